Source: an optimization exercise on an open RTL-to-GDS flow (aim: small area, a short achievable clock period and few clock cycles per item). Production flows keep margins and buffers that such runs may drop. The RTL was checked by simulation tests, not by an equivalence proof against the original design. Order is by start time. A run may have started before the one above it ended, and the first run may already hold edits. Not every run is shown, and edits may drop behaviour that the tests do not exercise.

==> flow/design.v <==
module aes_sbox (
    input  wire [7:0] a,
    output wire [7:0] y
);
    wire [7:0] t;
    assign t[0] = a[0] ^ a[5] ^ a[7];
    assign t[1] = a[2];
    assign t[2] = a[2] ^ a[3] ^ a[4] ^ a[5] ^ a[6] ^ a[7];
    assign t[3] = a[3] ^ a[4];
    assign t[4] = a[4] ^ a[5] ^ a[6];
    assign t[5] = a[1] ^ a[4] ^ a[6] ^ a[7];
    assign t[6] = a[2] ^ a[3] ^ a[5] ^ a[7];
    assign t[7] = a[5] ^ a[7];
    wire [3:0] g1 = t[7:4];
    wire [3:0] g0 = t[3:0];
    wire [3:0] g1s, g0g1, g0s, g1sl, d, di, o1, o0;
    gf16_sq  u_sq1 (.a(g1), .y(g1s));
    gf16_mulc u_lam (.a(g1s), .y(g1sl));
    gf16_mul u_m0  (.a(g1), .b(g0), .y(g0g1));
    gf16_sq  u_sq0 (.a(g0), .y(g0s));
    assign d = g1sl ^ g0g1 ^ g0s;
    gf16_inv u_inv (.a(d), .y(di));
    gf16_mul u_m1  (.a(g1), .b(di), .y(o1));
    gf16_mul u_m2  (.a(g0 ^ g1), .b(di), .y(o0));
    wire [7:0] u = {o1, o0};
    assign y[0] = u[0] ^ u[2] ^ u[6] ^ 1'b1;
    assign y[1] = u[0] ^ u[1] ^ u[2] ^ u[3] ^ u[4] ^ u[5] ^ 1'b1;
    assign y[2] = u[0] ^ u[3] ^ u[5] ^ u[6];
    assign y[3] = u[0] ^ u[2] ^ u[5];
    assign y[4] = u[0] ^ u[1] ^ u[3] ^ u[4] ^ u[5];
    assign y[5] = u[1] ^ u[2] ^ u[3] ^ u[5] ^ u[6] ^ u[7] ^ 1'b1;
    assign y[6] = u[4] ^ u[6] ^ u[7] ^ 1'b1;
    assign y[7] = u[1] ^ u[2];
endmodule
module gf16_mul (
    input  wire [3:0] a,
    input  wire [3:0] b,
    output wire [3:0] y
);
    wire [6:0] p = ({3'b000, a & {4{b[0]}}})
                 ^ ({2'b00, a & {4{b[1]}}, 1'b0})
                 ^ ({1'b0, a & {4{b[2]}}, 2'b00})
                 ^ ({a & {4{b[3]}}, 3'b000});
    assign y[0] = p[0] ^ p[4];
    assign y[1] = p[1] ^ p[4] ^ p[5];
    assign y[2] = p[2] ^ p[5] ^ p[6];
    assign y[3] = p[3] ^ p[6];
endmodule
module gf16_sq (input wire [3:0] a, output wire [3:0] y);
    assign y[0] = a[0] ^ a[2];
    assign y[1] = a[2];
    assign y[2] = a[1] ^ a[3];
    assign y[3] = a[3];
endmodule
module gf16_mulc (input wire [3:0] a, output wire [3:0] y);
    assign y[0] = a[1];
    assign y[1] = a[1] ^ a[2];
    assign y[2] = a[2] ^ a[3];
    assign y[3] = a[0] ^ a[3];
endmodule
module gf16_inv (input wire [3:0] a, output reg [3:0] y);
    always @(*) begin
        case (a)
            4'h0: y = 4'h0;
            4'h1: y = 4'h1;
            4'h2: y = 4'h9;
            4'h3: y = 4'he;
            4'h4: y = 4'hd;
            4'h5: y = 4'hb;
            4'h6: y = 4'h7;
            4'h7: y = 4'h6;
            4'h8: y = 4'hf;
            4'h9: y = 4'h2;
            4'ha: y = 4'hc;
            4'hb: y = 4'h5;
            4'hc: y = 4'ha;
            4'hd: y = 4'h4;
            4'he: y = 4'h3;
            4'hf: y = 4'h8;
            default: y = 4'h0;
        endcase
    end
endmodule
module aes_mixcol (
    input  wire [31:0] col_in,
    output wire [31:0] col_out
);
    wire [7:0] a0 = col_in[31:24];
    wire [7:0] a1 = col_in[23:16];
    wire [7:0] a2 = col_in[15:8];
    wire [7:0] a3 = col_in[7:0];
    wire [7:0] x0 = {a0[6:0], 1'b0} ^ (a0[7] ? 8'h1b : 8'h00);
    wire [7:0] x1 = {a1[6:0], 1'b0} ^ (a1[7] ? 8'h1b : 8'h00);
    wire [7:0] x2 = {a2[6:0], 1'b0} ^ (a2[7] ? 8'h1b : 8'h00);
    wire [7:0] x3 = {a3[6:0], 1'b0} ^ (a3[7] ? 8'h1b : 8'h00);
    assign col_out[31:24] = x0 ^ (x1 ^ a1) ^ a2 ^ a3;
    assign col_out[23:16] = a0 ^ x1 ^ (x2 ^ a2) ^ a3;
    assign col_out[15:8]  = a0 ^ a1 ^ x2 ^ (x3 ^ a3);
    assign col_out[7:0]   = (x0 ^ a0) ^ a1 ^ a2 ^ x3;
endmodule
module aes_round (
    input  wire [127:0] state_in,
    input  wire [127:0] round_key,
    input  wire         last,
    output wire [127:0] state_out
);
    wire [127:0] sub;
    wire [127:0] shifted;
    wire [127:0] mixed;
    genvar i;
    generate
        for (i = 0; i < 16; i = i + 1) begin : g_sub
            aes_sbox u_sbox (.a(state_in[127-8*i -: 8]), .y(sub[127-8*i -: 8]));
        end
    endgenerate
    generate
        for (i = 0; i < 16; i = i + 1) begin : g_shift
            localparam integer ROW = i % 4;
            localparam integer COL = i / 4;
            localparam integer SRC = ROW + 4 * ((COL + ROW) % 4);
            assign shifted[127-8*i -: 8] = sub[127-8*SRC -: 8];
        end
    endgenerate
    generate
        for (i = 0; i < 4; i = i + 1) begin : g_mix
            aes_mixcol u_mix (.col_in(shifted[127-32*i -: 32]), .col_out(mixed[127-32*i -: 32]));
        end
    endgenerate
    assign state_out = (last ? shifted : mixed) ^ round_key;
endmodule
module aes_key_step (
    input  wire [255:0] key_in,
    input  wire         use_rcon,
    input  wire [7:0]   rcon,
    output wire [255:0] key_out
);
    wire [31:0] w0 = key_in[255:224];
    wire [31:0] w1 = key_in[223:192];
    wire [31:0] w2 = key_in[191:160];
    wire [31:0] w3 = key_in[159:128];
    wire [31:0] w7 = key_in[31:0];
    wire [31:0] rot = use_rcon ? {w7[23:0], w7[31:24]} : w7;
    wire [31:0] sub;
    aes_sbox u_s0 (.a(rot[31:24]), .y(sub[31:24]));
    aes_sbox u_s1 (.a(rot[23:16]), .y(sub[23:16]));
    aes_sbox u_s2 (.a(rot[15:8]),  .y(sub[15:8]));
    aes_sbox u_s3 (.a(rot[7:0]),   .y(sub[7:0]));
    wire [31:0] temp = sub ^ (use_rcon ? {rcon, 24'h000000} : 32'h00000000);
    wire [31:0] n0 = w0 ^ temp;
    wire [31:0] n1 = w1 ^ n0;
    wire [31:0] n2 = w2 ^ n1;
    wire [31:0] n3 = w3 ^ n2;
    assign key_out = {key_in[127:0], n0, n1, n2, n3};
endmodule
module holly_aes256 (
    input  wire         clk,
    input  wire         rst,         
    input  wire         in_valid,
    output wire         in_ready,
    input  wire [255:0] in_key,
    input  wire [127:0] in_block,
    output reg          out_valid,
    input  wire         out_ready,
    output wire [127:0] out_block
);
    reg          busy;
    reg  [3:0]   round;       
    reg  [127:0] state;
    reg  [255:0] key_sched;   
    wire [127:0] round_out;
    wire [255:0] key_next;
    reg  [7:0]   rcon;
    always @(*) begin
        case (round)
            4'd1:    rcon = 8'h01;
            4'd3:    rcon = 8'h02;
            4'd5:    rcon = 8'h04;
            4'd7:    rcon = 8'h08;
            4'd9:    rcon = 8'h10;
            4'd11:   rcon = 8'h20;
            4'd13:   rcon = 8'h40;
            default: rcon = 8'h00;
        endcase
    end
    aes_round u_round (
        .state_in  (state),
        .round_key (key_sched[127:0]),
        .last      (round == 4'd14),
        .state_out (round_out)
    );
    aes_key_step u_key (
        .key_in   (key_sched),
        .use_rcon (round[0]),
        .rcon     (rcon),
        .key_out  (key_next)
    );
    assign in_ready  = !busy && !out_valid;
    assign out_block = state;
    always @(posedge clk) begin
        if (rst) begin
            busy      <= 1'b0;
            out_valid <= 1'b0;
            round     <= 4'd0;
        end else begin
            if (in_valid && in_ready) begin
                state     <= in_block ^ in_key[255:128];
                key_sched <= in_key;
                round     <= 4'd1;
                busy      <= 1'b1;
            end else if (busy) begin
                state     <= round_out;
                key_sched <= key_next;
                if (round == 4'd14) begin
                    busy      <= 1'b0;
                    out_valid <= 1'b1;
                end else begin
                    round <= round + 4'd1;
                end
            end else if (out_valid && out_ready) begin
                out_valid <= 1'b0;
            end
        end
    end
endmodule
==> flow/run.sh <==
#!/bin/bash
# synth_recipe.tcl (not shown) runs the flow's synth.tcl, then flattens the netlist and writes it again
# the make line also repeats each setting of config.mk as NAME=value (left out here)
make -C /OpenROAD-flow-scripts/flow DESIGN_CONFIG=/design/flow/config.mk WORK_HOME=/design/flow/orfs CLKGATE_MAP_FILE= SYNTH_SCRIPT=/design/flow/synth_recipe.tcl finish
==> flow/config.mk <==
export PLATFORM = sky130hd
export DESIGN_NAME = holly_aes256
export DESIGN_NICKNAME = holly_aes256
export VERILOG_FILES = /design/flow/design.v
export SDC_FILE = /design/flow/constraint.sdc
export NUM_CORES = 4
export LEC_CHECK = 0
export CAP_MARGIN = 20
export CORE_MARGIN = 2
export CORE_UTILIZATION = 40
export SLEW_MARGIN = 20
==> flow/constraint.sdc <==
create_clock -name core_clock -period 10.0 [get_ports {clk}]
set_input_delay 2.0000 -clock core_clock [delete_from_list [all_inputs] [get_ports {clk}]]
set_output_delay 2.0000 -clock core_clock [all_outputs]
set_load 0.01 [all_outputs]
==> impl_metrics.csv, run 1 <==
group,metric,value,unit
cts,ctsLongestPathBuffers,3,
floorplanning,num_rows,143,
cts,clock-sinks,390,
drt,drtPass1Iterations,6,
drt,drt_wl_total,240000,um
critical_path,reg2reg_depth,25,
drt,drc_errors,0,
critical_path,startpoint,"state[71]$_DFFE_PP_",
synthesis,synth_top_area_share,18.8,%
sta,report.final.slew_viol_count,0,
cts,cts_hold_buf,0,
cts,root_buffer,"clkbuf_16",
final_layout,postLayoutCellArea,69900,sq um
synthesis,netlist_area,61400,sq um
synthesis,synthDistinctLibCells,130,
cts,clk_latency,690,ps
cts,htree_levels,2,
global_routing,grt_max_degree,141,
synthesis,synth-simple-area-share,15.0,%
synthesis,synth_comb_area_leader,"XOR/XNOR gates",
floorplanning,pin_count,518,
synthesis,syn_avg_cell_area,9.00,sq um
critical_path,arrival,9260,ps
synthesis,yosys-mux-area-fraction,5.79,%
drt,vias,51900,
synthesis,ys_seq_area_share,19.0,%
sta,final-hold-violation-count,0,
outcome,status,"no timing/DRC/antenna violations",
synthesis,synth-seq-cells,390,
flow_run,drv_cap,0,
synthesis,synthArstFlopShare,0,%
final_layout,nets,7711,
critical_path,r2r_end,"state[51]$_DFFE_PP_",
synthesis,yosysWarnings,2,
drt,initialDrtViolationCount,5850,
placement,routabilityCongestion,1.03,
cts,cts_buffers,51,
sta,fmax,0.113,GHz
sta,max-slew-margin-rel,20.1,%
placement,place_area,68100,sq um
cts,clkTransAtPathRegs,60,ps
placement,place_hpwl,195000,um
synthesis,synthFlopType,"edfxtp_1",
critical_path,crit_type,"reg2reg",
floorplanning,die_area,157000,sq um
drt,routedWlPerCell,26.1,um
global_routing,antenna_found_initial,18,
global_routing,grt_pass1_wl,341000,um
floorplanning,start_util,40.3,%
sta,tns,0,ps
drt,viasPerCell,5.65,
synthesis,synthesis.nets,7419,
global_routing,grt_pass1_vias,48600,
placement,io_buffers,517,
cts,post_cts_resized,0,
sta,timing.hold.ws,511,ps
cts,cts_tree,"built",
sta,finalClockSkew,36.1,ps
cts,post_cts.repair.setup_buffers,0,
sta,tightest_slew,1190,ps
critical_path,crit_end,"state[51]$_DFFE_PP_",
synthesis,synth_xor_area_share,40.2,%
synthesis,yosys-top-cells-area,"edfxtp_1 19%, xnor2_1 16%, xnor3_1 8.7%, xor2_1 8.6%, nand2_1 6.0%",
synthesis,synthAdderAreaFrac,4.44,%
critical_path,critPathMaxFanout,10,
global_routing,grt_overflow_total,0,
synthesis,syn_inst,6825,
final_layout,area_delta_synth_final,13.9,%
sta,setup_viol_count_final,0,
sta,min_period,8860,ps
critical_path,start_kind,"register",
critical_path,r2r_slack,1140,ps
final_layout,mostFrequentLayoutCells,"1146 x xnor2_1, 984 x nand2_1, 602 x xor2_1",
synthesis,synth_enable_flop_cells,384,
floorplanning,dieWidth,396,um
sta,period_share,88.6,%
drt,drtAntennaViolNets,0,
critical_path,end_kind,"register",
sta,rsz0062_at_grt,"false",
floorplanning,fp.dieH,396,um
synthesis,synth_compound_area_share,11.7,%
critical_path,timing.rr.start,"state[71]$_DFFE_PP_",
final_layout,drive_gt1_share,7.40,%
floorplanning,core,152000,sq um
critical_path,crit_required,10400,ps
min_path,hp-class,"reg2reg",
final_layout,post-route-util,45.9,%
final_layout,final_common_cell,"xnor2_1",
synthesis,yosys.area.top_type,"edfxtp_1",
global_routing,grt_use_total,29.4,%
-- area by class of cell --
cell class                      count  area, sq um
Tap cell                         2030         2540
Fill cell                       14600        82300
Multi-Input combinational cell   5879        47400
Clock buffer                       60         1310
Inverter                          219          835
Antenna cell                        5         12.5
Sequential cell                   390        11700
Clock inverter                     34          479
Timing Repair Buffer              576         5670
-- logic make-up (layout without fill, tap and decap cells) --
logic type	after synthesis	after routing
buffers and inverters	556	889
multiplexers	321	321
adder cells (fa/ha/maj)	221	221
other	0	5
AND/OR/NAND/NOR	2077	2077
AO/OA/AOI/OAI	1072	1072
flip-flops	390	390
XOR/XNOR	2188	2188
-- cell usage after synthesis, drive strengths merged, types with 15 or more instances --
| master | number |
|---|---|
| o211a | 19 |
| ha | 206 |
| xnor2 | 1241 |
| or3 | 27 |
| nor2 | 517 |
| a21oi | 289 |
| nand2b | 61 |
| o21a | 18 |
| xnor3 | 258 |
| nand2 | 985 |
| edfxtp | 384 |
| nor4 | 15 |
| mux2i | 241 |
| buf | 172 |
| a211oi | 57 |
| a22oi | 23 |
| nor2b | 45 |
| nor3 | 112 |
| a21o | 22 |
| a221oi | 21 |
| maj3 | 15 |
| o22ai | 28 |
| mux2 | 68 |
| nand3b | 15 |
| inv | 215 |
| o21ai | 287 |
| and2 | 45 |
| clkbuf | 165 |
| o211ai | 53 |
| nand3 | 106 |
| nor3b | 25 |
| a31oi | 31 |
| or2 | 31 |
| and3 | 36 |
| o31ai | 21 |
| o221ai | 28 |
| nand4 | 15 |
| xor3 | 55 |
| a2111oi | 20 |
| xor2 | 634 |
-- layer usage --
| metal | share of wire [%] | global-route usage [%] | wire length, um |
|---|---|---|---|
| met5 | 0.016 | 0 | 38 |
| met4 | 5.0 | 13.0 | 12000 |
| met3 | 9.6 | 6.44 | 22900 |
| met2 | 43 | 43.8 | 103000 |
| met1 | 43 | 40.7 | 102000 |
-- critical path: stages (launching register included) --
cell and delay (ps):
edfxtp_1 610, xnor2_4 430, inv_2 180, nor2_1 300
or2_2 250, xnor2_1 90, ha_1 230, xnor2_1 140
xnor2_1 320, xnor3_1 530, xor2_1 490, inv_1 170
ha_1 250, or2_2 300, mux2_2 280, o21ai_1 520
o311ai_0 200, a21oi_1 220, xnor2_1 320, xnor3_1 690
xor2_1 330, xnor3_1 370, xnor2_1 130, o21ai_1 910
xor2_1 200, a21oi_1 100
-- sequential cells by signal, summed over array words and instances, names as in the netlist --
signal and flops:
busy 1, state 128, out_valid 1, key_sched 256, round 4
-- stage by stage --
step	setup slack, ps	cells
floorplan	592	6825
global placement	1520	9091
detailed placement	1400	9093
CTS	1350	9187
global route	839	9191
finish	1140	9193
-- worst min path at each step --
stage,startpoint,to,slack [ps],cells past startpoint
final,out_valid$_SDFFE_PP0P_,out_valid$_SDFFE_PP0P_,510,2
after global placement,out_valid$_SDFFE_PP0P_,out_valid$_SDFFE_PP0P_,480,2
after global routing,out_valid$_SDFFE_PP0P_,out_valid$_SDFFE_PP0P_,550,2
after CTS,out_valid$_SDFFE_PP0P_,out_valid$_SDFFE_PP0P_,500,2
after detailed placement,out_valid$_SDFFE_PP0P_,out_valid$_SDFFE_PP0P_,490,2
after floorplan,busy$_SDFF_PP0_,out_valid$_SDFFE_PP0P_,490,2
Testbench counts, summed over its fixed seeds: cycles 8,192, blocks 512.
Power of run 1 is left out: the tool's default activity adds up to more than one toggle a clock period on the data nets, which glitch-free logic cannot reach.
==> run 2, diff against run 1 <==
==> flow/design.v (replaced) <==
module g_xor (input wire a, input wire b, output wire y); assign y = a ^ b; endmodule
module g_xnor(input wire a, input wire b, output wire y); assign y = ~(a ^ b); endmodule
module g_nand(input wire a, input wire b, output wire y); assign y = ~(a & b); endmodule
module g_nor (input wire a, input wire b, output wire y); assign y = ~(a | b); endmodule
module aes_sbox_s1 (input wire [7:0] u, output wire [3:0] m, output wire [16:0] t);
    wire T5, T7, T11, T12, T14, T18, T21, T24, T25, T26, M1, M2, M3, M4, M5, M6, M7, M8, M9, M10, M11, M12, M13, M14, M15, M16, M17, M18, M19, M20, M21, M22, M23, M24, M25, M26, M27, M28, M29, M30, M31, M32, M33, M34, M35, M36;
    g_xor g0 (.a(u[7]), .b(u[4]), .y(t[16]));
    g_xor g1 (.a(u[7]), .b(u[2]), .y(t[15]));
    g_xor g2 (.a(u[7]), .b(u[1]), .y(t[14]));
    g_xor g3 (.a(u[4]), .b(u[2]), .y(t[13]));
    g_xor g4 (.a(u[3]), .b(u[1]), .y(T5));
    g_xor g5 (.a(t[16]), .b(T5), .y(t[12]));
    g_xor g6 (.a(u[6]), .b(u[5]), .y(T7));
    g_xor g7 (.a(u[0]), .b(t[12]), .y(t[11]));
    g_xor g8 (.a(u[0]), .b(T7), .y(t[10]));
    g_xor g9 (.a(t[12]), .b(T7), .y(t[9]));
    g_xor g10 (.a(u[6]), .b(u[2]), .y(T11));
    g_xor g11 (.a(u[5]), .b(u[2]), .y(T12));
    g_xor g12 (.a(t[14]), .b(t[13]), .y(t[8]));
    g_xor g13 (.a(t[12]), .b(T11), .y(T14));
    g_xor g14 (.a(T5), .b(T11), .y(t[7]));
    g_xor g15 (.a(T5), .b(T12), .y(t[6]));
    g_xor g16 (.a(t[10]), .b(t[6]), .y(t[5]));
    g_xor g17 (.a(u[4]), .b(u[0]), .y(T18));
    g_xor g18 (.a(T7), .b(T18), .y(t[4]));
    g_xor g19 (.a(t[16]), .b(t[4]), .y(t[3]));
    g_xor g20 (.a(u[1]), .b(u[0]), .y(T21));
    g_xor g21 (.a(T7), .b(T21), .y(t[2]));
    g_xor g22 (.a(t[15]), .b(t[2]), .y(t[1]));
    g_xor g23 (.a(t[15]), .b(t[9]), .y(T24));
    g_xor g24 (.a(t[3]), .b(t[5]), .y(T25));
    g_xor g25 (.a(t[14]), .b(t[6]), .y(T26));
    g_xor g26 (.a(t[16]), .b(T12), .y(t[0]));
    g_nand g27 (.a(t[8]), .b(t[12]), .y(M1));
    g_nand g28 (.a(t[1]), .b(t[11]), .y(M2));
    g_xnor g29 (.a(T14), .b(M1), .y(M3));
    g_nand g30 (.a(t[4]), .b(u[0]), .y(M4));
    g_xor g31 (.a(M4), .b(M1), .y(M5));
    g_nand g32 (.a(t[14]), .b(t[6]), .y(M6));
    g_nand g33 (.a(t[2]), .b(t[10]), .y(M7));
    g_xnor g34 (.a(T26), .b(M6), .y(M8));
    g_nand g35 (.a(t[3]), .b(t[5]), .y(M9));
    g_xor g36 (.a(M9), .b(M6), .y(M10));
    g_nand g37 (.a(t[16]), .b(t[7]), .y(M11));
    g_nand g38 (.a(t[13]), .b(t[0]), .y(M12));
    g_xor g39 (.a(M12), .b(M11), .y(M13));
    g_nand g40 (.a(t[15]), .b(t[9]), .y(M14));
    g_xor g41 (.a(M14), .b(M11), .y(M15));
    g_xnor g42 (.a(M3), .b(M2), .y(M16));
    g_xor g43 (.a(M5), .b(T24), .y(M17));
    g_xnor g44 (.a(M8), .b(M7), .y(M18));
    g_xor g45 (.a(M10), .b(M15), .y(M19));
    g_xor g46 (.a(M16), .b(M13), .y(M20));
    g_xor g47 (.a(M17), .b(M15), .y(M21));
    g_xor g48 (.a(M18), .b(M13), .y(M22));
    g_xor g49 (.a(M19), .b(T25), .y(M23));
    g_xnor g50 (.a(M22), .b(M23), .y(M24));
    g_nand g51 (.a(M22), .b(M20), .y(M25));
    g_xor g52 (.a(M21), .b(M25), .y(M26));
    g_xnor g53 (.a(M20), .b(M21), .y(M27));
    g_xor g54 (.a(M23), .b(M25), .y(M28));
    g_nor g55 (.a(M28), .b(M27), .y(M29));
    g_nor g56 (.a(M26), .b(M24), .y(M30));
    g_nand g57 (.a(M20), .b(M23), .y(M31));
    g_nor g58 (.a(M27), .b(M31), .y(M32));
    g_xor g59 (.a(M27), .b(M25), .y(M33));
    g_nand g60 (.a(M21), .b(M22), .y(M34));
    g_nor g61 (.a(M24), .b(M34), .y(M35));
    g_xor g62 (.a(M24), .b(M25), .y(M36));
    g_xor g63 (.a(M21), .b(M29), .y(m[3]));
    g_xor g64 (.a(M32), .b(M33), .y(m[2]));
    g_xor g65 (.a(M23), .b(M30), .y(m[1]));
    g_xor g66 (.a(M35), .b(M36), .y(m[0]));
endmodule
module aes_sbox_s2 (input wire [3:0] m, input wire [16:0] t, input wire u7, output wire [7:0] y);
    wire M41, M42, M43, M44, M45, M46, M47, M48, M49, M50, M51, M52, M53, M54, M55, M56, M57, M58, M59, M60, M61, M62, M63, L0, L1, L2, L3, L4, L5, L6, L7, L8, L9, L10, L11, L12, L13, L14, L15, L16, L17, L18, L19, L20, L21, L22, L23, L24, L25, L26, L27, L28, L29;
    g_xor g0 (.a(m[2]), .b(m[0]), .y(M41));
    g_xor g1 (.a(m[3]), .b(m[1]), .y(M42));
    g_xor g2 (.a(m[3]), .b(m[2]), .y(M43));
    g_xor g3 (.a(m[1]), .b(m[0]), .y(M44));
    g_xor g4 (.a(M42), .b(M41), .y(M45));
    g_nand g5 (.a(M44), .b(t[12]), .y(M46));
    g_nand g6 (.a(m[0]), .b(t[11]), .y(M47));
    g_nand g7 (.a(m[1]), .b(u7), .y(M48));
    g_nand g8 (.a(M43), .b(t[6]), .y(M49));
    g_nand g9 (.a(m[2]), .b(t[10]), .y(M50));
    g_nand g10 (.a(m[3]), .b(t[5]), .y(M51));
    g_nand g11 (.a(M42), .b(t[7]), .y(M52));
    g_nand g12 (.a(M45), .b(t[0]), .y(M53));
    g_nand g13 (.a(M41), .b(t[9]), .y(M54));
    g_nand g14 (.a(M44), .b(t[8]), .y(M55));
    g_nand g15 (.a(m[0]), .b(t[1]), .y(M56));
    g_nand g16 (.a(m[1]), .b(t[4]), .y(M57));
    g_nand g17 (.a(M43), .b(t[14]), .y(M58));
    g_nand g18 (.a(m[2]), .b(t[2]), .y(M59));
    g_nand g19 (.a(m[3]), .b(t[3]), .y(M60));
    g_nand g20 (.a(M42), .b(t[16]), .y(M61));
    g_nand g21 (.a(M45), .b(t[13]), .y(M62));
    g_nand g22 (.a(M41), .b(t[15]), .y(M63));
    g_xor g23 (.a(M61), .b(M62), .y(L0));
    g_xor g24 (.a(M50), .b(M56), .y(L1));
    g_xor g25 (.a(M46), .b(M48), .y(L2));
    g_xor g26 (.a(M47), .b(M55), .y(L3));
    g_xor g27 (.a(M54), .b(M58), .y(L4));
    g_xor g28 (.a(M49), .b(M61), .y(L5));
    g_xnor g29 (.a(M62), .b(L5), .y(L6));
    g_xnor g30 (.a(M46), .b(L3), .y(L7));
    g_xor g31 (.a(M51), .b(M59), .y(L8));
    g_xor g32 (.a(M52), .b(M53), .y(L9));
    g_xnor g33 (.a(M53), .b(L4), .y(L10));
    g_xnor g34 (.a(M60), .b(L2), .y(L11));
    g_xor g35 (.a(M48), .b(M51), .y(L12));
    g_xnor g36 (.a(M50), .b(L0), .y(L13));
    g_xor g37 (.a(M52), .b(M61), .y(L14));
    g_xnor g38 (.a(M55), .b(L1), .y(L15));
    g_xnor g39 (.a(M56), .b(L0), .y(L16));
    g_xnor g40 (.a(M57), .b(L1), .y(L17));
    g_xnor g41 (.a(M58), .b(L8), .y(L18));
    g_xnor g42 (.a(M63), .b(L4), .y(L19));
    g_xor g43 (.a(L0), .b(L1), .y(L20));
    g_xor g44 (.a(L1), .b(L7), .y(L21));
    g_xor g45 (.a(L3), .b(L12), .y(L22));
    g_xor g46 (.a(L18), .b(L2), .y(L23));
    g_xor g47 (.a(L15), .b(L9), .y(L24));
    g_xor g48 (.a(L6), .b(L10), .y(L25));
    g_xor g49 (.a(L7), .b(L9), .y(L26));
    g_xor g50 (.a(L8), .b(L10), .y(L27));
    g_xor g51 (.a(L11), .b(L14), .y(L28));
    g_xor g52 (.a(L11), .b(L17), .y(L29));
    g_xor g53 (.a(L6), .b(L24), .y(y[7]));
    g_xnor g54 (.a(L16), .b(L26), .y(y[6]));
    g_xnor g55 (.a(L19), .b(L28), .y(y[5]));
    g_xor g56 (.a(L6), .b(L21), .y(y[4]));
    g_xor g57 (.a(L20), .b(L22), .y(y[3]));
    g_xor g58 (.a(L25), .b(L29), .y(y[2]));
    g_xnor g59 (.a(L13), .b(L27), .y(y[1]));
    g_xnor g60 (.a(L6), .b(L23), .y(y[0]));
endmodule
module aes_sbox_s1k (input wire [7:0] u, output wire [3:0] m);
    wire T1, T2, T3, T4, T5, T6, T7, T8, T9, T10, T11, T12, T13, T14, T15, T16, T17, T18, T19, T20, T21, T22, T23, T24, T25, T26, T27, M1, M2, M3, M4, M5, M6, M7, M8, M9, M10, M11, M12, M13, M14, M15, M16, M17, M18, M19, M20, M21, M22, M23, M24, M25, M26, M27, M28, M29, M30, M31, M32, M33, M34, M35, M36;
    g_xor g0 (.a(u[7]), .b(u[4]), .y(T1));
    g_xor g1 (.a(u[7]), .b(u[2]), .y(T2));
    g_xor g2 (.a(u[7]), .b(u[1]), .y(T3));
    g_xor g3 (.a(u[4]), .b(u[2]), .y(T4));
    g_xor g4 (.a(u[3]), .b(u[1]), .y(T5));
    g_xor g5 (.a(T1), .b(T5), .y(T6));
    g_xor g6 (.a(u[6]), .b(u[5]), .y(T7));
    g_xor g7 (.a(u[0]), .b(T6), .y(T8));
    g_xor g8 (.a(u[0]), .b(T7), .y(T9));
    g_xor g9 (.a(T6), .b(T7), .y(T10));
    g_xor g10 (.a(u[6]), .b(u[2]), .y(T11));
    g_xor g11 (.a(u[5]), .b(u[2]), .y(T12));
    g_xor g12 (.a(T3), .b(T4), .y(T13));
    g_xor g13 (.a(T6), .b(T11), .y(T14));
    g_xor g14 (.a(T5), .b(T11), .y(T15));
    g_xor g15 (.a(T5), .b(T12), .y(T16));
    g_xor g16 (.a(T9), .b(T16), .y(T17));
    g_xor g17 (.a(u[4]), .b(u[0]), .y(T18));
    g_xor g18 (.a(T7), .b(T18), .y(T19));
    g_xor g19 (.a(T1), .b(T19), .y(T20));
    g_xor g20 (.a(u[1]), .b(u[0]), .y(T21));
    g_xor g21 (.a(T7), .b(T21), .y(T22));
    g_xor g22 (.a(T2), .b(T22), .y(T23));
    g_xor g23 (.a(T2), .b(T10), .y(T24));
    g_xor g24 (.a(T20), .b(T17), .y(T25));
    g_xor g25 (.a(T3), .b(T16), .y(T26));
    g_xor g26 (.a(T1), .b(T12), .y(T27));
    g_nand g27 (.a(T13), .b(T6), .y(M1));
    g_nand g28 (.a(T23), .b(T8), .y(M2));
    g_xnor g29 (.a(T14), .b(M1), .y(M3));
    g_nand g30 (.a(T19), .b(u[0]), .y(M4));
    g_xor g31 (.a(M4), .b(M1), .y(M5));
    g_nand g32 (.a(T3), .b(T16), .y(M6));
    g_nand g33 (.a(T22), .b(T9), .y(M7));
    g_xnor g34 (.a(T26), .b(M6), .y(M8));
    g_nand g35 (.a(T20), .b(T17), .y(M9));
    g_xor g36 (.a(M9), .b(M6), .y(M10));
    g_nand g37 (.a(T1), .b(T15), .y(M11));
    g_nand g38 (.a(T4), .b(T27), .y(M12));
    g_xor g39 (.a(M12), .b(M11), .y(M13));
    g_nand g40 (.a(T2), .b(T10), .y(M14));
    g_xor g41 (.a(M14), .b(M11), .y(M15));
    g_xnor g42 (.a(M3), .b(M2), .y(M16));
    g_xor g43 (.a(M5), .b(T24), .y(M17));
    g_xnor g44 (.a(M8), .b(M7), .y(M18));
    g_xor g45 (.a(M10), .b(M15), .y(M19));
    g_xor g46 (.a(M16), .b(M13), .y(M20));
    g_xor g47 (.a(M17), .b(M15), .y(M21));
    g_xor g48 (.a(M18), .b(M13), .y(M22));
    g_xor g49 (.a(M19), .b(T25), .y(M23));
    g_xnor g50 (.a(M22), .b(M23), .y(M24));
    g_nand g51 (.a(M22), .b(M20), .y(M25));
    g_xor g52 (.a(M21), .b(M25), .y(M26));
    g_xnor g53 (.a(M20), .b(M21), .y(M27));
    g_xor g54 (.a(M23), .b(M25), .y(M28));
    g_nor g55 (.a(M28), .b(M27), .y(M29));
    g_nor g56 (.a(M26), .b(M24), .y(M30));
    g_nand g57 (.a(M20), .b(M23), .y(M31));
    g_nor g58 (.a(M27), .b(M31), .y(M32));
    g_xor g59 (.a(M27), .b(M25), .y(M33));
    g_nand g60 (.a(M21), .b(M22), .y(M34));
    g_nor g61 (.a(M24), .b(M34), .y(M35));
    g_xor g62 (.a(M24), .b(M25), .y(M36));
    g_xor g63 (.a(M21), .b(M29), .y(m[3]));
    g_xor g64 (.a(M32), .b(M33), .y(m[2]));
    g_xor g65 (.a(M23), .b(M30), .y(m[1]));
    g_xor g66 (.a(M35), .b(M36), .y(m[0]));
endmodule
module aes_sbox_s2k (input wire [3:0] m, input wire [7:0] u, output wire [7:0] y);
    wire T1, T2, T3, T4, T5, T6, T7, T8, T9, T10, T11, T12, T13, T15, T16, T17, T18, T19, T20, T21, T22, T23, T27, M41, M42, M43, M44, M45, M46, M47, M48, M49, M50, M51, M52, M53, M54, M55, M56, M57, M58, M59, M60, M61, M62, M63, L0, L1, L2, L3, L4, L5, L6, L7, L8, L9, L10, L11, L12, L13, L14, L15, L16, L17, L18, L19, L20, L21, L22, L23, L24, L25, L26, L27, L28, L29;
    g_xor g0 (.a(u[7]), .b(u[4]), .y(T1));
    g_xor g1 (.a(u[7]), .b(u[2]), .y(T2));
    g_xor g2 (.a(u[7]), .b(u[1]), .y(T3));
    g_xor g3 (.a(u[4]), .b(u[2]), .y(T4));
    g_xor g4 (.a(u[3]), .b(u[1]), .y(T5));
    g_xor g5 (.a(T1), .b(T5), .y(T6));
    g_xor g6 (.a(u[6]), .b(u[5]), .y(T7));
    g_xor g7 (.a(u[0]), .b(T6), .y(T8));
    g_xor g8 (.a(u[0]), .b(T7), .y(T9));
    g_xor g9 (.a(T6), .b(T7), .y(T10));
    g_xor g10 (.a(u[6]), .b(u[2]), .y(T11));
    g_xor g11 (.a(u[5]), .b(u[2]), .y(T12));
    g_xor g12 (.a(T3), .b(T4), .y(T13));
    g_xor g13 (.a(T5), .b(T11), .y(T15));
    g_xor g14 (.a(T5), .b(T12), .y(T16));
    g_xor g15 (.a(T9), .b(T16), .y(T17));
    g_xor g16 (.a(u[4]), .b(u[0]), .y(T18));
    g_xor g17 (.a(T7), .b(T18), .y(T19));
    g_xor g18 (.a(T1), .b(T19), .y(T20));
    g_xor g19 (.a(u[1]), .b(u[0]), .y(T21));
    g_xor g20 (.a(T7), .b(T21), .y(T22));
    g_xor g21 (.a(T2), .b(T22), .y(T23));
    g_xor g22 (.a(T1), .b(T12), .y(T27));
    g_xor g23 (.a(m[2]), .b(m[0]), .y(M41));
    g_xor g24 (.a(m[3]), .b(m[1]), .y(M42));
    g_xor g25 (.a(m[3]), .b(m[2]), .y(M43));
    g_xor g26 (.a(m[1]), .b(m[0]), .y(M44));
    g_xor g27 (.a(M42), .b(M41), .y(M45));
    g_nand g28 (.a(M44), .b(T6), .y(M46));
    g_nand g29 (.a(m[0]), .b(T8), .y(M47));
    g_nand g30 (.a(m[1]), .b(u[0]), .y(M48));
    g_nand g31 (.a(M43), .b(T16), .y(M49));
    g_nand g32 (.a(m[2]), .b(T9), .y(M50));
    g_nand g33 (.a(m[3]), .b(T17), .y(M51));
    g_nand g34 (.a(M42), .b(T15), .y(M52));
    g_nand g35 (.a(M45), .b(T27), .y(M53));
    g_nand g36 (.a(M41), .b(T10), .y(M54));
    g_nand g37 (.a(M44), .b(T13), .y(M55));
    g_nand g38 (.a(m[0]), .b(T23), .y(M56));
    g_nand g39 (.a(m[1]), .b(T19), .y(M57));
    g_nand g40 (.a(M43), .b(T3), .y(M58));
    g_nand g41 (.a(m[2]), .b(T22), .y(M59));
    g_nand g42 (.a(m[3]), .b(T20), .y(M60));
    g_nand g43 (.a(M42), .b(T1), .y(M61));
    g_nand g44 (.a(M45), .b(T4), .y(M62));
    g_nand g45 (.a(M41), .b(T2), .y(M63));
    g_xor g46 (.a(M61), .b(M62), .y(L0));
    g_xor g47 (.a(M50), .b(M56), .y(L1));
    g_xor g48 (.a(M46), .b(M48), .y(L2));
    g_xor g49 (.a(M47), .b(M55), .y(L3));
    g_xor g50 (.a(M54), .b(M58), .y(L4));
    g_xor g51 (.a(M49), .b(M61), .y(L5));
    g_xnor g52 (.a(M62), .b(L5), .y(L6));
    g_xnor g53 (.a(M46), .b(L3), .y(L7));
    g_xor g54 (.a(M51), .b(M59), .y(L8));
    g_xor g55 (.a(M52), .b(M53), .y(L9));
    g_xnor g56 (.a(M53), .b(L4), .y(L10));
    g_xnor g57 (.a(M60), .b(L2), .y(L11));
    g_xor g58 (.a(M48), .b(M51), .y(L12));
    g_xnor g59 (.a(M50), .b(L0), .y(L13));
    g_xor g60 (.a(M52), .b(M61), .y(L14));
    g_xnor g61 (.a(M55), .b(L1), .y(L15));
    g_xnor g62 (.a(M56), .b(L0), .y(L16));
    g_xnor g63 (.a(M57), .b(L1), .y(L17));
    g_xnor g64 (.a(M58), .b(L8), .y(L18));
    g_xnor g65 (.a(M63), .b(L4), .y(L19));
    g_xor g66 (.a(L0), .b(L1), .y(L20));
    g_xor g67 (.a(L1), .b(L7), .y(L21));
    g_xor g68 (.a(L3), .b(L12), .y(L22));
    g_xor g69 (.a(L18), .b(L2), .y(L23));
    g_xor g70 (.a(L15), .b(L9), .y(L24));
    g_xor g71 (.a(L6), .b(L10), .y(L25));
    g_xor g72 (.a(L7), .b(L9), .y(L26));
    g_xor g73 (.a(L8), .b(L10), .y(L27));
    g_xor g74 (.a(L11), .b(L14), .y(L28));
    g_xor g75 (.a(L11), .b(L17), .y(L29));
    g_xor g76 (.a(L6), .b(L24), .y(y[7]));
    g_xnor g77 (.a(L16), .b(L26), .y(y[6]));
    g_xnor g78 (.a(L19), .b(L28), .y(y[5]));
    g_xor g79 (.a(L6), .b(L21), .y(y[4]));
    g_xor g80 (.a(L20), .b(L22), .y(y[3]));
    g_xor g81 (.a(L25), .b(L29), .y(y[2]));
    g_xnor g82 (.a(L13), .b(L27), .y(y[1]));
    g_xnor g83 (.a(L6), .b(L23), .y(y[0]));
endmodule
module aes_mixcol (input wire [31:0] a, input wire [31:0] k, output wire [31:0] y);
    wire x1_0, x1_1, x1_2, x1_3, x1_4, x1_5, x1_6, x1_7, x1_8, x1_9, x1_10, x1_11, x1_12, x1_13, x1_14, x1_15, x1_16, x1_17, x1_18, x1_19, x1_20, x1_21, x1_22, x1_23, x1_24, x1_25, x1_26, x1_27, x1_28, x1_29, x1_30, x1_31, x1_32, x1_33, x1_34, x1_35, x1_36, x1_37, x1_38, x1_39, x1_40, x1_41, x1_42, x1_43, x1_44, x1_45, x1_46, x1_47, x1_48, x1_49, x1_50, x1_51, x1_52, x1_53, x1_54, x1_55, x1_56, x1_57, x1_58, x1_59, x1_60, x1_61, x1_62, x1_63, x2_64, x2_65, x2_66, x2_67, x2_68, x2_69, x2_70, x2_71, x2_72, x2_73, x2_74, x2_75, x2_76, x2_77, x2_78, x2_79, x2_80, x2_81, x2_82, x2_83, x2_84, x2_85, x2_86, x2_87, x2_88, x2_89, x2_90, x2_91, x2_92, x2_93, x2_94, x2_95, x2_96, x2_97, x2_98, x2_99, x2_100, x2_101, x2_102, x2_103, x2_104, x2_105, x2_106, x2_107;
    g_xor u0 (.a(a[15]), .b(a[7]), .y(x1_0));
    g_xor u1 (.a(a[31]), .b(a[23]), .y(x1_1));
    g_xor u2 (.a(a[23]), .b(a[15]), .y(x1_2));
    g_xor u3 (.a(a[31]), .b(a[7]), .y(x1_3));
    g_xor u4 (.a(a[14]), .b(a[6]), .y(x1_4));
    g_xor u5 (.a(a[13]), .b(a[5]), .y(x1_5));
    g_xor u6 (.a(a[12]), .b(a[4]), .y(x1_6));
    g_xor u7 (.a(a[11]), .b(a[3]), .y(x1_7));
    g_xor u8 (.a(a[10]), .b(a[2]), .y(x1_8));
    g_xor u9 (.a(a[9]), .b(a[1]), .y(x1_9));
    g_xor u10 (.a(a[8]), .b(a[0]), .y(x1_10));
    g_xor u11 (.a(a[30]), .b(a[22]), .y(x1_11));
    g_xor u12 (.a(a[29]), .b(a[21]), .y(x1_12));
    g_xor u13 (.a(a[28]), .b(a[20]), .y(x1_13));
    g_xor u14 (.a(a[27]), .b(a[19]), .y(x1_14));
    g_xor u15 (.a(a[26]), .b(a[18]), .y(x1_15));
    g_xor u16 (.a(a[25]), .b(a[17]), .y(x1_16));
    g_xor u17 (.a(a[24]), .b(a[16]), .y(x1_17));
    g_xor u18 (.a(a[7]), .b(k[15]), .y(x1_18));
    g_xor u19 (.a(a[6]), .b(k[7]), .y(x1_19));
    g_xor u20 (.a(a[6]), .b(k[14]), .y(x1_20));
    g_xor u21 (.a(a[5]), .b(k[6]), .y(x1_21));
    g_xor u22 (.a(a[5]), .b(k[13]), .y(x1_22));
    g_xor u23 (.a(a[4]), .b(k[5]), .y(x1_23));
    g_xor u24 (.a(a[4]), .b(k[12]), .y(x1_24));
    g_xor u25 (.a(a[3]), .b(k[4]), .y(x1_25));
    g_xor u26 (.a(a[3]), .b(k[11]), .y(x1_26));
    g_xor u27 (.a(a[2]), .b(k[3]), .y(x1_27));
    g_xor u28 (.a(a[2]), .b(k[10]), .y(x1_28));
    g_xor u29 (.a(a[1]), .b(k[2]), .y(x1_29));
    g_xor u30 (.a(a[1]), .b(k[9]), .y(x1_30));
    g_xor u31 (.a(a[0]), .b(k[1]), .y(x1_31));
    g_xor u32 (.a(a[0]), .b(k[8]), .y(x1_32));
    g_xor u33 (.a(a[14]), .b(k[23]), .y(x1_33));
    g_xor u34 (.a(a[13]), .b(k[22]), .y(x1_34));
    g_xor u35 (.a(a[12]), .b(k[21]), .y(x1_35));
    g_xor u36 (.a(a[11]), .b(k[20]), .y(x1_36));
    g_xor u37 (.a(a[10]), .b(k[19]), .y(x1_37));
    g_xor u38 (.a(a[9]), .b(k[18]), .y(x1_38));
    g_xor u39 (.a(a[8]), .b(k[0]), .y(x1_39));
    g_xor u40 (.a(a[8]), .b(k[17]), .y(x1_40));
    g_xor u41 (.a(a[23]), .b(k[31]), .y(x1_41));
    g_xor u42 (.a(a[22]), .b(k[30]), .y(x1_42));
    g_xor u43 (.a(a[21]), .b(k[29]), .y(x1_43));
    g_xor u44 (.a(a[20]), .b(k[28]), .y(x1_44));
    g_xor u45 (.a(a[19]), .b(k[27]), .y(x1_45));
    g_xor u46 (.a(a[18]), .b(k[26]), .y(x1_46));
    g_xor u47 (.a(a[17]), .b(k[25]), .y(x1_47));
    g_xor u48 (.a(a[16]), .b(k[24]), .y(x1_48));
    g_xor u49 (.a(a[31]), .b(a[22]), .y(x1_49));
    g_xor u50 (.a(a[30]), .b(a[15]), .y(x1_50));
    g_xor u51 (.a(a[30]), .b(a[21]), .y(x1_51));
    g_xor u52 (.a(a[29]), .b(a[14]), .y(x1_52));
    g_xor u53 (.a(a[29]), .b(a[20]), .y(x1_53));
    g_xor u54 (.a(a[28]), .b(a[13]), .y(x1_54));
    g_xor u55 (.a(a[28]), .b(a[19]), .y(x1_55));
    g_xor u56 (.a(a[27]), .b(a[12]), .y(x1_56));
    g_xor u57 (.a(a[27]), .b(a[18]), .y(x1_57));
    g_xor u58 (.a(a[26]), .b(a[11]), .y(x1_58));
    g_xor u59 (.a(a[26]), .b(a[17]), .y(x1_59));
    g_xor u60 (.a(a[25]), .b(a[10]), .y(x1_60));
    g_xor u61 (.a(a[25]), .b(a[16]), .y(x1_61));
    g_xor u62 (.a(a[24]), .b(k[16]), .y(x1_62));
    g_xor u63 (.a(a[24]), .b(a[9]), .y(x1_63));
    g_xor u64 (.a(x1_61), .b(x1_9), .y(x2_64));
    g_xor u65 (.a(x1_59), .b(x1_8), .y(x2_65));
    g_xor u66 (.a(x1_57), .b(x1_7), .y(x2_66));
    g_xor u67 (.a(x1_55), .b(x1_6), .y(x2_67));
    g_xor u68 (.a(x1_5), .b(x1_53), .y(x2_68));
    g_xor u69 (.a(x1_47), .b(x1_9), .y(x2_69));
    g_xor u70 (.a(x1_46), .b(x1_8), .y(x2_70));
    g_xor u71 (.a(x1_45), .b(x1_7), .y(x2_71));
    g_xor u72 (.a(x1_44), .b(x1_6), .y(x2_72));
    g_xor u73 (.a(x1_43), .b(x1_5), .y(x2_73));
    g_xor u74 (.a(x1_4), .b(x1_51), .y(x2_74));
    g_xor u75 (.a(x1_4), .b(x1_42), .y(x2_75));
    g_xor u76 (.a(x1_33), .b(x1_49), .y(x2_76));
    g_xor u77 (.a(x1_31), .b(x1_63), .y(x2_77));
    g_xor u78 (.a(x1_3), .b(x1_58), .y(x2_78));
    g_xor u79 (.a(x1_3), .b(x1_56), .y(x2_79));
    g_xor u80 (.a(x1_3), .b(x1_39), .y(x2_80));
    g_xor u81 (.a(x1_29), .b(x1_60), .y(x2_81));
    g_xor u82 (.a(x1_28), .b(x1_9), .y(x2_82));
    g_xor u83 (.a(x1_26), .b(x1_8), .y(x2_83));
    g_xor u84 (.a(x1_24), .b(x1_7), .y(x2_84));
    g_xor u85 (.a(x1_23), .b(x1_54), .y(x2_85));
    g_xor u86 (.a(x1_22), .b(x1_6), .y(x2_86));
    g_xor u87 (.a(x1_21), .b(x1_52), .y(x2_87));
    g_xor u88 (.a(x1_20), .b(x1_5), .y(x2_88));
    g_xor u89 (.a(x1_2), .b(x1_62), .y(x2_89));
    g_xor u90 (.a(x1_2), .b(x1_40), .y(x2_90));
    g_xor u91 (.a(x1_2), .b(x1_37), .y(x2_91));
    g_xor u92 (.a(x1_2), .b(x1_36), .y(x2_92));
    g_xor u93 (.a(x1_19), .b(x1_50), .y(x2_93));
    g_xor u94 (.a(x1_18), .b(x1_4), .y(x2_94));
    g_xor u95 (.a(x1_17), .b(x1_32), .y(x2_95));
    g_xor u96 (.a(x1_16), .b(x1_30), .y(x2_96));
    g_xor u97 (.a(x1_16), .b(x1_3), .y(x2_97));
    g_xor u98 (.a(x1_14), .b(x1_27), .y(x2_98));
    g_xor u99 (.a(x1_13), .b(x1_25), .y(x2_99));
    g_xor u100 (.a(x1_11), .b(x1_41), .y(x2_100));
    g_xor u101 (.a(x1_10), .b(x1_48), .y(x2_101));
    g_xor u102 (.a(x1_1), .b(x1_17), .y(x2_102));
    g_xor u103 (.a(x1_1), .b(x1_15), .y(x2_103));
    g_xor u104 (.a(x1_1), .b(x1_14), .y(x2_104));
    g_xor u105 (.a(x1_0), .b(x1_14), .y(x2_105));
    g_xor u106 (.a(x1_0), .b(x1_13), .y(x2_106));
    g_xor u107 (.a(x1_0), .b(x1_10), .y(x2_107));
    g_xor u108 (.a(x2_79), .b(x2_99), .y(y[4]));
    g_xor u109 (.a(x2_78), .b(x2_98), .y(y[3]));
    g_xor u110 (.a(x2_77), .b(x2_97), .y(y[1]));
    g_xor u111 (.a(x2_67), .b(x2_92), .y(y[20]));
    g_xor u112 (.a(x2_66), .b(x2_91), .y(y[19]));
    g_xor u113 (.a(x2_64), .b(x2_90), .y(y[17]));
    g_xor u114 (.a(x2_107), .b(x2_96), .y(y[9]));
    g_xor u115 (.a(x2_106), .b(x2_84), .y(y[12]));
    g_xor u116 (.a(x2_105), .b(x2_83), .y(y[11]));
    g_xor u117 (.a(x2_104), .b(x2_72), .y(y[28]));
    g_xor u118 (.a(x2_103), .b(x2_71), .y(y[27]));
    g_xor u119 (.a(x2_102), .b(x2_69), .y(y[25]));
    g_xor u120 (.a(x1_38), .b(x2_65), .y(y[18]));
    g_xor u121 (.a(x1_35), .b(x2_68), .y(y[21]));
    g_xor u122 (.a(x1_34), .b(x2_74), .y(y[22]));
    g_xor u123 (.a(x1_17), .b(x2_80), .y(y[0]));
    g_xor u124 (.a(x1_16), .b(x2_70), .y(y[26]));
    g_xor u125 (.a(x1_15), .b(x2_82), .y(y[10]));
    g_xor u126 (.a(x1_15), .b(x2_81), .y(y[2]));
    g_xor u127 (.a(x1_13), .b(x2_73), .y(y[29]));
    g_xor u128 (.a(x1_12), .b(x2_86), .y(y[13]));
    g_xor u129 (.a(x1_12), .b(x2_85), .y(y[5]));
    g_xor u130 (.a(x1_12), .b(x2_75), .y(y[30]));
    g_xor u131 (.a(x1_11), .b(x2_88), .y(y[14]));
    g_xor u132 (.a(x1_11), .b(x2_87), .y(y[6]));
    g_xor u133 (.a(x1_10), .b(x2_89), .y(y[16]));
    g_xor u134 (.a(x1_1), .b(x2_94), .y(y[15]));
    g_xor u135 (.a(x1_1), .b(x2_93), .y(y[7]));
    g_xor u136 (.a(x1_1), .b(x2_101), .y(y[24]));
    g_xor u137 (.a(x1_0), .b(x2_95), .y(y[8]));
    g_xor u138 (.a(x1_0), .b(x2_76), .y(y[23]));
    g_xor u139 (.a(x1_0), .b(x2_100), .y(y[31]));
endmodule
module aes_ark (input wire [127:0] a, input wire [127:0] k, output wire [127:0] y);
    genvar i;
    generate for (i = 0; i < 128; i = i + 1) begin : g
        g_xor u (.a(a[i]), .b(k[i]), .y(y[i]));
    end endgenerate
endmodule
module aes_round_s1 (
    input  wire [127:0] s,
    output wire [63:0]  m,       
    output wire [271:0] t        
);
    genvar i;
    generate
        for (i = 0; i < 16; i = i + 1) begin : g
            aes_sbox_s1 u (.u(s[127-8*i -: 8]), .m(m[63-4*i -: 4]), .t(t[271-17*i -: 17]));
        end
    endgenerate
endmodule
module aes_round_s2 (
    input  wire [63:0]  m,
    input  wire [271:0] t,
    input  wire [15:0]  u7,      
    input  wire [127:0] rk,
    output wire [127:0] y_mc,
    output wire [127:0] y_last
);
    wire [127:0] sb;
    wire [127:0] sr;
    genvar i;
    generate
        for (i = 0; i < 16; i = i + 1) begin : g_sb
            aes_sbox_s2 u (.m(m[63-4*i -: 4]), .t(t[271-17*i -: 17]), .u7(u7[15-i]),
                           .y(sb[127-8*i -: 8]));
        end
        for (i = 0; i < 16; i = i + 1) begin : g_sr
            localparam integer ROW = i % 4;
            localparam integer COL = i / 4;
            localparam integer SRC = ROW + 4 * ((COL + ROW) % 4);
            assign sr[127-8*i -: 8] = sb[127-8*SRC -: 8];
        end
        for (i = 0; i < 4; i = i + 1) begin : g_mc
            aes_mixcol u (.a(sr[127-32*i -: 32]), .k(rk[127-32*i -: 32]), .y(y_mc[127-32*i -: 32]));
        end
    endgenerate
    aes_ark u_ark (.a(sr), .k(rk), .y(y_last));
endmodule
module aes_key_s1 (
    input  wire [31:0] w,
    output wire [15:0] m
);
    genvar i;
    generate
        for (i = 0; i < 4; i = i + 1) begin : g
            aes_sbox_s1k u (.u(w[31-8*i -: 8]), .m(m[15-4*i -: 4]));
        end
    endgenerate
endmodule
module aes_key_s2 (
    input  wire [15:0] m,
    input  wire [31:0] w,
    output wire [31:0] y         
);
    genvar i;
    generate
        for (i = 0; i < 4; i = i + 1) begin : g
            aes_sbox_s2k u (.m(m[15-4*i -: 4]), .u(w[31-8*i -: 8]), .y(y[31-8*i -: 8]));
        end
    endgenerate
endmodule
module holly_aes256 (
    input  wire         clk,
    input  wire         rst,         
    input  wire         in_valid,
    output wire         in_ready,
    input  wire [255:0] in_key,
    input  wire [127:0] in_block,
    output wire         out_valid,
    input  wire         out_ready,
    output wire [127:0] out_block
);
    reg  [127:0] s_state;
    reg  [255:0] s_key;       
    reg          s_v, s_spec, s_park;
    reg  [3:0]   s_rnd;
    reg  [63:0]  m_mid;       
    reg  [271:0] m_t;         
    reg  [15:0]  m_u7;        
    reg  [127:0] m_rk;        
    reg  [127:0] m_q;         
    reg  [15:0]  m_kmid;      
    reg          m_v, m_spec;
    reg  [3:0]   m_rnd;
    reg  [127:0] o_data;
    reg          o_v;
    reg          rdy;
    assign in_ready  = rdy;
    assign out_valid = o_v;
    assign out_block = o_data;
    wire [63:0]  s1_mid;
    wire [271:0] s1_t;
    aes_round_s1 u_r1 (.s(s_state), .m(s1_mid), .t(s1_t));
    wire [15:0]  s1_kmid;
    aes_key_s1 u_k1 (.w(s_key[31:0]), .m(s1_kmid));
    reg  [7:0]   rcon;
    always @(*) begin
        case (s_rnd)
            4'd1:    rcon = 8'h01;
            4'd3:    rcon = 8'h02;
            4'd5:    rcon = 8'h04;
            4'd7:    rcon = 8'h08;
            4'd9:    rcon = 8'h10;
            4'd11:   rcon = 8'h20;
            4'd13:   rcon = 8'h40;
            default: rcon = 8'h00;
        endcase
    end
    wire [31:0]  rc = {rcon, 24'h000000};
    wire [31:0]  q0 = s_key[255:224] ^ rc;
    wire [31:0]  q1 = q0 ^ s_key[223:192];
    wire [31:0]  q2 = q1 ^ s_key[191:160];
    wire [31:0]  q3 = q2 ^ s_key[159:128];
    wire [15:0]  s_u7;
    genvar gi;
    generate
        for (gi = 0; gi < 16; gi = gi + 1) begin : g_u7
            assign s_u7[15-gi] = s_state[120-8*gi];
        end
    endgenerate
    wire [127:0] y_mc, y_last;
    aes_round_s2 u_r2 (.m(m_mid), .t(m_t), .u7(m_u7), .rk(m_rk), .y_mc(y_mc), .y_last(y_last));
    wire [31:0]  sub;
    aes_key_s2 u_k2 (.m(m_kmid), .w(m_rk[31:0]), .y(sub));
    wire [31:0]  temp = m_rnd[0] ? {sub[23:0], sub[31:24]} : sub;
    wire [255:0] key_next = {m_rk, m_q[127:96] ^ temp, m_q[95:64] ^ temp,
                             m_q[63:32] ^ temp, m_q[31:0] ^ temp};
    wire spec_present = (s_v & s_spec) | (m_v & m_spec);
    wire m_fin  = m_v & (m_rnd == 4'd14);
    wire m_cont = m_v & (m_rnd != 4'd14);
    wire acc    = in_valid & rdy;
    wire m_fin_acc = m_fin & (~m_spec | acc);
    wire o_free = ~o_v | out_ready;
    wire can_load = ~m_cont & ~s_park & ~spec_present;
    wire s_hold = s_park & o_v & ~out_ready;
    reg        n_s_v, n_s_spec, n_s_park, n_m_v, n_m_spec, n_o_v;
    reg  [3:0] n_s_rnd, n_m_rnd;
    always @(*) begin
        n_m_v    = s_v & ~s_park;
        n_m_spec = s_spec & ~acc;
        n_m_rnd  = s_rnd;
        n_s_v    = 1'b0;
        n_s_spec = 1'b0;
        n_s_park = 1'b0;
        n_s_rnd  = s_rnd;
        n_o_v    = o_v & ~out_ready;
        if (s_park) begin
            if (o_free) begin
                n_o_v    = 1'b1;
                if (m_fin_acc) begin
                    n_s_v = 1'b1; n_s_park = 1'b1;
                end else if (m_cont) begin
                    n_s_v = 1'b1; n_s_spec = m_spec & ~acc; n_s_rnd = m_rnd + 4'd1;
                end
            end else begin
                n_s_v = 1'b1; n_s_park = 1'b1;    
            end
        end else begin
            if (m_fin_acc & o_free) begin
                n_o_v  = 1'b1;
            end
            if (m_fin_acc & ~o_free) begin
                n_s_v = 1'b1; n_s_park = 1'b1;
            end else if (m_cont) begin
                n_s_v = 1'b1; n_s_spec = m_spec & ~acc; n_s_rnd = m_rnd + 4'd1;
            end else if (can_load) begin
                n_s_v = in_valid; n_s_spec = ~rdy; n_s_rnd = 4'd1;
            end
        end
        if (rst) begin
            n_s_v = 1'b0; n_s_park = 1'b0; n_m_v = 1'b0; n_o_v = 1'b0;
        end
    end
    wire n_spec_present = (n_s_v & n_s_spec) | (n_m_v & n_m_spec);
    wire n_m_cont = n_m_v & (n_m_rnd != 4'd14);
    wire [1:0] n_cnt = (n_s_v & ~n_s_spec) + (n_m_v & ~n_m_spec) + n_o_v;
    wire n_rdy = (n_cnt < 2'd2) & (n_spec_present | (~n_m_cont & ~n_s_park));
    always @(posedge clk) begin
        s_v <= n_s_v; s_spec <= n_s_spec; s_park <= n_s_park; s_rnd <= n_s_rnd;
        m_v <= n_m_v; m_spec <= n_m_spec; m_rnd <= n_m_rnd;
        o_v <= n_o_v;
        rdy <= n_rdy;
        if (!s_hold) begin
            if (m_cont)                                  s_state <= y_mc;
            else if (m_fin & (s_park | (o_v & ~out_ready))) s_state <= y_last;
            else                                         s_state <= in_block ^ in_key[255:128];
        end
        s_key <= m_cont ? key_next : in_key;
        m_mid  <= s1_mid;
        m_t    <= s1_t;
        m_u7   <= s_u7;
        m_rk   <= s_key[127:0];
        m_q    <= {q0, q1, q2, q3};
        m_kmid <= s1_kmid;
        if (o_free) o_data <= s_park ? s_state : y_last;
    end
endmodule
--- a/flow/config.mk
+++ b/flow/config.mk
@@ -6,6 +6,9 @@
 export NUM_CORES = 4
 export LEC_CHECK = 0
+export ABC_CLOCK_PERIOD_IN_PS = 3000
 export CAP_MARGIN = 20
 export CORE_MARGIN = 2
 export CORE_UTILIZATION = 40
+export SETUP_SLACK_MARGIN = 5
 export SLEW_MARGIN = 20
+export SYNTH_HIERARCHICAL = 1
==> run 2 against run 1 <==
Against the previous run: clock-buffer cell count is 130 higher; highest routed layer is now met4; clock skew is 2.8 ps lower; sequential cell count is 761 higher; register-to-register slack better by 4700 ps; first-iteration DRC count is 38% lower; routed wire length is 9.7% lower; fmax is 98% higher; non-clock buffer count is 5 higher; sequential share of layout area is 18 points higher; largest cell class unchanged.
==> impl_metrics.csv, run 2 <==
group,metric,value,unit
final_layout,nets,7200,
synthesis,synthFlopType,"dfxtp_1",
final_layout,reg_top3,"m_t: 272 flops, s_key: 256 flops",
drt,routed-wl-met3,12800,um
critical_path,start_kind,"input port",
synthesis,synth_enable_flop_cells,260,
cts,htree_levels,4,
floorplanning,dieWidth,400,um
synthesis,yosysWarnings,7,
sta,report.final.slew_viol_count,0,
critical_path,arrival,4970,ps
critical_path,crit_end,"s_state[45]$_DFFE_PN_",
critical_path,crit_required,10490,ps
sta,final-hold-violation-count,0,
cts,post_cts_resized,0,
sta,rsz0062_at_grt,"false",
final_layout,mostFrequentLayoutCells,"2602 x xor2_1, 1243 x nand2_1, 889 x dfxtp_1",
cts,cts_hold_buf,0,
cts,cts_buffers,132,
synthesis,synthesis.nets,6604,
flow_run,drv_cap,0,
final_layout,layoutNonFillerInstCount,8981,
sta,fmax,0.223,GHz
global_routing,grt_pass1_wl,302000,um
drt,vias,43900,
drt,met1_length,96700,um
outcome,status,"no timing/DRC/antenna violations",
drt,drtPass1Iterations,5,
placement,post-place-ws,4790,ps
final_layout,largest_reg_flops,272,
floorplanning,pin_count,518,
synthesis,synth-seq-cells,1151,
placement,dpl.cell_count,8733,
min_path,hp-class,"reg2reg",
sta,tightest_slew,1280,ps
drt,drt_wl_total,216000,um
final_layout,area_delta_synth_final,19.5,%
global_routing,grt_use_total,26.4,%
placement,place_hpwl,174000,um
drt,wl_met2,97600,um
final_layout,drive_gt1_share,6.42,%
floorplanning,core,156000,sq um
cts,clock-sinks,1151,
cts,post_cts.repair.setup_buffers,0,
critical_path,r2r_slack,5830,ps
sta,period_share,44.8,%
global_routing,grt_pass1_vias,43700,
final_layout,fillCellCount,14500,
drt,viasPerCell,4.88,
critical_path,reg2reg_depth,11,
floorplanning,fp.dieH,400,um
cts,cts_tree,"built",
global_routing,antenna_found_initial,12,
drt,drc_errors,0,
final_layout,final_common_cell,"xor2_1",
synthesis,ys_seq_area_share,41.0,%
critical_path,end_kind,"register",
synthesis,syn_avg_cell_area,10.1,sq um
global_routing,grt_max_degree,182,
global_routing,grt_overflow_total,0,
critical_path,startpoint,"out_ready",
synthesis,yosys-top-cells-area,"xor2_1 36%, dfxtp_1 28%, edfxtp_1 12%, nand2_1 7.5%, xnor2_1 5.7%",
sta,setup_viol_count_final,0,
drt,drtAntennaViolNets,0,
sta,finalClockSkew,33.3,ps
critical_path,crit_type,"in2reg",
floorplanning,num_rows,145,
synthesis,syn_inst,6213,
synthesis,ys_top_cells_by_count,"2603 x xor2_1, 1244 x nand2_1, 891 x dfxtp_1",
sta,fin_ws,5520,ps
cts,root_buffer,"clkbuf_16",
drt,routedWlPerCell,24.1,um
cts,clk_latency,780,ps
drt,initialDrtViolationCount,3605,
synthesis,synthArstFlopShare,0,%
synthesis,synth_top_area_share,36.4,%
floorplanning,die_area,160000,sq um
sta,min_period,4480,ps
critical_path,critPathMaxFanout,49,
sta,tns,0,ps
synthesis,netlist_area,62600,sq um
floorplanning,start_util,40.2,%
critical_path,timing.rr.start,"m_rk[15]$_DFF_P_",
synthesis,yosys.area.top_type,"xor2_1",
final_layout,regMostFlops,"m_t",
final_layout,seqCellArea,25700,sq um
synthesis,synth.most_common_cell,"xor2_1",
cts,clkTransAtPathRegs,60,ps
critical_path,r2r_end,"s_key[12]$_DFF_P_",
placement,io_buffers,517,
sta,max-slew-margin-rel,14.5,%
placement,routabilityCongestion,0.971,
synthesis,synthDistinctLibCells,42,
cts,ctsLongestPathBuffers,3,
drt,dr.max_layer_used,"met4",
final_layout,multi_input_comb_area,36400,sq um
[run 2: cell types whose count changed after synthesis, sizes merged, moves of 81 or more]
cell    delta
nand2    +259
edfxtp   -124
a21oi    -286
nor2     -430
xnor3    -255
dfxtp    +885
nand3    -103
xor2    +1974
ha       -203
inv      -210
nor3     -112
mux2i     -81
clkbuf   -139
xnor2    -835
[run 2: worst min path at each step]
stage                             from           endpoint  slack, ps  cells past startpoint
floorplan           s_key[100]$_DFF_P_  m_rk[100]$_DFF_P_        310                      0
global placement     s_key[78]$_DFF_P_   m_rk[78]$_DFF_P_        310                      0
detailed placement   s_key[52]$_DFF_P_   m_rk[52]$_DFF_P_        310                      0
CTS                  s_key[54]$_DFF_P_   m_rk[54]$_DFF_P_        310                      0
global route         s_key[54]$_DFF_P_   m_rk[54]$_DFF_P_        320                      0
finish              s_key[121]$_DFF_P_  m_rk[121]$_DFF_P_        310                      0
[run 2: modules after synthesis, one instance, submodules excluded, excerpt]
| module | flops+latches | cells inside |
|---|---|---|
| g_nand | 0 | 1 |
| g_nor | 0 | 1 |
| g_xnor | 0 | 1 |
| g_xor | 0 | 1 |
| holly_aes256 | 1151 | 2873 |
[run 2: per-layer routing]
| layer | GRT usage [%] | vias up |
|---|---|---|
| met2 | 41.9 | 1504 |
| met3 | 3.43 | 320 |
| li1 | - | 20800 |
| met5 | 0 | - |
| met4 | 11.0 | 0 |
| met1 | 36.1 | 21200 |
[run 2: cell families (layout without fill, tap and decap cells)]
logic type                 after synthesis  in the layout  synth area share, %
muxes                                  288            288                 4.86
DFF                                   1151           1151                 41.0
other                                    0              7                    0
AOI/OAI and AO/OA                      275            275                 2.28
xor gates and xnor gates              3021           3021                 42.5
adders and majority gates                3              3               0.0600
buffers and inverters                  124            827                 1.05
and+or+nand+nor                       1351           1351                 8.25
[run 2: critical path: stages]
cell and delay, ps:
clkdlybuf4s50_1 550, nor2b_1 170, o211ai_4 300, buf_4 580
buf_4 810, mux2i_1 300, o21ai_1 80
[run 2: metrics by stage]
stage          instance area (sq um)  hold slack (ps)  util [%]
3_3_place_gp                   70300              310      45.1
3_5_place_dp                   70300              312      45.1
6_report                       74800              312      48.0
2_1_floorplan                  62600              310         -
4_1_cts                        74800              314      48.0
5_1_grt                        74800              320      48.0
[run 2: final cells by class]
type	instances	area share, %
multi-input cells	4938	48.6
diodes	7	0.0234
flip-flops and latches	1151	34.3
inverters	5	0.0301
well taps	2058	3.44
clock inverters	51	0.622
repair buffers	581	7.63
clock buffers	190	5.34
Testbench counts for the RTL of run 2, summed over its fixed seeds: cycles 7,208, blocks 512.
Power of run 2 is left out for the same reason.
==> run 3, diff against run 2 <==
--- a/flow/design.v
+++ b/flow/design.v
@@ -3,4 +3,5 @@
 module g_nand(input wire a, input wire b, output wire y); assign y = ~(a & b); endmodule
 module g_nor (input wire a, input wire b, output wire y); assign y = ~(a | b); endmodule
+module g_mux2(input wire s, input wire a, input wire b, output wire y); assign y = s ? b : a; endmodule
 module aes_sbox_s1 (input wire [7:0] u, output wire [3:0] m, output wire [16:0] t);
     wire T5, T7, T11, T12, T14, T18, T21, T24, T25, T26, M1, M2, M3, M4, M5, M6, M7, M8, M9, M10, M11, M12, M13, M14, M15, M16, M17, M18, M19, M20, M21, M22, M23, M24, M25, M26, M27, M28, M29, M30, M31, M32, M33, M34, M35, M36;
@@ -580,4 +581,16 @@
     wire can_load = ~m_cont & ~s_park & ~spec_present;
     wire s_hold = s_park & o_v & ~out_ready;
+    wire sel_mc = m_cont & ~s_hold;
+    wire [127:0] s_other = s_hold ? s_state :
+                           (m_fin & (s_park | (o_v & ~out_ready))) ? y_last :
+                           (in_block ^ in_key[255:128]);
+    wire [127:0] o_new = s_park ? s_state : y_last;
+    wire [127:0] s_d, o_d;
+    generate
+        for (gi = 0; gi < 128; gi = gi + 1) begin : g_reg_mux
+            g_mux2 u_s (.s(sel_mc), .a(s_other[gi]), .b(y_mc[gi]), .y(s_d[gi]));
+            g_mux2 u_o (.s(o_free), .a(o_data[gi]), .b(o_new[gi]), .y(o_d[gi]));
+        end
+    endgenerate
     reg        n_s_v, n_s_spec, n_s_park, n_m_v, n_m_spec, n_o_v;
     reg  [3:0] n_s_rnd, n_m_rnd;
@@ -627,9 +640,5 @@
         o_v <= n_o_v;
         rdy <= n_rdy;
-        if (!s_hold) begin
-            if (m_cont)                                  s_state <= y_mc;
-            else if (m_fin & (s_park | (o_v & ~out_ready))) s_state <= y_last;
-            else                                         s_state <= in_block ^ in_key[255:128];
-        end
+        s_state <= s_d;
         s_key <= m_cont ? key_next : in_key;
         m_mid  <= s1_mid;
@@ -639,5 +648,5 @@
         m_q    <= {q0, q1, q2, q3};
         m_kmid <= s1_kmid;
-        if (o_free) o_data <= s_park ? s_state : y_last;
+        o_data <= o_d;
     end
 endmodule
==> flow/flow/run.sh (new file) <==
#!/bin/bash
# The standard layout (standard.sh, ORFS from synthesis to finish), with two changes
# to how the layout is optimised:
#  - repair_timing aims for 6.5 ns of setup slack (at the unchanged 10 ns clock), so the
#    layout is sized for the shortest period it can reach;
#  - ports are buffered with the small buf_1 cell (every port still gets its buffer; the
#    resizer upsizes the ones that need it).
set -euo pipefail
bash standard.sh SETUP_SLACK_MARGIN=6.5 "BUFFER_PORTS_ARGS=-buffer_cell sky130_fd_sc_hd__buf_1" finish > orfs_make.log 2>&1
==> flow/standard.sh (new file) <==
#!/bin/bash
# synth_recipe.tcl (not shown) runs the flow's synth.tcl, then flattens the netlist and writes it again
# the make line also repeats each setting of config.mk as NAME=value (left out here)
make -C /OpenROAD-flow-scripts/flow DESIGN_CONFIG=/design/flow/config.mk WORK_HOME=/design/flow/orfs CLKGATE_MAP_FILE= SYNTH_SCRIPT=/design/flow/synth_recipe.tcl "${@:-finish}"
--- a/flow/config.mk
+++ b/flow/config.mk
@@ -9,6 +9,5 @@
 export CAP_MARGIN = 20
 export CORE_MARGIN = 2
-export CORE_UTILIZATION = 40
-export SETUP_SLACK_MARGIN = 5
+export CORE_UTILIZATION = 55
 export SLEW_MARGIN = 20
 export SYNTH_HIERARCHICAL = 1
removed: flow/run.sh
==> run 3 against run 2 <==
Against the previous run: still clean on timing, DRC and antenna; non-clock buffer count grew 75; via count increased by 5.3%; first-iteration DRC count is 2.7% lower; synthesized cell count increased by 6.6%; hold slack better by 8.5 ps; fmax increased by 26%; sequential share of layout area fell by 3.3 points; setup slack better by 930 ps; clock skew rose by 4.8 ps; cell area decreased by 0.33%; global-route usage increased by 8.1 points; routed wire length is 2.5% lower; critical endpoint is now s_state[4]$_DFF_P_; highest routed layer unchanged.
==> impl_metrics.csv, run 3 <==
group,metric,value,unit
min_path,min_from,"s_key[44]$_DFF_P_",
cts,cts_tree,"built",
synthesis,synthDistinctLibCells,39,
global_routing,grt_use_total,34.5,%
sta,final-hold-violation-count,0,
synthesis,synth-seq-cells,1151,
final_layout,reg_top3,"m_t: 272 flops, s_key: 256 flops",
placement,routabilityCongestion,0.969,
sta,max-slew-margin-rel,19.9,%
global_routing,grt_overflow_total,0,
placement,io_buffers,517,
synthesis,synth_top_area_share,36.2,%
synthesis,yosys.area.top_type,"dfxtp_1",
min_path,hp-class,"reg2reg",
cts,clk_latency,740,ps
drt,drt_wl_total,211000,um
sta,tns,0,ps
synthesis,syn_inst,6621,
drt,drtPass1Iterations,8,
synthesis,synth_xor_area_share,41.7,%
final_layout,area_delta_synth_final,17.5,%
drt,vias,46200,
synthesis,ys_top_cells_by_count,"2481 x xor2_1, 1371 x nand2_1, 1147 x dfxtp_1",
floorplanning,num_rows,124,
synthesis,synth_enable_flop_cells,4,
cts,clkTransAtPathRegs,60,ps
synthesis,synthArstFlopShare,0,%
drt,drtAntennaViolNets,0,
floorplanning,core,114000,sq um
floorplanning,dieWidth,344,um
floorplanning,start_util,55.5,%
cts,clock-sinks,1151,
sta,setup_viol_count_final,0,
global_routing,grt_pass1_vias,44900,
synthesis,netlist_area,63500,sq um
final_layout,largest_reg_flops,272,
final_layout,drive_gt1_share,13.7,%
floorplanning,fp.dieH,344,um
critical_path,start_kind,"register",
final_layout,regMostFlops,"m_t",
sta,report.final.slew_viol_count,0,
critical_path,arrival,4220,ps
synthesis,ys_seq_area_share,36.4,%
synthesis,synthFlopType,"dfxtp_1",
critical_path,crit_type,"reg2reg",
final_layout,final_common_cell,"xor2_1",
synthesis,synth_compound_area_share,3.24,%
global_routing,antenna_found_initial,5,
critical_path,startpoint,"m_mid[56]$_DFF_P_",
floorplanning,die_area,118000,sq um
outcome,status,"no timing/DRC/antenna violations",
critical_path,end_kind,"register",
critical_path,timing.rr.start,"m_mid[56]$_DFF_P_",
sta,rsz0062_at_grt,"true",
synthesis,synth_comb_area_leader,"XOR/XNOR gates",
synthesis,syn_avg_cell_area,9.59,sq um
sta,min_period,3550,ps
drt,drc_errors,0,
sta,timing.hold.ws,320,ps
global_routing,grt_max_degree,193,
floorplanning,pin_count,518,
cts,htree_levels,3,
flow_run,drv_cap,0,
drt,initialDrtViolationCount,3509,
synthesis,synthAdderAreaFrac,0.0591,%
drt,routedWlPerCell,23.8,um
cts,cts_buffers,120,
cts,ctsLongestPathBuffers,3,
final_layout,nets,7658,
sta,finalClockSkew,38.0,ps
final_layout,mostFrequentLayoutCells,"2314 x xor2_1, 1370 x nand2_1, 1115 x dfxtp_1",
sta,period_share,35.5,%
sta,fmax,0.282,GHz
synthesis,synth.most_common_cell,"xor2_1",
critical_path,critPathMaxFanout,4,
sta,tightest_slew,1200,ps
drt,viasPerCell,5.20,
placement,place_hpwl,165000,um
synthesis,yosys-mux-area-fraction,8.83,%
cts,root_buffer,"clkbuf_16",
global_routing,grt_pass1_wl,298000,um
synthesis,synth-simple-area-share,8.90,%
critical_path,crit_required,10670,ps
synthesis,yosys-top-cells-area,"dfxtp_1 36%, xor2_1 34%, nand2_1 8.1%, xnor2_1 7.4%, mux2_4 6.1%",
final_layout,fillCellCount,9782,
synthesis,synthesis.nets,7012,
synthesis,yosysWarnings,7,
## run 3: cell count changes in the layout (fill, tap and decap cells not counted), moves of 127 or more
cell             delta
xor2_2            +132
clkdlybuf4s50_1   -517
dfxtp_1           +226
edfxtp_1          -256
o21ai_0           +215
mux2_4            +256
xor2_1            -288
buf_1             +515
nand2_1           +127
mux2i_1           -132
## run 3: timing repair
| action | in CTS | in global routing |
|---|---|---|
| endpoints found under the setup margin | 300 | 306 |
| hold buffers | 0 | 0 |
| gates resized for setup | 141 | 196 |
| gates cloned | 3 | 0 |
| pin swaps | 1 | 17 |
| setup buffers | 7 | 61 |
## run 3: worst max-delay path: stages (launching register included)
cell	delay, ps
dfxtp_1	410
xor2_1	320
xor2_1	230
nand2_1	170
xnor2_2	530
xor2_2	610
xor2_2	450
xor2_1	230
xor2_1	320
mux2_4	210
## run 3: per-layer routing
metal,routed length [um],vias to the layer above,track usage (%)
met3,11900,372,3.45
met5,0,-,0
met1,93100,22300,47.6
met2,94500,1522,54.1
li1,-,22000,-
met4,11500,0,16.8
## run 3: final cells by class
class / count / area, sq um / area share (%)
timing repair buffer: 656 / 3230 / 4.33
multi-input combinational: 5322 / 42100 / 56.5
antenna: 5 / 12.5 / 0.0168
sequential: 1151 / 23100 / 31.0
clock buffer: 160 / 3360 / 4.51
inverter: 16 / 63.8 / 0.0856
tap: 1512 / 1890 / 2.54
clock inverter: 57 / 763 / 1.02
## run 3: kinds of logic (layout without fill, tap and decap cells)
family                   count (synthesis)  count (layout)
adder cells (fa/ha/maj)                  3               3
other                                    0               5
flip-flops                            1151            1151
AND/OR/NAND/NOR                       1479            1481
AO/OA/AOI/OAI                          401             401
multiplexers                           416             416
buffers and inverters                  150             889
XOR/XNOR                              3021            3021
## run 3: worst paths after layout
kind                              to  slack [ps]  cells after the start
setup / recovery  s_state[4]$_DFF_P_        6450                      9
hold / removal      m_rk[44]$_DFF_P_         320                      0
setup reg to reg  s_state[4]$_DFF_P_        6450                      9
hold reg to reg     m_rk[44]$_DFF_P_         320                      0
## run 3: through the flow
step	std cells	util, %	cell area [sq um]	setup slack [ps]
6_report	8879	65.2	74600	6450
5_1_grt	8875	65.2	74600	6400
4_1_cts	8813	63.6	72700	6270
3_5_place_dp	8586	59.0	67400	5470
3_3_place_gp	8586	59.0	67400	5520
2_1_floorplan	6621	-	63500	3730
## run 3: Yosys stat by module (local to each module, per instance), a selection
module	cell area, sq um	flops+latches	times used
g_mux2	15.0	0	256
g_nand	3.75	0	600
g_nor	3.75	0	80
g_xnor	8.76	0	400
g_xor	8.76	0	2260
holly_aes256	33800	1151	1
Testbench counts for the RTL of run 3, summed over its fixed seeds: cycles 7,208, blocks 512.
Power of run 3 is left out for the same reason.
==> run 4, diff against run 3 <==
==> flow/flow/run.sh (replaced) <==
#!/bin/bash
# The standard layout (standard.sh: ORFS from synthesis to finish, at the unchanged
# 10 ns clock and constraints), with changes only to how the layout is optimised:
#  - repair_timing aims for 6.5 ns of setup slack, so the layout is sized for the shortest
#    period it can reach;
#  - every port still gets its buffer, but the ports are buffered with the small buf_1 cell
#    (the resizer upsizes the ones that need it);
#  - clock tree synthesis uses clkbuf_4/clkbuf_8 buffers and no dummy loads.
# make's full output goes to orfs_make.log here; each ORFS step also logs under orfs/logs/.
set -euo pipefail
bash standard.sh \
  SETUP_SLACK_MARGIN=6.5 \
  "BUFFER_PORTS_ARGS=-buffer_cell sky130_fd_sc_hd__buf_1" \
  "CTS_ARGS=-sink_clustering_enable -repair_clock_nets -dont_use_dummy_load -buf_list {sky130_fd_sc_hd__clkbuf_4 sky130_fd_sc_hd__clkbuf_8}" \
  finish > orfs_make.log 2>&1
--- a/flow/config.mk
+++ b/flow/config.mk
@@ -9,5 +9,5 @@
 export CAP_MARGIN = 20
 export CORE_MARGIN = 2
-export CORE_UTILIZATION = 55
+export CORE_UTILIZATION = 45
 export SLEW_MARGIN = 20
 export SYNTH_HIERARCHICAL = 1
==> run 4 against run 3 <==
Against the previous run: setup slack improved by 29 ps; fmax grew 0.83%; via count rose by 0.13%; still clean.
==> impl_metrics.csv, run 4 <==
group,metric,value,unit
sta,fmax,0.284,GHz
drt,drtPass1Iterations,6,
floorplanning,fp.dieH,380,um
final_layout,area_delta_synth_final,16.1,%
sta,setup_viol_count_final,0,
cts,root_buffer,"clkbuf_8",
critical_path,arrival,4280,ps
cts,cts_buffers,192,
critical_path,r2r_slack,6530,ps
synthesis,ys_seq_area_share,36.4,%
sta,final-hold-violation-count,0,
cts,cts_tree,"built",
synthesis,yosys-top-cells-area,"dfxtp_1 36%, xor2_1 34%, nand2_1 8.1%, xnor2_1 7.4%, mux2_4 6.1%",
cts,clk_latency,950,ps
synthesis,netlist_area,63500,sq um
synthesis,yosysWarnings,7,
sta,report.final.slew_viol_count,0,
cts,clkTransAtPathRegs,50,ps
sta,max-slew-margin-rel,19.2,%
synthesis,synth_top_area_share,36.2,%
synthesis,yosys.area.top_type,"dfxtp_1",
synthesis,synthFlopType,"dfxtp_1",
floorplanning,start_util,45.4,%
drt,drc_errors,0,
sta,min_period,3520,ps
cts,cts_hold_buf,0,
floorplanning,pin_count,518,
synthesis,synth_enable_flop_cells,4,
synthesis,syn_avg_cell_area,9.59,sq um
drt,viasPerCell,5.02,
floorplanning,dieWidth,380,um
synthesis,synthesis.nets,7012,
cts,clock-sinks,1151,
sta,tns,0,ps
global_routing,antenna_found_initial,13,
final_layout,mostFrequentLayoutCells,"2299 x xor2_1, 1370 x nand2_1, 1100 x dfxtp_1",
synthesis,synthArstFlopShare,0,%
critical_path,end_kind,"register",
placement,place_hpwl,174000,um
placement,io_buffers,517,
synthesis,ys_top_cells_by_count,"2481 x xor2_1, 1371 x nand2_1, 1147 x dfxtp_1",
global_routing,grt_overflow_total,0,
drt,routedWlPerCell,23.8,um
outcome,status,"no timing/DRC/antenna violations",
sta,period_share,35.2,%
final_layout,reg_top3,"m_t: 272 flops, s_key: 256 flops",
synthesis,synthDistinctLibCells,39,
sta,rsz0062_at_grt,"true",
drt,drt_wl_total,220000,um
min_path,hp-class,"reg2reg",
drt,vias,46200,
drt,drtAntennaViolNets,0,
sta,tightest_slew,1210,ps
floorplanning,num_rows,137,
drt,initialDrtViolationCount,3526,
placement,routabilityCongestion,1.01,
critical_path,crit_type,"in2reg",
floorplanning,core,140000,sq um
global_routing,grt_max_degree,192,
critical_path,critPathMaxFanout,56,
cts,ctsLongestPathBuffers,3,
final_layout,fillCellCount,13000,
final_layout,final_common_cell,"xor2_1",
cts,htree_levels,4,
critical_path,crit_required,10760,ps
sta,finalClockSkew,92.7,ps
synthesis,syn_inst,6621,
global_routing,grt_pass1_vias,45800,
flow_run,drv_cap,0,
synthesis,synth-seq-cells,1151,
final_layout,largest_reg_flops,272,
final_layout,regMostFlops,"m_t",
global_routing,grt_use_total,29.3,%
synthesis,synth.most_common_cell,"xor2_1",
global_routing,grt_pass1_wl,310000,um
final_layout,nets,7719,
final_layout,drive_gt1_share,14.9,%
floorplanning,die_area,144000,sq um
critical_path,start_kind,"input port",
run 4: cell count changes in the layout (fill, tap and decap cells not counted), moves of 9 or more:
cell,delta
buf_2,+53
clkbuf_16,-117
clkbuf_1,-19
dfxtp_1,-15
bufinv_16,-14
buf_1,-57
xor2_2,+20
buf_4,-9
clkinv_2,-24
dfxtp_2,+11
clkbuf_8,+171
xor2_1,-15
run 4: kinds of logic after synthesis:
group                      count (synthesis)  share of synthesized area, %
DFF                                     1151                          36.4
muxes                                    416                          8.83
adders and majority gates                  3                        0.0591
and+or+nand+nor                         1479                          8.90
xor gates and xnor gates                3021                          41.7
buffers and inverters                    150                         0.956
AOI/OAI and AO/OA                        401                          3.24
run 4: modules after synthesis, one instance, submodules excluded, excerpt:
module,cell area [sq um],flops+latches,copies in the design,cells
g_mux2,15.0,0,256,1
g_nand,3.75,0,600,1
g_nor,3.75,0,80,1
g_xnor,8.76,0,400,1
g_xor,8.76,0,2260,1
holly_aes256,33800,1151,1,3025
run 4: layout make-up:
class / count / area (sq um) / share of cell area, %
multi-input combinational: 5322 / 42300 / 57.3
sequential: 1151 / 23200 / 31.4
timing repair buffer: 644 / 3210 / 4.35
clock buffer: 192 / 2640 / 3.59
tap: 1876 / 2350 / 3.19
inverter: 16 / 63.8 / 0.0866
antenna: 6 / 15.0 / 0.0204
timing repair inverter: 1 / 5.00 / 0.00679
run 4: what timing repair did:
item                                   4_1_cts  5_1_grt
resized for setup                          251      186
endpoints found under the hold margin        0        0
pin swaps                                    7       19
setup endpoints to repair                  342      247
setup buffers                               13       51
gates cloned                                 3        3
run 4: per-layer routing:
metal | share of wire [%] | vias to the layer above | global-route usage, %
li1 | - | 22000 | -
met1 | 45 | 22200 | 39.8
met2 | 44 | 1631 | 45.3
met3 | 6.3 | 416 | 4.87
met4 | 5.0 | 6 | 13.5
met5 | 0.017 | - | 0
run 4: worst max-delay path, cell delays in order:
cell     delay (ps)
buf_2           260
and3b_4         360
buf_8           260
nor2_4          200
buf_6           360
buf_12          340
mux2_4          340
run 4: stage by stage:
| stage | util, % | hold slack [ps] | std cells | worst slack (ps) | area [sq um] |
|---|---|---|---|---|---|
| 2_1_floorplan | - | 310 | 6621 | 3730 | 63500 |
| 3_3_place_gp | 48.5 | 310 | 8939 | 4960 | 67800 |
| 3_5_place_dp | 48.5 | 312 | 8940 | 4900 | 67800 |
| 4_1_cts | 51.4 | 277 | 9148 | 6380 | 71900 |
| 5_1_grt | 52.7 | 296 | 9203 | 6430 | 73700 |
| 6_report | 52.7 | 273 | 9208 | 6480 | 73700 |
run 4: final timing paths:
path / depth (start not counted) / to / start
setup / recovery: 7 / s_state[36]$_DFF_P_ / out_ready
hold / removal: 0 / m_rk[113]$_DFF_P_ / s_key[113]$_DFF_P_
setup reg to reg: 10 / s_state[116]$_DFF_P_ / m_mid[21]$_DFF_P_
hold reg to reg: 0 / m_rk[113]$_DFF_P_ / s_key[113]$_DFF_P_
Power of run 4 is left out for the same reason.
==> run 5, diff against run 4 <==
--- a/flow/design.v
+++ b/flow/design.v
@@ -4,47 +4,47 @@
 module g_nor (input wire a, input wire b, output wire y); assign y = ~(a | b); endmodule
 module g_mux2(input wire s, input wire a, input wire b, output wire y); assign y = s ? b : a; endmodule
-module aes_sbox_s1 (input wire [7:0] u, output wire [3:0] m, output wire [16:0] t);
-    wire T5, T7, T11, T12, T14, T18, T21, T24, T25, T26, M1, M2, M3, M4, M5, M6, M7, M8, M9, M10, M11, M12, M13, M14, M15, M16, M17, M18, M19, M20, M21, M22, M23, M24, M25, M26, M27, M28, M29, M30, M31, M32, M33, M34, M35, M36;
-    g_xor g0 (.a(u[7]), .b(u[4]), .y(t[16]));
-    g_xor g1 (.a(u[7]), .b(u[2]), .y(t[15]));
-    g_xor g2 (.a(u[7]), .b(u[1]), .y(t[14]));
-    g_xor g3 (.a(u[4]), .b(u[2]), .y(t[13]));
+module aes_sbox_s1 (input wire [7:0] u, output wire [3:0] m, output wire [9:0] t);
+    wire T4, T5, T7, T10, T11, T12, T13, T14, T17, T18, T20, T21, T22, T24, T25, T26, T27, M1, M2, M3, M4, M5, M6, M7, M8, M9, M10, M11, M12, M13, M14, M15, M16, M17, M18, M19, M20, M21, M22, M23, M24, M25, M26, M27, M28, M29, M30, M31, M32, M33, M34, M35, M36;
+    g_xor g0 (.a(u[7]), .b(u[4]), .y(t[9]));
+    g_xor g1 (.a(u[7]), .b(u[2]), .y(t[8]));
+    g_xor g2 (.a(u[7]), .b(u[1]), .y(t[7]));
+    g_xor g3 (.a(u[4]), .b(u[2]), .y(T4));
     g_xor g4 (.a(u[3]), .b(u[1]), .y(T5));
-    g_xor g5 (.a(t[16]), .b(T5), .y(t[12]));
+    g_xor g5 (.a(t[9]), .b(T5), .y(t[6]));
     g_xor g6 (.a(u[6]), .b(u[5]), .y(T7));
-    g_xor g7 (.a(u[0]), .b(t[12]), .y(t[11]));
-    g_xor g8 (.a(u[0]), .b(T7), .y(t[10]));
-    g_xor g9 (.a(t[12]), .b(T7), .y(t[9]));
+    g_xor g7 (.a(u[0]), .b(t[6]), .y(t[5]));
+    g_xor g8 (.a(u[0]), .b(T7), .y(t[4]));
+    g_xor g9 (.a(t[6]), .b(T7), .y(T10));
     g_xor g10 (.a(u[6]), .b(u[2]), .y(T11));
     g_xor g11 (.a(u[5]), .b(u[2]), .y(T12));
-    g_xor g12 (.a(t[14]), .b(t[13]), .y(t[8]));
-    g_xor g13 (.a(t[12]), .b(T11), .y(T14));
-    g_xor g14 (.a(T5), .b(T11), .y(t[7]));
-    g_xor g15 (.a(T5), .b(T12), .y(t[6]));
-    g_xor g16 (.a(t[10]), .b(t[6]), .y(t[5]));
+    g_xor g12 (.a(t[7]), .b(T4), .y(T13));
+    g_xor g13 (.a(t[6]), .b(T11), .y(T14));
+    g_xor g14 (.a(T5), .b(T11), .y(t[3]));
+    g_xor g15 (.a(T5), .b(T12), .y(t[2]));
+    g_xor g16 (.a(t[4]), .b(t[2]), .y(T17));
     g_xor g17 (.a(u[4]), .b(u[0]), .y(T18));
-    g_xor g18 (.a(T7), .b(T18), .y(t[4]));
-    g_xor g19 (.a(t[16]), .b(t[4]), .y(t[3]));
+    g_xor g18 (.a(T7), .b(T18), .y(t[1]));
+    g_xor g19 (.a(t[9]), .b(t[1]), .y(T20));
     g_xor g20 (.a(u[1]), .b(u[0]), .y(T21));
-    g_xor g21 (.a(T7), .b(T21), .y(t[2]));
-    g_xor g22 (.a(t[15]), .b(t[2]), .y(t[1]));
-    g_xor g23 (.a(t[15]), .b(t[9]), .y(T24));
-    g_xor g24 (.a(t[3]), .b(t[5]), .y(T25));
-    g_xor g25 (.a(t[14]), .b(t[6]), .y(T26));
-    g_xor g26 (.a(t[16]), .b(T12), .y(t[0]));
-    g_nand g27 (.a(t[8]), .b(t[12]), .y(M1));
-    g_nand g28 (.a(t[1]), .b(t[11]), .y(M2));
+    g_xor g21 (.a(T7), .b(T21), .y(T22));
+    g_xor g22 (.a(t[8]), .b(T22), .y(t[0]));
+    g_xor g23 (.a(t[8]), .b(T10), .y(T24));
+    g_xor g24 (.a(T20), .b(T17), .y(T25));
+    g_xor g25 (.a(t[7]), .b(t[2]), .y(T26));
+    g_xor g26 (.a(t[9]), .b(T12), .y(T27));
+    g_nand g27 (.a(T13), .b(t[6]), .y(M1));
+    g_nand g28 (.a(t[0]), .b(t[5]), .y(M2));
     g_xnor g29 (.a(T14), .b(M1), .y(M3));
-    g_nand g30 (.a(t[4]), .b(u[0]), .y(M4));
+    g_nand g30 (.a(t[1]), .b(u[0]), .y(M4));
     g_xor g31 (.a(M4), .b(M1), .y(M5));
-    g_nand g32 (.a(t[14]), .b(t[6]), .y(M6));
-    g_nand g33 (.a(t[2]), .b(t[10]), .y(M7));
+    g_nand g32 (.a(t[7]), .b(t[2]), .y(M6));
+    g_nand g33 (.a(T22), .b(t[4]), .y(M7));
     g_xnor g34 (.a(T26), .b(M6), .y(M8));
-    g_nand g35 (.a(t[3]), .b(t[5]), .y(M9));
+    g_nand g35 (.a(T20), .b(T17), .y(M9));
     g_xor g36 (.a(M9), .b(M6), .y(M10));
-    g_nand g37 (.a(t[16]), .b(t[7]), .y(M11));
-    g_nand g38 (.a(t[13]), .b(t[0]), .y(M12));
+    g_nand g37 (.a(t[9]), .b(t[3]), .y(M11));
+    g_nand g38 (.a(T4), .b(T27), .y(M12));
     g_xor g39 (.a(M12), .b(M11), .y(M13));
-    g_nand g40 (.a(t[15]), .b(t[9]), .y(M14));
+    g_nand g40 (.a(t[8]), .b(T10), .y(M14));
     g_xor g41 (.a(M14), .b(M11), .y(M15));
     g_xnor g42 (.a(M3), .b(M2), .y(M16));
@@ -74,67 +74,75 @@
     g_xor g66 (.a(M35), .b(M36), .y(m[0]));
 endmodule
-module aes_sbox_s2 (input wire [3:0] m, input wire [16:0] t, input wire u7, output wire [7:0] y);
-    wire M41, M42, M43, M44, M45, M46, M47, M48, M49, M50, M51, M52, M53, M54, M55, M56, M57, M58, M59, M60, M61, M62, M63, L0, L1, L2, L3, L4, L5, L6, L7, L8, L9, L10, L11, L12, L13, L14, L15, L16, L17, L18, L19, L20, L21, L22, L23, L24, L25, L26, L27, L28, L29;
-    g_xor g0 (.a(m[2]), .b(m[0]), .y(M41));
-    g_xor g1 (.a(m[3]), .b(m[1]), .y(M42));
-    g_xor g2 (.a(m[3]), .b(m[2]), .y(M43));
-    g_xor g3 (.a(m[1]), .b(m[0]), .y(M44));
-    g_xor g4 (.a(M42), .b(M41), .y(M45));
-    g_nand g5 (.a(M44), .b(t[12]), .y(M46));
-    g_nand g6 (.a(m[0]), .b(t[11]), .y(M47));
-    g_nand g7 (.a(m[1]), .b(u7), .y(M48));
-    g_nand g8 (.a(M43), .b(t[6]), .y(M49));
-    g_nand g9 (.a(m[2]), .b(t[10]), .y(M50));
-    g_nand g10 (.a(m[3]), .b(t[5]), .y(M51));
-    g_nand g11 (.a(M42), .b(t[7]), .y(M52));
-    g_nand g12 (.a(M45), .b(t[0]), .y(M53));
-    g_nand g13 (.a(M41), .b(t[9]), .y(M54));
-    g_nand g14 (.a(M44), .b(t[8]), .y(M55));
-    g_nand g15 (.a(m[0]), .b(t[1]), .y(M56));
-    g_nand g16 (.a(m[1]), .b(t[4]), .y(M57));
-    g_nand g17 (.a(M43), .b(t[14]), .y(M58));
-    g_nand g18 (.a(m[2]), .b(t[2]), .y(M59));
-    g_nand g19 (.a(m[3]), .b(t[3]), .y(M60));
-    g_nand g20 (.a(M42), .b(t[16]), .y(M61));
-    g_nand g21 (.a(M45), .b(t[13]), .y(M62));
-    g_nand g22 (.a(M41), .b(t[15]), .y(M63));
-    g_xor g23 (.a(M61), .b(M62), .y(L0));
-    g_xor g24 (.a(M50), .b(M56), .y(L1));
-    g_xor g25 (.a(M46), .b(M48), .y(L2));
-    g_xor g26 (.a(M47), .b(M55), .y(L3));
-    g_xor g27 (.a(M54), .b(M58), .y(L4));
-    g_xor g28 (.a(M49), .b(M61), .y(L5));
-    g_xnor g29 (.a(M62), .b(L5), .y(L6));
-    g_xnor g30 (.a(M46), .b(L3), .y(L7));
-    g_xor g31 (.a(M51), .b(M59), .y(L8));
-    g_xor g32 (.a(M52), .b(M53), .y(L9));
-    g_xnor g33 (.a(M53), .b(L4), .y(L10));
-    g_xnor g34 (.a(M60), .b(L2), .y(L11));
-    g_xor g35 (.a(M48), .b(M51), .y(L12));
-    g_xnor g36 (.a(M50), .b(L0), .y(L13));
-    g_xor g37 (.a(M52), .b(M61), .y(L14));
-    g_xnor g38 (.a(M55), .b(L1), .y(L15));
-    g_xnor g39 (.a(M56), .b(L0), .y(L16));
-    g_xnor g40 (.a(M57), .b(L1), .y(L17));
-    g_xnor g41 (.a(M58), .b(L8), .y(L18));
-    g_xnor g42 (.a(M63), .b(L4), .y(L19));
-    g_xor g43 (.a(L0), .b(L1), .y(L20));
-    g_xor g44 (.a(L1), .b(L7), .y(L21));
-    g_xor g45 (.a(L3), .b(L12), .y(L22));
-    g_xor g46 (.a(L18), .b(L2), .y(L23));
-    g_xor g47 (.a(L15), .b(L9), .y(L24));
-    g_xor g48 (.a(L6), .b(L10), .y(L25));
-    g_xor g49 (.a(L7), .b(L9), .y(L26));
-    g_xor g50 (.a(L8), .b(L10), .y(L27));
-    g_xor g51 (.a(L11), .b(L14), .y(L28));
-    g_xor g52 (.a(L11), .b(L17), .y(L29));
-    g_xor g53 (.a(L6), .b(L24), .y(y[7]));
-    g_xnor g54 (.a(L16), .b(L26), .y(y[6]));
-    g_xnor g55 (.a(L19), .b(L28), .y(y[5]));
-    g_xor g56 (.a(L6), .b(L21), .y(y[4]));
-    g_xor g57 (.a(L20), .b(L22), .y(y[3]));
-    g_xor g58 (.a(L25), .b(L29), .y(y[2]));
-    g_xnor g59 (.a(L13), .b(L27), .y(y[1]));
-    g_xnor g60 (.a(L6), .b(L23), .y(y[0]));
+module aes_sbox_s2 (input wire [3:0] m, input wire [9:0] t, output wire [7:0] y);
+    wire T4, T10, T13, T17, T20, T22, T27, U7, M41, M42, M43, M44, M45, M46, M47, M48, M49, M50, M51, M52, M53, M54, M55, M56, M57, M58, M59, M60, M61, M62, M63, L0, L1, L2, L3, L4, L5, L6, L7, L8, L9, L10, L11, L12, L13, L14, L15, L16, L17, L18, L19, L20, L21, L22, L23, L24, L25, L26, L27, L28, L29;
+    g_xor g0 (.a(t[9]), .b(t[8]), .y(T4));
+    g_xor g1 (.a(t[5]), .b(t[4]), .y(T10));
+    g_xor g2 (.a(t[1]), .b(t[0]), .y(T13));
+    g_xor g3 (.a(t[4]), .b(t[2]), .y(T17));
+    g_xor g4 (.a(t[9]), .b(t[1]), .y(T20));
+    g_xor g5 (.a(t[8]), .b(t[0]), .y(T22));
+    g_xor g6 (.a(t[6]), .b(t[2]), .y(T27));
+    g_xor g7 (.a(t[6]), .b(t[5]), .y(U7));
+    g_xor g8 (.a(m[2]), .b(m[0]), .y(M41));
+    g_xor g9 (.a(m[3]), .b(m[1]), .y(M42));
+    g_xor g10 (.a(m[3]), .b(m[2]), .y(M43));
+    g_xor g11 (.a(m[1]), .b(m[0]), .y(M44));
+    g_xor g12 (.a(M42), .b(M41), .y(M45));
+    g_nand g13 (.a(M44), .b(t[6]), .y(M46));
+    g_nand g14 (.a(m[0]), .b(t[5]), .y(M47));
+    g_nand g15 (.a(m[1]), .b(U7), .y(M48));
+    g_nand g16 (.a(M43), .b(t[2]), .y(M49));
+    g_nand g17 (.a(m[2]), .b(t[4]), .y(M50));
+    g_nand g18 (.a(m[3]), .b(T17), .y(M51));
+    g_nand g19 (.a(M42), .b(t[3]), .y(M52));
+    g_nand g20 (.a(M45), .b(T27), .y(M53));
+    g_nand g21 (.a(M41), .b(T10), .y(M54));
+    g_nand g22 (.a(M44), .b(T13), .y(M55));
+    g_nand g23 (.a(m[0]), .b(t[0]), .y(M56));
+    g_nand g24 (.a(m[1]), .b(t[1]), .y(M57));
+    g_nand g25 (.a(M43), .b(t[7]), .y(M58));
+    g_nand g26 (.a(m[2]), .b(T22), .y(M59));
+    g_nand g27 (.a(m[3]), .b(T20), .y(M60));
+    g_nand g28 (.a(M42), .b(t[9]), .y(M61));
+    g_nand g29 (.a(M45), .b(T4), .y(M62));
+    g_nand g30 (.a(M41), .b(t[8]), .y(M63));
+    g_xor g31 (.a(M61), .b(M62), .y(L0));
+    g_xor g32 (.a(M50), .b(M56), .y(L1));
+    g_xor g33 (.a(M46), .b(M48), .y(L2));
+    g_xor g34 (.a(M47), .b(M55), .y(L3));
+    g_xor g35 (.a(M54), .b(M58), .y(L4));
+    g_xor g36 (.a(M49), .b(M61), .y(L5));
+    g_xnor g37 (.a(M62), .b(L5), .y(L6));
+    g_xnor g38 (.a(M46), .b(L3), .y(L7));
+    g_xor g39 (.a(M51), .b(M59), .y(L8));
+    g_xor g40 (.a(M52), .b(M53), .y(L9));
+    g_xnor g41 (.a(M53), .b(L4), .y(L10));
+    g_xnor g42 (.a(M60), .b(L2), .y(L11));
+    g_xor g43 (.a(M48), .b(M51), .y(L12));
+    g_xnor g44 (.a(M50), .b(L0), .y(L13));
+    g_xor g45 (.a(M52), .b(M61), .y(L14));
+    g_xnor g46 (.a(M55), .b(L1), .y(L15));
+    g_xnor g47 (.a(M56), .b(L0), .y(L16));
+    g_xnor g48 (.a(M57), .b(L1), .y(L17));
+    g_xnor g49 (.a(M58), .b(L8), .y(L18));
+    g_xnor g50 (.a(M63), .b(L4), .y(L19));
+    g_xor g51 (.a(L0), .b(L1), .y(L20));
+    g_xor g52 (.a(L1), .b(L7), .y(L21));
+    g_xor g53 (.a(L3), .b(L12), .y(L22));
+    g_xor g54 (.a(L18), .b(L2), .y(L23));
+    g_xor g55 (.a(L15), .b(L9), .y(L24));
+    g_xor g56 (.a(L6), .b(L10), .y(L25));
+    g_xor g57 (.a(L7), .b(L9), .y(L26));
+    g_xor g58 (.a(L8), .b(L10), .y(L27));
+    g_xor g59 (.a(L11), .b(L14), .y(L28));
+    g_xor g60 (.a(L11), .b(L17), .y(L29));
+    g_xor g61 (.a(L6), .b(L24), .y(y[7]));
+    g_xnor g62 (.a(L16), .b(L26), .y(y[6]));
+    g_xnor g63 (.a(L19), .b(L28), .y(y[5]));
+    g_xor g64 (.a(L6), .b(L21), .y(y[4]));
+    g_xor g65 (.a(L20), .b(L22), .y(y[3]));
+    g_xor g66 (.a(L25), .b(L29), .y(y[2]));
+    g_xnor g67 (.a(L13), .b(L27), .y(y[1]));
+    g_xnor g68 (.a(L6), .b(L23), .y(y[0]));
 endmodule
 module aes_sbox_s1k (input wire [7:0] u, output wire [3:0] m);
@@ -447,10 +455,10 @@
     input  wire [127:0] s,
     output wire [63:0]  m,       
-    output wire [271:0] t        
+    output wire [159:0] t        
 );
     genvar i;
     generate
         for (i = 0; i < 16; i = i + 1) begin : g
-            aes_sbox_s1 u (.u(s[127-8*i -: 8]), .m(m[63-4*i -: 4]), .t(t[271-17*i -: 17]));
+            aes_sbox_s1 u (.u(s[127-8*i -: 8]), .m(m[63-4*i -: 4]), .t(t[159-10*i -: 10]));
         end
     endgenerate
@@ -458,6 +466,5 @@
 module aes_round_s2 (
     input  wire [63:0]  m,
-    input  wire [271:0] t,
-    input  wire [15:0]  u7,      
+    input  wire [159:0] t,
     input  wire [127:0] rk,
     output wire [127:0] y_mc,
@@ -469,6 +476,5 @@
     generate
         for (i = 0; i < 16; i = i + 1) begin : g_sb
-            aes_sbox_s2 u (.m(m[63-4*i -: 4]), .t(t[271-17*i -: 17]), .u7(u7[15-i]),
-                           .y(sb[127-8*i -: 8]));
+            aes_sbox_s2 u (.m(m[63-4*i -: 4]), .t(t[159-10*i -: 10]), .y(sb[127-8*i -: 8]));
         end
         for (i = 0; i < 16; i = i + 1) begin : g_sr
@@ -523,6 +529,5 @@
     reg  [3:0]   s_rnd;
     reg  [63:0]  m_mid;       
-    reg  [271:0] m_t;         
-    reg  [15:0]  m_u7;        
+    reg  [159:0] m_t;         
     reg  [127:0] m_rk;        
     reg  [127:0] m_q;         
@@ -537,5 +542,5 @@
     assign out_block = o_data;
     wire [63:0]  s1_mid;
-    wire [271:0] s1_t;
+    wire [159:0] s1_t;
     aes_round_s1 u_r1 (.s(s_state), .m(s1_mid), .t(s1_t));
     wire [15:0]  s1_kmid;
@@ -559,13 +564,7 @@
     wire [31:0]  q2 = q1 ^ s_key[191:160];
     wire [31:0]  q3 = q2 ^ s_key[159:128];
-    wire [15:0]  s_u7;
     genvar gi;
-    generate
-        for (gi = 0; gi < 16; gi = gi + 1) begin : g_u7
-            assign s_u7[15-gi] = s_state[120-8*gi];
-        end
-    endgenerate
     wire [127:0] y_mc, y_last;
-    aes_round_s2 u_r2 (.m(m_mid), .t(m_t), .u7(m_u7), .rk(m_rk), .y_mc(y_mc), .y_last(y_last));
+    aes_round_s2 u_r2 (.m(m_mid), .t(m_t), .rk(m_rk), .y_mc(y_mc), .y_last(y_last));
     wire [31:0]  sub;
     aes_key_s2 u_k2 (.m(m_kmid), .w(m_rk[31:0]), .y(sub));
@@ -644,5 +643,4 @@
         m_mid  <= s1_mid;
         m_t    <= s1_t;
-        m_u7   <= s_u7;
         m_rk   <= s_key[127:0];
         m_q    <= {q0, q1, q2, q3};
==> run 5 against run 4 <==
Against the previous run: clock skew rose by 3.9 ps; register-to-register slack got worse by 40 ps; still clean; via count shrank 1.3%; final cell count shrank 1.5%; critical endpoint is now s_state[123]$_DFF_P_; sequential share of layout area fell by 2.5 points; setup slack better by 11 ps; routed wire length shrank 2.8%; critical path depth grew 3; non-clock buffer count is 43 lower; synthesized cell count did not move; area after synthesis decreased by 2.3%; hold slack gained 42 ps.
==> impl_metrics.csv, run 5 <==
group,metric,value,unit
drt,drc_errors,0,
synthesis,synthFlopType,"dfxtp_1",
final_layout,largest_reg_flops,256,
critical_path,arrival,4280,ps
sta,finalClockSkew,96.6,ps
cts,clk_latency,910,ps
sta,max-slew-margin-rel,23.6,%
critical_path,crit_required,10770,ps
min_path,min_from,"s_key[45]$_DFF_P_",
sta,setup_viol_count_final,0,
drt,routed-wl-met3,13500,um
placement,place_area,66200,sq um
critical_path,critPathMaxFanout,4,
synthesis,yosys.area.top_type,"xor2_1",
min_path,hold_end,"m_rk[45]$_DFF_P_",
global_routing,grt_max_degree,155,
final_layout,reg_top3,"s_key: 256 flops, m_t: 160 flops",
final_layout,regMostFlops,"s_key",
synthesis,synth.most_common_cell,"xor2_1",
drt,drtPass1Iterations,6,
drt,routedWlPerCell,23.5,um
critical_path,start_kind,"register",
critical_path,r2r_slack,6490,ps
synthesis,syn_inst,6621,
sta,tightest_slew,1140,ps
floorplanning,core,137000,sq um
synthesis,synth_enable_flop_cells,4,
synthesis,synth_top_area_share,36.8,%
floorplanning,die_area,141000,sq um
drt,viasPerCell,5.03,
cts,cts_buffers,179,
drt,drt_wl_total,213000,um
final_layout,nets,7660,
global_routing,antenna_found_initial,10,
global_routing,grt_use_total,29.3,%
floorplanning,fp.dieH,375,um
sta,rsz0062_at_grt,"true",
min_path,hp-class,"reg2reg",
global_routing,grt_pass1_vias,44700,
final_layout,postLayoutCellArea,71200,sq um
final_layout,drive_gt1_share,13.0,%
placement,io_buffers,517,
critical_path,end_kind,"register",
sta,fmax,0.285,GHz
cts,root_buffer,"clkbuf_8",
drt,vias,45600,
floorplanning,num_rows,136,
min_path,hold_depth,0,
synthesis,netlist_area,62100,sq um
synthesis,syn_avg_cell_area,9.37,sq um
sta,timing.hold.ws,315,ps
synthesis,synthDistinctLibCells,39,
cts,ctsLongestPathBuffers,3,
sta,final-hold-violation-count,0,
drt,wl_met2,95300,um
flow_run,drv_cap,0,
outcome,status,"no timing/DRC/antenna violations",
floorplanning,start_util,45.2,%
synthesis,synthArstFlopShare,0,%
final_layout,area_delta_synth_final,14.7,%
floorplanning,dieWidth,375,um
drt,met1_length,96200,um
drt,drtAntennaViolNets,0,
critical_path,r2r_end,"s_state[123]$_DFF_P_",
cts,clock-sinks,1023,
final_layout,final_common_cell,"xor2_1",
placement,routabilityCongestion,0.984,
critical_path,timing.rr.start,"m_mid[43]$_DFF_P_",
synthesis,yosysWarnings,7,
sta,period_share,35.1,%
synthesis,synth-seq-cells,1023,
cts,htree_levels,4,
final_layout,mostFrequentLayoutCells,"2461 x xor2_1, 1370 x nand2_1, 989 x dfxtp_1",
sta,min_period,3510,ps
drt,initialDrtViolationCount,3439,
floorplanning,pin_count,518,
synthesis,ys_seq_area_share,33.1,%
sta,report.final.slew_viol_count,0,
critical_path,reg2reg_depth,10,
synthesis,yosys-top-cells-area,"xor2_1 37%, dfxtp_1 33%, nand2_1 8.3%, xnor2_1 7.6%, mux2_4 6.2%",
global_routing,grt_pass1_wl,302000,um
placement,place_hpwl,172000,um
cts,clkTransAtPathRegs,60,ps
critical_path,crit_type,"reg2reg",
synthesis,ys_top_cells_by_count,"2609 x xor2_1, 1371 x nand2_1, 1019 x dfxtp_1",
sta,tns,0,ps
synthesis,synthesis.nets,7012,
drt,dr.max_layer_used,"met5",
cts,cts_tree,"built",
global_routing,grt_overflow_total,0,
[run 5: metal layers]
metal,track usage (%),vias up
li1,-,21900
met1,40.3,21800
met2,45.9,1596
met3,4.73,342
met4,11.3,4
met5,0,-
[run 5: how the worst max path moves through the flow]
stage	startpoint	endpoint	slack [ps]	depth (start not counted)
after global placement	out_ready	s_state[17]$_DFF_P_	5310	6
after detailed placement	out_ready	s_state[23]$_DFF_P_	5270	6
after CTS	m_mid[19]$_DFF_P_	s_state[3]$_DFF_P_	6310	10
after global routing	m_mid[43]$_DFF_P_	s_state[123]$_DFF_P_	6330	10
after floorplan	out_ready	rdy$_DFF_P_	3730	7
final	m_mid[43]$_DFF_P_	s_state[123]$_DFF_P_	6490	10
[run 5: metrics by stage]
| stage | utilization, % | cells | setup WS [ps] |
|---|---|---|---|
| final | 51.9 | 9068 | 6490 |
| after floorplan | - | 6621 | 3730 |
| after global routing | 51.9 | 9065 | 6330 |
| after global placement | 48.3 | 8853 | 5310 |
| after detailed placement | 48.3 | 8853 | 5270 |
| after CTS | 50.8 | 9042 | 6310 |
[run 5: kinds of logic (layout without fill, tap and decap cells)]
family / after synthesis / after routing / share of synthesized area, %
AOI/OAI and AO/OA: 401 / 401 / 3.31
xor gates and xnor gates: 3149 / 3149 / 44.4
adders and majority gates: 3 / 3 / 0.0605
buffers and inverters: 150 / 796 / 0.978
DFF: 1023 / 1023 / 33.1
muxes: 416 / 416 / 9.03
other: 0 / 7 / 0
and+or+nand+nor: 1479 / 1479 / 9.10
[run 5: final cells by class]
type,instances,area (sq um)
repair buffers,601,2790
multi-input cells,5448,43000
fillers,12900,66000
flip-flops and latches,1023,20600
clock buffers,179,2460
inverters,16,63.8
well taps,1794,2240
diodes,7,17.5
[run 5: Yosys stat by module, one instance, submodules excluded, a selection]
module	cells inside	cell area [sq um]	copies in the design	flip-flops and latches
g_xor	1	8.76	2388	0
g_nor	1	3.75	80	0
g_nand	1	3.75	600	0
g_mux2	1	15.0	256	0
holly_aes256	2897	31200	1	1023
g_xnor	1	8.76	400	0
[run 5: critical path, cell delays in order, from the launching register on]
cell     delay (ps)
dfxtp_1         420
xor2_1          300
nand2_1         190
xor2_1          220
xnor2_2         450
xor2_1          390
xor2_4          350
xor2_1          500
xor2_1          160
xor2_1          180
mux2_4          260
[run 5: repair_timing]
| item | CTS | global route |
|---|---|---|
| setup buffers | 9 | 19 |
| gates cloned | 1 | 0 |
| pin swaps | 2 | 13 |
| hold buffers | 0 | 0 |
| resized for setup | 146 | 181 |
| endpoints found under the setup margin | 286 | 264 |
Testbench counts for the RTL of run 5, summed over its fixed seeds: cycles 7,208, blocks 512.
Power of run 5 is left out for the same reason.
==> run 6, diff against run 5 <==
--- a/flow/flow/run.sh
+++ b/flow/flow/run.sh
@@ -6,5 +6,6 @@
 #  - every port still gets its buffer, but the ports are buffered with the small buf_1 cell
 #    (the resizer upsizes the ones that need it);
-#  - clock tree synthesis uses clkbuf_4/clkbuf_8 buffers and no dummy loads.
+#  - clock tree synthesis uses clkbuf_4/clkbuf_8 buffers, clusters of up to 16 sinks
+#    within 60 um, and no dummy loads.
 # make's full output goes to orfs_make.log here; each ORFS step also logs under orfs/logs/.
 set -euo pipefail
@@ -12,4 +13,4 @@
   SETUP_SLACK_MARGIN=6.5 \
   "BUFFER_PORTS_ARGS=-buffer_cell sky130_fd_sc_hd__buf_1" \
-  "CTS_ARGS=-sink_clustering_enable -repair_clock_nets -dont_use_dummy_load -buf_list {sky130_fd_sc_hd__clkbuf_4 sky130_fd_sc_hd__clkbuf_8}" \
+  "CTS_ARGS=-sink_clustering_enable -repair_clock_nets -dont_use_dummy_load -sink_clustering_size 16 -sink_clustering_max_diameter 60 -buf_list {sky130_fd_sc_hd__clkbuf_4 sky130_fd_sc_hd__clkbuf_8}" \
   finish > orfs_make.log 2>&1
==> run 6 against run 5 <==
Against the previous run: still clean on timing, DRC and antenna; sequential share of layout area rose by 0.45 points; clock-buffer cell count fell by 77; cell area fell by 1.5%; register-to-register slack got worse by 140 ps; global-route usage fell by 0.23 points; critical path type unchanged.
==> impl_metrics.csv, run 6 <==
group,metric,value,unit
synthesis,ys_seq_area_share,33.1,%
drt,drtAntennaViolNets,0,
floorplanning,die_area,141000,sq um
min_path,min_from,"s_key[119]$_DFF_P_",
cts,clock-sinks,1023,
floorplanning,num_rows,136,
synthesis,synthesis.nets,7012,
cts,cts_tree,"built",
min_path,hold_depth,0,
min_path,hold_end,"m_rk[119]$_DFF_P_",
final_layout,fillCellCount,13100,
final_layout,drive_gt1_share,11.8,%
cts,ctsLongestPathBuffers,3,
critical_path,r2r_end,"s_state[3]$_DFF_P_",
final_layout,final_common_cell,"xor2_1",
sta,fmax,0.274,GHz
critical_path,worstPathCellList,"xor2_1 -> nand2_1 -> xor2_1 -> xnor2_2 -> xor2_1 -> xor2_4 -> xor2_1 -> xor2_1 -> xor2_2 -> mux2_4",
global_routing,grt_use_total,29.1,%
sta,fin_ws,6350,ps
drt,viasPerCell,5.04,
final_layout,area_delta_synth_final,13.0,%
synthesis,yosysWarnings,7,
global_routing,grt_overflow_total,0,
sta,tns,0,ps
sta,rsz0062_at_grt,"true",
critical_path,crit_type,"reg2reg",
synthesis,synth_top_area_share,36.8,%
placement,routabilityCongestion,0.984,
sta,setup_viol_count_final,0,
synthesis,yosys.area.top_type,"xor2_1",
drt,initialDrtViolationCount,3766,
global_routing,grt_max_degree,155,
synthesis,synthArstFlopShare,0,%
drt,drc_errors,0,
sta,finalClockSkew,127,ps
cts,htree_levels,3,
synthesis,yosys-top-cells-area,"xor2_1 37%, dfxtp_1 33%, nand2_1 8.3%, xnor2_1 7.6%, mux2_4 6.2%",
placement,post-place-ws,5270,ps
drt,vias,45400,
sta,tightest_slew,1120,ps
final_layout,reg_top3,"s_key: 256 flops, m_t: 160 flops",
critical_path,crit_required,10750,ps
synthesis,ys_top_cells_by_count,"2609 x xor2_1, 1371 x nand2_1, 1019 x dfxtp_1",
critical_path,cpMostUsedCell,"xor2_1",
synthesis,synth_enable_flop_cells,4,
placement,place_hpwl,172000,um
cts,clkTransAtPathRegs,100,ps
critical_path,slowest_delay,470,ps
critical_path,arrival,4390,ps
critical_path,end_kind,"register",
drt,drtPass1Iterations,6,
synthesis,syn_inst,6621,
critical_path,slowest_stage,"xor2_1",
sta,max-slew-margin-rel,25.0,%
critical_path,timing.rr.start,"m_mid[17]$_DFF_P_",
floorplanning,pin_count,518,
flow_run,drv_cap,0,
drt,routedWlPerCell,23.6,um
drt,drt_wl_total,212000,um
cts,root_buffer,"clkbuf_8",
global_routing,grt_pass1_wl,300000,um
floorplanning,start_util,45.2,%
critical_path,reg2reg_depth,10,
floorplanning,fp.dieH,375,um
synthesis,synth.most_common_cell,"xor2_1",
outcome,status,"no timing/DRC/antenna violations",
synthesis,syn_avg_cell_area,9.37,sq um
global_routing,antenna_found_initial,11,
cts,cts_buffers,102,
sta,final-hold-violation-count,0,
placement,io_buffers,517,
sta,report.final.slew_viol_count,0,
cts,clk_latency,880,ps
synthesis,synthDistinctLibCells,39,
critical_path,critPathMaxFanout,4,
final_layout,regMostFlops,"s_key",
floorplanning,dieWidth,375,um
final_layout,nets,7593,
critical_path,r2r_slack,6350,ps
sta,period_share,36.5,%
floorplanning,core,137000,sq um
final_layout,mostFrequentLayoutCells,"2472 x xor2_1, 1370 x nand2_1, 989 x dfxtp_1",
global_routing,grt_pass1_vias,44100,
synthesis,synthFlopType,"dfxtp_1",
min_path,hp-class,"reg2reg",
synthesis,netlist_area,62100,sq um
final_layout,largest_reg_flops,256,
synthesis,synth-seq-cells,1023,
critical_path,start_kind,"register",
sta,min_period,3650,ps
-- run 6: cell counts after synthesis --
No cell type changed its count.
-- run 6: layout make-up --
cell class,instances,area [sq um],area share [%]
timing repair buffer,611,2850,4.07
clock buffer,102,1400,2.00
inverter,16,63.8,0.0910
antenna,10,25.0,0.0357
multi-input combinational,5448,42900,61.3
sequential,1023,20600,29.3
tap,1794,2240,3.20
-- run 6: per-module statistics from Yosys, one instance, submodules excluded, excerpt --
| module | cell area (sq um) | cells |
|---|---|---|
| g_mux2 | 15.0 | 1 |
| holly_aes256 | 31200 | 2897 |
| g_xor | 8.76 | 1 |
| g_xnor | 8.76 | 1 |
| g_nand | 3.75 | 1 |
| g_nor | 3.75 | 1 |
-- run 6: timing repair --
action / in CTS / in global routing
endpoints found under the setup margin: 274 / 275
setup buffers: 8 / 30
cloned: 1 / 0
pin swaps: 4 / 17
gates resized for setup: 128 / 168
endpoints found under the hold margin: 0 / 0
hold buffers: 0 / 0
-- run 6: critical path, delay by kind of cell (launching register included) --
family        cells  cell delay [ps]
xor+xnor          8             2720
flops             1              450
mux               1              200
simple gates      1              170
-- run 6: worst max path at each step --
stage | startpoint | endpoint | slack, ps | cells past startpoint
2_1_floorplan | out_ready | rdy$_DFF_P_ | 3730 | 7
3_3_place_gp | out_ready | s_state[17]$_DFF_P_ | 5310 | 6
3_5_place_dp | out_ready | s_state[23]$_DFF_P_ | 5270 | 6
4_1_cts | m_mid[17]$_DFF_P_ | s_state[3]$_DFF_P_ | 6280 | 10
5_1_grt | m_mid[17]$_DFF_P_ | s_state[3]$_DFF_P_ | 6310 | 10
6_report | m_mid[17]$_DFF_P_ | s_state[3]$_DFF_P_ | 6350 | 10
-- run 6: routing by layer --
layer	track usage, %	share of wire (%)	wire (um)
met1	40.4	45	96400
met2	45.7	44	93900
met3	3.93	5.9	12500
met4	11.1	4.3	9220
met5	0	0.017	35
-- run 6: kinds of logic (layout without fill, tap and decap cells) --
group                    after synthesis  after routing  share of synthesized area, %
flip-flops                          1023           1023                          33.1
XOR/XNOR                            3149           3149                          44.4
other                                  0             10                             0
AO/OA/AOI/OAI                        401            401                          3.31
adder cells (fa/ha/maj)                3              3                        0.0605
multiplexers                         416            416                          9.03
buffers and inverters                150            729                         0.978
AND/OR/NAND/NOR                     1479           1479                          9.10
-- run 6: through the flow --
stage               area [sq um]  hold slack [ps]  util [%]  cells
floorplan                  62100              310         -   6621
global placement           66200              310      48.3   8853
detailed placement         66200              312      48.3   8853
CTS                        68600              267      50.0   8964
global route               70100              267      51.1   8997
finish                     70100              269      51.1   9004
Power of run 6 is left out for the same reason.

-- re-timing with driven ports --
No port has a modelled driver above. Below, the same layouts with a new extraction and two added sets of constraints.
Step 1 assumes that a clkbuf_16 drives the clock port and a buf_2 every other input.
Step 2 moves the port delays by t, midway between the first and last clock arrival at a register: inputs arrive t later, outputs are due t later. That takes back most of the time a late clock gives input paths.
a / b / c = ideal / step 1 / step 2; a / b = the first two.
run	shift t [ns]	setup WS [ns]	worst hold slack (ns)	worst register clock-pin slew, ns
run 1	0.748	1.136 / 1.136 / 1.136	0.511 / 0.511 / 0.511	0.07 / 0.07
run 2	0.853	5.523 / 5.575 / 4.722	0.312 / 0.312 / 0.312	0.07 / 0.07
run 3	0.808	6.453 / 6.453 / 5.683	0.320 / 0.320 / 0.320	0.07 / 0.07
run 4	0.976	6.482 / 6.506 / 5.551	0.273 / 0.273 / 0.273	0.06 / 0.06
run 5	0.940	6.493 / 6.493 / 5.567	0.315 / 0.315 / 0.315	0.06 / 0.06
run 6	0.897	6.353 / 6.353 / 5.573	0.269 / 0.269 / 0.269	0.10 / 0.10
After both steps setup and hold are still met in every run listed. For run 4, which loses most, drivers alone change the setup slack by +0.024 ns; drivers and shift together by -0.931 ns.
